From an optimization exercise on the open Yosys and OpenROAD flow, aimed at small area and a short achievable clock period; shortcuts taken in it are not production practice. RTL that was checked went through simulation tests only; none was proved equivalent to the original. Runs are listed by start time; runs that overlapped did not see each other's results, and the first one shown may already differ from the original design. The series may have gaps, and a smaller design here may also do less where the tests do not look. The RTL of run 2 was laid out without a check of its function. No activity file was given, so power comes from the tool's default toggle rates.

==> flow/design.v <==
module tread_alu (
    input  wire        clk,
    input  wire        rst,
    input  wire        in_valid,
    input  wire [4:0]  in_code,
    input  wire        in_to_flags,    
    input  wire [63:0] in_x,
    input  wire [63:0] in_y,
    output reg         out_valid,
    output reg  [63:0] out_result,
    output reg  [5:0]  flags
);
    localparam [4:0] OP_ADD    = 5'h00;
    localparam [4:0] OP_SUB    = 5'h01;
    localparam [4:0] OP_ADC    = 5'h02;
    localparam [4:0] OP_SBC    = 5'h03;
    localparam [4:0] OP_AND    = 5'h04;
    localparam [4:0] OP_OR     = 5'h05;
    localparam [4:0] OP_XOR    = 5'h06;
    localparam [4:0] OP_ANDN   = 5'h07;
    localparam [4:0] OP_SHL    = 5'h08;
    localparam [4:0] OP_SHR    = 5'h09;
    localparam [4:0] OP_SAR    = 5'h0A;
    localparam [4:0] OP_ROL    = 5'h0B;
    localparam [4:0] OP_CMPEQ  = 5'h0C;
    localparam [4:0] OP_CMPLT  = 5'h0D;
    localparam [4:0] OP_CMPLTU = 5'h0E;
    localparam [4:0] OP_MIN    = 5'h0F;
    localparam [4:0] OP_MAX    = 5'h10;
    localparam [4:0] OP_MINU   = 5'h11;
    localparam [4:0] OP_MAXU   = 5'h12;
    localparam [4:0] OP_POPC   = 5'h13;
    localparam [4:0] OP_CLZ    = 5'h14;
    localparam [4:0] OP_CTZ    = 5'h15;
    localparam [4:0] OP_BREV   = 5'h16;
    localparam F_C  = 0;
    localparam F_V  = 1;
    localparam F_Z  = 2;
    localparam F_N  = 3;
    localparam F_DZ = 4;
    localparam F_VS = 5;
    wire [5:0] sh = in_y[5:0];
    wire       cin = flags[F_C];
    wire [64:0] add_u = {1'b0, in_x} + {1'b0, in_y} +
                        {64'd0, (in_code == OP_ADC) & cin};
    wire [64:0] add_s = {in_x[63], in_x} + {in_y[63], in_y} +
                        {64'd0, (in_code == OP_ADC) & cin};
    wire [64:0] sub_u = {1'b0, in_x} - {1'b0, in_y} -
                        {64'd0, (in_code == OP_SBC) & cin};
    wire [64:0] sub_s = {in_x[63], in_x} - {in_y[63], in_y} -
                        {64'd0, (in_code == OP_SBC) & cin};
    wire signed [63:0] sx = in_x;
    wire signed [63:0] sy = in_y;
    reg [6:0] popc;
    integer i;
    always @(*) begin
        popc = 7'd0;
        for (i = 0; i < 64; i = i + 1)
            popc = popc + {6'd0, in_x[i]};
    end
    reg [6:0] clz;
    always @(*) begin
        clz = 7'd64;
        for (i = 0; i < 64; i = i + 1)
            if (in_x[i]) clz = 63 - i;
    end
    reg [6:0] ctz;
    always @(*) begin
        ctz = 7'd64;
        for (i = 63; i >= 0; i = i - 1)
            if (in_x[i]) ctz = i;
    end
    reg [63:0] brev;
    always @(*) begin
        for (i = 0; i < 64; i = i + 1)
            brev[i] = in_x[63 - i];
    end
    reg [63:0] res;
    reg        set_cvzn;    
    reg        set_zn;      
    reg        chain;       
    reg        c_new;
    reg        v_new;
    always @(*) begin
        res      = 64'd0;
        set_cvzn = 1'b0;
        set_zn   = 1'b0;
        chain    = 1'b0;
        c_new    = 1'b0;
        v_new    = 1'b0;
        case (in_code)
            OP_ADD, OP_ADC: begin
                res      = add_u[63:0];
                set_cvzn = 1'b1;
                chain    = (in_code == OP_ADC);
                c_new    = add_u[64];
                v_new    = add_s[64] ^ add_s[63];
            end
            OP_SUB, OP_SBC: begin
                res      = sub_u[63:0];
                set_cvzn = 1'b1;
                chain    = (in_code == OP_SBC);
                c_new    = sub_u[64];
                v_new    = sub_s[64] ^ sub_s[63];
            end
            OP_AND:    begin res = in_x & in_y;  set_zn = 1'b1; end
            OP_OR:     begin res = in_x | in_y;  set_zn = 1'b1; end
            OP_XOR:    begin res = in_x ^ in_y;  set_zn = 1'b1; end
            OP_ANDN:   begin res = in_x & ~in_y; set_zn = 1'b1; end
            OP_SHL:    res = in_x << sh;
            OP_SHR:    res = in_x >> sh;
            OP_SAR:    res = sx >>> sh;
            OP_ROL:    res = (in_x << sh) | (in_x >> (7'd64 - {1'b0, sh}));
            OP_CMPEQ:  res = {63'd0, in_x == in_y};
            OP_CMPLT:  res = {63'd0, sx < sy};
            OP_CMPLTU: res = {63'd0, in_x < in_y};
            OP_MIN:    res = (sx <= sy) ? in_x : in_y;
            OP_MAX:    res = (sx >= sy) ? in_x : in_y;
            OP_MINU:   res = (in_x <= in_y) ? in_x : in_y;
            OP_MAXU:   res = (in_x >= in_y) ? in_x : in_y;
            OP_POPC:   res = {57'd0, popc};
            OP_CLZ:    res = {57'd0, clz};
            OP_CTZ:    res = {57'd0, ctz};
            OP_BREV:   res = brev;
            default:   res = 64'd0;
        endcase
    end
    wire res_zero = (res == 64'd0);
    reg [5:0] flags_next;
    always @(*) begin
        flags_next = flags;
        if (in_to_flags) begin
            flags_next = res[5:0];
        end else if (set_cvzn) begin
            flags_next[F_C]  = c_new;
            flags_next[F_V]  = v_new;
            flags_next[F_VS] = flags[F_VS] | v_new;
            flags_next[F_Z]  = res_zero & (~chain | flags[F_Z]);
            flags_next[F_N]  = res[63];
        end else if (set_zn) begin
            flags_next[F_Z]  = res_zero;
            flags_next[F_N]  = res[63];
        end
    end
    always @(posedge clk) begin
        if (rst) begin
            out_valid  <= 1'b0;
            out_result <= 64'd0;
            flags      <= 6'd0;
        end else begin
            out_valid <= in_valid;
            if (in_valid) begin
                out_result <= res;
                flags      <= flags_next;
            end
        end
    end
endmodule
==> flow/run.sh <==
#!/bin/bash
# synth_recipe.tcl (not shown) runs the flow's synth.tcl, then flattens the netlist and writes it again
# the make line also repeats each setting of config.mk as NAME=value (left out here)
make -C /OpenROAD-flow-scripts/flow DESIGN_CONFIG=/design/flow/config.mk WORK_HOME=/design/flow/orfs CLKGATE_MAP_FILE= SYNTH_SCRIPT=/design/flow/synth_recipe.tcl finish
==> flow/config.mk <==
export PLATFORM = sky130hd
export DESIGN_NAME = tread_alu
export DESIGN_NICKNAME = tread_alu
export VERILOG_FILES = /design/flow/design.v
export SDC_FILE = /design/flow/constraint.sdc
export NUM_CORES = 8
export LEC_CHECK = 0
export CAP_MARGIN = 20
export CORE_MARGIN = 2
export CORE_UTILIZATION = 40
export SLEW_MARGIN = 20
==> flow/constraint.sdc <==
create_clock -name core_clock -period 13.0 [get_ports {clk}]
set_input_delay 2.6000 -clock core_clock [delete_from_list [all_inputs] [get_ports {clk}]]
set_output_delay 2.6000 -clock core_clock [all_outputs]
set_load 0.01 [all_outputs]
==> impl_summary.txt, run 1 <==
----------------------------------------------------
[Outcome]
  Result of the run ... timing/DRC/antenna clean

[Power]
  Share of power burned in the clock network ... 6.8%
  Total power density per cell area ... 108 nW/um^2
  Internal power ... 1700 uW
  Power spent charging and discharging nets ... 2400 uW
  Sequential cell fraction of total power ... 6.5%
  Leak ... 0.0155 uW
  Net switching fraction of the power ... 58.6%
  Share of total power in combinational logic ... 86.7%
  Maximum resistive drop on vdd ... 0.310 mV

[Synthesis]
  Synthesized-area fraction occupied by xor and xnor cells ... 4.08%
  Cell area after synthesis ... 34,400 sq um
  Adder-cell area share of the yosys netlist ... 15.6%
  Number of synthesis warnings ... 1
  Compound-gate portion of the synthesized area ... 30.2%
  Share of the yosys chip area belonging to registers ... 4.13%
  Combinational family with the most area after synthesis ... compound AO/OA/AOI/OAI gates
  Number of flops mapped to enable cells by yosys ... 0
  FFs w/ async S/R, synth ... 0%
  Syn_nets ... 5,273
  Post-synthesis instance total ... 4,742
  Most frequently used flop master after synthesis ... sky130_fd_sc_hd__dfxtp_1
  Number of distinct library cells after synthesis ... 107
  Seq cells post-synth ... 71
  Mean Syn Cell Area ... 7.25 sq um
  Simple logic cell fraction of the synthesized area ... 19.5%
  Multiplexer fraction of the synthesized cell area ... 17.5%

[Placement]
  # port buffers ... 207
  Placer congestion estimate ... 1.18
  Worst setup slack after placement ... 607 ps
  Post-detailed-placement half-perimeter wirelength ... 200 mm
  Count of placed standard cells including taps ... 5,862

[Die]
  Die boundary height ... 297 um
  I/O pin count ... 208
  Core Rows ... 107
  Initial standard-cell utilization of the core ... 40.4%
  Standard cell core area ... 85,100 sq um
  Overall die area ... 88,400 sq um
  Die Span X ... 297 um

[CTS]
  Buffer levels on the longest clock path ... 2
  Hold buffers post-CTS ... 0
  Setup repair bufs after CTS ... 0
  Number of CTS-inserted buffers ... 9
  Number of resized instances in the post-cts repair step ... 0
  TritonCTS clock tree ... done
  H-Tree Depth ... 3
  CTS clk-pin slew, worst paths ... 70 ps
  Clock sink count ... 71
  Clock root buffer ... sky130_fd_sc_hd__clkbuf_16
  Worst skew pair latency ... 370 ps

[Timing]
  Final Hold Violating Endpoints ... 0
  Setup repair after global routing missed its margin ... false
  Share of the clock period used by the worst path ... 95.3%
  Final setup fails ... 0
  Final critical delay including setup and external delays ... 12,390 ps
  Actual transition at the worst max-transition pin ... 1400 ps
  Upper clock frequency limit ... 0.0807 GHz
  Worst setup slack after layout ... 605 ps
  Number of pins with negative max-slew slack in the final report ... 0
  Total negative slack ... 0 ps
  Worst clock skew on the final layout ... 12.5 ps
  Max_slew headroom ... 5.86%

[Route]
  Count of antenna-violating nets left after detailed routing ... 0
  Via density per instance ... 7.79
  Drt first pass iters ... 13
  Vias post-DR ... 46,100
  DR DRC count ... 0
  Iteration-0 DRC count of the detailed router ... 9,274
  Total routed wirelength ... 261 mm
  Detailed-route wire length per cell ... 44.1 um

[Critical path]
  Setup CP Type ... input port to register
  Largest stage delay, worst path ... 780 ps
  Worst endpoint data arrival time ... 12,710 ps
  Critical Path Slowest Stage Cell ... sky130_fd_sc_hd__clkdlybuf4s50_1
  Critical path startpoint category ... input port
  Most frequent cell on the critical path ... sky130_fd_sc_hd__fa_1
  Largest fanout on the critical path ... 3
  Critical Path RT ... 13,320 ps
  Category of the worst setup path capture point ... register

[Min path]
  Class of the worst hold path ... register to register

[Cells and area]
  Top library cells by usage in the layout, fill and taps aside ... 493 x sky130_fd_sc_hd__nand2_1, 385 x sky130_fd_sc_hd__nor2_1, 335 x sky130_fd_sc_hd__ha_1
  Commonest non-fill, non-tap cell in the layout ... sky130_fd_sc_hd__nand2_1
  Layout Nets ... 5,261
  Proportion of layout cells with a drive suffix above 1 ... 10.7%
  Area growth from synthesis to layout ... 10.6%
  Non-filler cells, final ... 5,920

[Global route]
  Largest net degree at the start of global routing ... 121
  Via count of the first global-routing pass ... 42,100
  Wire length of the first global-routing pass ... 351 mm
  Global-route usage over all layers ... 56.5%
  Global route overflow ... 0
  Antenna violations before repair ... 51

[Job]
  Max Cap Viol ... 0

----------------------------------------------------
[sequential cells by signal, indices dropped and copies added (netlist names)]
register    flops
flags           6
out_result     64
out_valid       1
[synth_stat cells (all sizes together), types with 27 or more instances]
| cell | n | area [sq um] |
|---|---|---|
| nor4 | 50 | 344 |
| nand2 | 497 | 1870 |
| nor2b | 36 | 225 |
| nor3 | 98 | 502 |
| a221oi | 87 | 781 |
| nor2 | 390 | 1470 |
| nand3 | 138 | 691 |
| or3 | 30 | 193 |
| ha | 336 | 4200 |
| fa | 58 | 1160 |
| a21oi | 307 | 1540 |
| o21ai | 304 | 1520 |
| o221ai | 36 | 315 |
| a22oi | 60 | 450 |
| a211oi | 124 | 941 |
| buf | 154 | 937 |
| nand2b | 39 | 244 |
| inv | 304 | 1140 |
| mux4 | 144 | 3280 |
| xor2 | 34 | 317 |
| o211ai | 82 | 626 |
| a31oi | 75 | 469 |
| xnor2 | 121 | 1090 |
| nand4 | 46 | 288 |
| mux2 | 76 | 860 |
| o22ai | 56 | 350 |
| mux2i | 187 | 1870 |
| a21o | 63 | 473 |
| and3 | 36 | 225 |
| and2 | 27 | 169 |
| o31ai | 41 | 308 |
| o2111ai | 49 | 429 |
| clkbuf | 277 | 1040 |
| dfxtp | 71 | 1420 |
[power groups by stage]
stage                     sequential (uW)  combinational [uW]  clock (uW)
after floorplan                       264                2190           0
after global placement                268                3390           0
after detailed placement              267                3380           0
after CTS                             263                3400         278
after global routing                  266                3750         287
final                                 265                3560         279
[metal layers]
| metal | wire length [um] | vias to the layer above | GRT usage [%] |
|---|---|---|---|
| met3 | 43400 | 1679 | 31.0 |
| met5 | 662 | - | 3.35 |
| li1 | - | 17700 | - |
| met2 | 96300 | 4890 | 75.7 |
| met1 | 88600 | 21800 | 63.3 |
| met4 | 32000 | 42 | 50.6 |
[critical path: cells and delay by family]
family,cells,cell delay (ps)
AO/OA/AOI/OAI,5,2250
AND/OR/NAND/NOR,7,1840
buffers and inverters,7,1250
adder cells (fa/ha/maj),10,4760
[metrics by stage]
stage / instance area [sq um] / hold slack [ps] / utilization (%) / total power, uW
final: 38000 / 488 / 44.7 / 4100
after global placement: 37600 / 475 / 44.1 / 3660
after detailed placement: 37600 / 476 / 44.2 / 3650
after CTS: 37900 / 484 / 44.5 / 3940
after global routing: 37900 / 504 / 44.6 / 4310
after floorplan: 34400 / 481 / - / 2460
[kinds of logic (layout without fill, tap and decap cells)]
group           count (synthesis)  in the layout
compound gates               1529           1529
xor+xnor                      155            155
fa+ha+maj                     394            394
buf+inv                       737            730
flops                          71             71
mux                           407            407
other cells                     0             41
simple gates                 1449           1449
[path summary, 6_finish.rpt]
kind                          startpoint                           to  slack (ps)  cells after the start
min reg2reg  out_result[35]$_SDFFE_PP0P_  out_result[35]$_SDFFE_PP0P_         490                      2
min          out_result[35]$_SDFFE_PP0P_  out_result[35]$_SDFFE_PP0P_         490                      2
max                             in_x[63]        flags[2]$_SDFFE_PP0P_         610                     29
max reg2reg        flags[0]$_SDFFE_PP0P_        flags[0]$_SDFFE_PP0P_        4780                     21
[layout make-up]
class | count | area, sq um
fillers | 8935 | 47100
multi-input cells | 3934 | 30000
repair buffers | 408 | 3620
well taps | 1144 | 1430
flip-flops and latches | 71 | 1420
inverters | 306 | 1150
clock buffers | 12 | 256
diodes | 41 | 103
clock inverters | 4 | 52.6
==> run 2, diff against run 1 <==
==> flow/design.v (replaced) <==
module tread_alu (
    input  wire        clk,
    input  wire        rst,
    input  wire        in_valid,
    input  wire [4:0]  in_code,
    input  wire        in_to_flags,    
    input  wire [63:0] in_x,
    input  wire [63:0] in_y,
    output reg         out_valid,
    output wire [63:0] out_result,
    output wire [5:0]  flags
);
    localparam F_C  = 0;
    localparam F_V  = 1;
    localparam F_Z  = 2;
    localparam F_N  = 3;
    localparam F_DZ = 4;
    localparam F_VS = 5;
    integer i;
    wire [4:0]  c = in_code;
    wire [63:0] x = in_x;
    wire [63:0] y = in_y;
    wire op_add    = (c == 5'h00);
    wire op_adc    = (c == 5'h02);
    wire op_arith  = (c[4:2] == 3'b000);
    wire op_logic  = (c[4:2] == 3'b001);
    wire op_shift  = (c[4:2] == 3'b010);
    wire op_cmpeq  = (c == 5'h0C);
    wire op_cmplt  = (c == 5'h0D);
    wire op_cmpltu = (c == 5'h0E);
    wire op_min    = (c == 5'h0F);
    wire op_max    = (c == 5'h10);
    wire op_minu   = (c == 5'h11);
    wire op_maxu   = (c == 5'h12);
    wire op_popc   = (c == 5'h13);
    wire op_clz    = (c == 5'h14);
    wire op_ctz    = (c == 5'h15);
    wire op_brev   = (c == 5'h16);
    wire        sub = ~(op_add | op_adc);
    wire [63:0] b   = y ^ {64{sub}};
    wire [64:0] s0  = {1'b0, x} + {1'b0, b};
    wire        c0  = s0[64];
    wire        eq  = &(x ~^ y);
    wire        lt_u = ~(c0 | eq);                      
    wire        lt_s = (x[63] ^ y[63]) ? x[63] : lt_u;  
    wire        lt   = (op_minu | op_maxu) ? lt_u : lt_s;
    wire        cmp  = op_cmpeq & eq | op_cmplt & lt_s | op_cmpltu & lt_u;
    wire        sel_x = (op_min | op_minu) & lt | (op_max | op_maxu) & ~lt;
    wire        sel_y = (op_min | op_minu) & ~lt | (op_max | op_maxu) & lt;
    reg [63:0] lres;
    always @(*) begin
        case (c[1:0])
            2'd0: lres = x & y;
            2'd1: lres = x | y;
            2'd2: lres = x ^ y;
            default: lres = x & ~y;
        endcase
    end
    wire [5:0] s      = y[5:0];
    wire       right  = c[0] ^ c[1];                  
    wire       is_rol = c[0] & c[1];
    wire [5:0] r      = right ? (6'd0 - s) : s;
    wire [63:0] rot1 = r[0] ? {x[62:0],    x[63]}       : x;
    wire [63:0] rot2 = r[1] ? {rot1[61:0], rot1[63:62]} : rot1;
    wire [63:0] rot3 = r[2] ? {rot2[59:0], rot2[63:60]} : rot2;
    wire [63:0] rot4 = r[3] ? {rot3[55:0], rot3[63:56]} : rot3;
    wire [63:0] rot5 = r[4] ? {rot4[47:0], rot4[63:48]} : rot4;
    wire        fill = c[1] & ~c[0] & x[63];          
    reg  [63:0] keep;    
    reg  [63:0] sres;    
    reg  [6:0]  j;
    always @(*) begin
        for (i = 0; i < 64; i = i + 1) begin
            j = i[6:0] ^ {1'b0, r[5], 5'd0};
            keep[i] = is_rol | (right ? (j + {1'b0, s} <= 7'd63)
                                      : (j >= {1'b0, s}));
            sres[i] = keep[i] ? rot5[i] : fill;
        end
    end
    reg [3:0] pbyte [0:7];
    always @(*) begin
        for (i = 0; i < 8; i = i + 1)
            pbyte[i] = $countones(x[8*i +: 8]);
    end
    wire [31:0] ppart = {pbyte[7], pbyte[6], pbyte[5], pbyte[4],
                         pbyte[3], pbyte[2], pbyte[1], pbyte[0]};
    reg [6:0] clz;
    always @(*) begin
        clz = 7'd64;
        for (i = 0; i < 64; i = i + 1)
            if (x[i]) clz = 63 - i;
    end
    reg [6:0] ctz;
    always @(*) begin
        ctz = 7'd64;
        for (i = 63; i >= 0; i = i - 1)
            if (x[i]) ctz = i;
    end
    reg [63:0] brev;
    always @(*) begin
        for (i = 0; i < 64; i = i + 1)
            brev[i] = x[63 - i];
    end
    wire [63:0] mid_d = {64{op_arith}} & s0[63:0]
                      | {64{op_logic}} & lres
                      | {64{op_shift}} & sres
                      | {64{sel_x}} & x
                      | {64{sel_y}} & y
                      | {64{op_brev}} & brev
                      | {32'd0, {32{op_popc}} & ppart}
                      | {57'd0, {7{op_clz}} & clz | {7{op_ctz}} & ctz}
                      | {63'd0, cmp};
    reg [63:0] mid;
    reg        m_arith, m_sub, m_carry, m_chain, m_logic, m_popc, m_swap;
    reg        m_tf, m_c0, m_x63, m_b63;
    reg [5:0]  fl;       
    always @(posedge clk) begin
        mid     <= mid_d;
        m_arith <= op_arith;
        m_sub   <= sub;
        m_carry <= c[1];             
        m_chain <= c[1];
        m_logic <= op_logic;
        m_popc  <= op_popc;
        m_swap  <= op_shift & r[5];
        m_tf    <= in_to_flags;
        m_c0    <= c0;
        m_x63   <= x[63];
        m_b63   <= b[63];
        if (rst) begin
            out_valid <= 1'b0;
            fl        <= 6'd0;
        end else begin
            out_valid <= in_valid;
            fl        <= flags;
        end
    end
    wire inc = m_arith & (m_carry ? (fl[F_C] ^ m_sub) : m_sub);
    reg [64:0] ones;     
    always @(*) begin
        ones[0] = 1'b1;
        for (i = 1; i <= 64; i = i + 1)
            ones[i] = ones[i-1] & mid[i-1];
    end
    wire [6:0] pc = ((mid[3:0] + mid[7:4]) + (mid[11:8] + mid[15:12]))
                  + ((mid[19:16] + mid[23:20]) + (mid[27:24] + mid[31:28]));
    wire [63:0] sum = mid ^ ({64{inc}} & ones[63:0]);
    assign out_result = m_swap ? {mid[31:0], mid[63:32]} :
                        m_popc ? {57'd0, pc} : sum;
    wire cout     = m_c0 | (inc & ones[64]);
    wire mid_zero = ~|mid;
    wire v_new    = (m_x63 == m_b63) & (sum[63] != m_x63);
    reg [5:0] f_new;
    always @(*) begin
        f_new = fl;
        if (m_tf) begin
            f_new = out_result[5:0];
        end else if (m_arith) begin
            f_new[F_C]  = cout ^ m_sub;
            f_new[F_V]  = v_new;
            f_new[F_VS] = fl[F_VS] | v_new;
            f_new[F_Z]  = (inc ? ones[64] : mid_zero) & (~m_chain | fl[F_Z]);
            f_new[F_N]  = sum[63];
        end else if (m_logic) begin
            f_new[F_Z]  = mid_zero;
            f_new[F_N]  = mid[63];
        end
    end
    assign flags = out_valid ? f_new : fl;
endmodule
==> run 2 against run 1 <==
Effect of this change: still clean; clock power about the same; clock skew up 2.5 ps; sequential power up 61%; wire length down 48%; register-to-register slack better by 3400 ps; global-route usage down 16 points; combinational power down 42%; die area down 27%; critical path type unchanged; highest routed layer unchanged.
==> impl_summary.txt, run 2 <==
----------------------------------------------------
[CTS]
  Setup repair bufs after CTS ... 0
  Buffer levels on the longest clock path ... 2
  H-Tree Depth ... 3
  Worst skew pair latency ... 390 ps
  TritonCTS clock tree ... done
  Clock root buffer ... sky130_fd_sc_hd__clkbuf_16
  Number of CTS-inserted buffers ... 9
  CTS clk-pin slew, worst paths ... 80 ps
  Hold buffers post-CTS ... 0
  Clock sink count ... 81
  Number of resized instances in the post-cts repair step ... 0

[Critical path]
  Crit Reg-Reg Endpoint ... fl[4]$_SDFF_PP0_
  Category of the worst setup path capture point ... register
  Reg-to-reg critical path startpoint ... mid[13]$_DFF_P_
  Setup CP Type ... input port to register
  Delay-heaviest family, CP ... adder cells
  Most frequent cell on the critical path ... sky130_fd_sc_hd__ha_1
  Length in cells of the worst reg-to-reg path ... 17
  Largest fanout on the critical path ... 27
  Critical path startpoint category ... input port
  Largest stage delay, worst path ... 970 ps
  CP bufs+invs ... 4
  Critical Path Slowest Stage Cell ... sky130_fd_sc_hd__ha_1
  Cells traversed along the worst timing path ... clkdlybuf4s50_1 > buf_4 > clkinv_1 > ha_1 > nand2_1 > o21ai_0 > xnor2_1 > inv_1 > ha_1 > ha_1 > nand2_1 > o21ai_0 > a21oi_1 > a211oi_1 > a21oi_1 > a221o_1 > a221o_1
  Reg-to-reg setup timing slack ... 8180 ps
  Worst endpoint data arrival time ... 9710 ps
  Number of cells on the critical path ... 17
  Critical Path RT ... 13,290 ps

[Cells and area]
  Layout Nets ... 3,794
  Top library cells by usage in the layout, fill and taps aside ... 308 x sky130_fd_sc_hd__a21oi_1, 282 x sky130_fd_sc_hd__nand2_1, 243 x sky130_fd_sc_hd__xnor2_1
  Flip-flop count of the largest register after layout ... 64
  Largest registers ... mid: 64 flops, fl: 6 flops
  Area growth from synthesis to layout ... 12.1%
  Proportion of layout cells with a drive suffix above 1 ... 6.99%
  Fill count ... 6,348
  Register containing the most flip-flops in the final layout ... mid
  Commonest non-fill, non-tap cell in the layout ... sky130_fd_sc_hd__a21oi_1
  Non-filler cells, final ... 4,246

[Route]
  Vias post-DR ... 29,200
  Detailed-route wire length per cell ... 31.9 um
  Count of antenna-violating nets left after detailed routing ... 0
  Iteration-0 DRC count of the detailed router ... 4,784
  Drt first pass iters ... 7
  DR DRC count ... 0
  Via density per instance ... 6.88
  Total routed wirelength ... 136 mm

[Timing]
  Final critical delay including setup and external delays ... 9420 ps
  Final Hold Violating Endpoints ... 0
  Worst clock skew on the final layout ... 14.9 ps
  Setup repair after global routing missed its margin ... false
  Max_slew headroom ... 23.8%
  Final setup fails ... 0
  Share of the clock period used by the worst path ... 72.5%
  Upper clock frequency limit ... 0.106 GHz
  Number of pins with negative max-slew slack in the final report ... 0
  Actual transition at the worst max-transition pin ... 1130 ps
  Total negative slack ... 0 ps

[Min path]
  Worst hold endpoint ... fl[5]$_SDFF_PP0_
  Hold depth ... 2
  Worst Min Path Start ... fl[5]$_SDFF_PP0_
  Class of the worst hold path ... register to register

[Power]
  Internal power ... 1230 uW
  Share of total power in combinational logic ... 74.5%
  Maximum resistive drop on vdd ... 0.0759 mV
  Sequential cell fraction of total power ... 15.4%
  Share of power burned in the clock network ... 10.0%
  Leak ... 0.0112 uW
  Total power density per cell area ... 98.1 nW/um^2
  Net switching fraction of the power ... 55.4%
  Power spent charging and discharging nets ... 1530 uW

[Synthesis]
  Most frequently used flop master after synthesis ... sky130_fd_sc_hd__dfxtp_1
  Number of distinct library cells after synthesis ... 95
  Cell area after synthesis ... 25,100 sq um
  Number of flops mapped to enable cells by yosys ... 0
  Mean Syn Cell Area ... 7.43 sq um
  Largest cells by area after synthesis ... sky130_fd_sc_hd__ha_1 9.8%, sky130_fd_sc_hd__mux2i_1 9.0%, sky130_fd_sc_hd__xnor2_1 8.5%
  FFs w/ async S/R, synth ... 0%
  Syn_nets ... 3,772
  Compound-gate portion of the synthesized area ... 28.2%
  Multiplexer fraction of the synthesized cell area ... 15.0%
  Synth area leader ... sky130_fd_sc_hd__ha_1
  Combinational family with the most area after synthesis ... compound AO/OA/AOI/OAI gates
  Portion of synthesized cell area occupied by the leading cell type ... 9.77%
  Synthesized-area fraction occupied by xor and xnor cells ... 11.7%
  Post-synthesis instance total ... 3,379
  Seq cells post-synth ... 81
  Adder-cell area share of the yosys netlist ... 14.6%
  Number of synthesis warnings ... 2
  Cell with the most instances after synthesis ... sky130_fd_sc_hd__a21oi_1
  List of most frequent post-synthesis cells ... 308 x sky130_fd_sc_hd__a21oi_1, 283 x sky130_fd_sc_hd__nand2_1, 245 x sky130_fd_sc_hd__xnor2_1, 233 x sky130_fd_sc_hd__inv_1, 226 x sky130_fd_sc_hd__mux2i_1
  Share of the yosys chip area belonging to registers ... 6.46%
  Simple logic cell fraction of the synthesized area ... 15.8%

[Die]
  Overall die area ... 64,800 sq um
  Die boundary height ... 254 um
  Die Span X ... 254 um
  Standard cell core area ... 61,800 sq um
  Core Rows ... 91
  Initial standard-cell utilization of the core ... 40.6%
  I/O pin count ... 208

[Global route]
  Global-route usage over all layers ... 40.8%
  Largest net degree at the start of global routing ... 89
  Global route overflow ... 0
  Via count of the first global-routing pass ... 27,300
  Antenna violations before repair ... 9
  Wire length of the first global-routing pass ... 193 mm

[Placement]
  Count of placed standard cells including taps ... 4,227
  Post-detailed-placement half-perimeter wirelength ... 103 mm
  Placer congestion estimate ... 1.06
  # port buffers ... 207

[Job]
  Max Cap Viol ... 0

[Outcome]
  Result of the run ... timing/DRC/antenna clean

----------------------------------------------------
## run 2: cell type report
cell class / instances / area (sq um) / share of cell area [%]
Inverter: 239 / 897 / 3.19
Antenna cell: 3 / 7.51 / 0.0267
Multi-Input combinational cell: 2767 / 21500 / 76.4
Tap cell: 837 / 1050 / 3.72
Timing Repair Buffer: 303 / 2790 / 9.92
Clock buffer: 12 / 256 / 0.912
Clock inverter: 4 / 26.3 / 0.0934
Sequential cell: 81 / 1620 / 5.77
## run 2: stage by stage
stage | hold slack [ps] | area, sq um | utilization [%] | total power, uW | setup WS (ps)
5_1_grt | 627 | 28100 | 45.5 | 2890 | 3410
3_5_place_dp | 571 | 27800 | 45.0 | 2390 | 3500
6_report | 576 | 28100 | 45.5 | 2760 | 3580
2_1_floorplan | 537 | 25100 | - | 1630 | 5250
3_3_place_gp | 554 | 27800 | 45.0 | 2390 | 3520
4_1_cts | 584 | 28100 | 45.5 | 2670 | 3920
## run 2: worst max path at each step
stage / start / end / slack, ps
detailed placement: in_y[4] / mid[39]$_DFF_P_ / 3500
global placement: in_code[0] / mid[56]$_DFF_P_ / 3520
floorplan: in_code[0] / mid[54]$_DFF_P_ / 5250
global route: in_y[4] / mid[39]$_DFF_P_ / 3410
CTS: in_code[0] / mid[22]$_DFF_P_ / 3920
finish: in_y[4] / mid[39]$_DFF_P_ / 3580
## run 2: tightest hold or removal path: stages, from the launching register on
cell and delay, ps:
sky130_fd_sc_hd__dfxtp_1 330, sky130_fd_sc_hd__nor3_1 60, sky130_fd_sc_hd__nor3_1 140
## run 2: per-layer routing
layer,global-route usage [%],vias to the layer above,share of wire (%)
li1,-,12500,-
met1,52.5,13800,38
met2,58.1,2343,40
met3,14.4,541,15
met4,24.4,12,7.4
met5,0,-,0.059
## run 2: power by group through the flow
stage,clock network (uW),logic [uW],registers [uW]
after CTS,273,1980,412
after floorplan,0,1290,336
after global routing,282,2190,421
final,277,2060,426
after detailed placement,0,1970,418
after global placement,0,1970,420
## run 2: logic make-up after synthesis
kind of cell	after synthesis
muxes	301
adders and majority gates	256
AOI/OAI and AO/OA	1062
DFF	81
and+or+nand+nor	817
xor gates and xnor gates	331
buffers and inverters	531
==> run 3, diff against run 2 <==
==> flow/design.v (replaced) <==
module tread_alu (
    input  wire        clk,
    input  wire        rst,
    input  wire        in_valid,
    input  wire [4:0]  in_code,
    input  wire        in_to_flags,    
    input  wire [63:0] in_x,
    input  wire [63:0] in_y,
    output reg         out_valid,
    output wire [63:0] out_result,
    output wire [5:0]  flags
);
    localparam F_C  = 0;
    localparam F_V  = 1;
    localparam F_Z  = 2;
    localparam F_N  = 3;
    localparam F_DZ = 4;
    localparam F_VS = 5;
    integer i;
    wire [4:0]  c = in_code;
    wire [63:0] x = in_x;
    wire [63:0] y = in_y;
    wire op_add    = (c == 5'h00);
    wire op_adc    = (c == 5'h02);
    wire op_sbc    = (c == 5'h03);
    wire op_arith  = (c[4:2] == 3'b000);
    wire op_logic  = (c[4:2] == 3'b001);
    wire op_shift  = (c[4:2] == 3'b010);
    wire op_cmpeq  = (c == 5'h0C);
    wire op_cmplt  = (c == 5'h0D);
    wire op_cmpltu = (c == 5'h0E);
    wire op_min    = (c == 5'h0F);
    wire op_max    = (c == 5'h10);
    wire op_minu   = (c == 5'h11);
    wire op_maxu   = (c == 5'h12);
    wire op_popc   = (c == 5'h13);
    wire op_clz    = (c == 5'h14);
    wire op_ctz    = (c == 5'h15);
    wire op_brev   = (c == 5'h16);
    wire        sub = c[4] | c[3] | c[0] & ~(c[2] & ~c[1]);
    wire [63:0] b   = y ^ {64{sub}};
    wire        cin = op_add ? 1'b0 : op_adc ? flags[F_C] :
                      op_sbc ? ~flags[F_C] : 1'b1;
    wire [63:0] p   = x ^ b;
    wire [63:0] gen = x & b;
    wire g0c = gen[0] | p[0] & cin;
    wire pg0_1_g = gen[1] | p[1] & g0c;
    wire pg0_3_g = gen[3] | p[3] & gen[2];
    wire pg0_3_p = p[3] & p[2];
    wire pg0_5_g = gen[5] | p[5] & gen[4];
    wire pg0_5_p = p[5] & p[4];
    wire pg0_7_g = gen[7] | p[7] & gen[6];
    wire pg0_7_p = p[7] & p[6];
    wire pg0_9_g = gen[9] | p[9] & gen[8];
    wire pg0_9_p = p[9] & p[8];
    wire pg0_11_g = gen[11] | p[11] & gen[10];
    wire pg0_11_p = p[11] & p[10];
    wire pg0_13_g = gen[13] | p[13] & gen[12];
    wire pg0_13_p = p[13] & p[12];
    wire pg0_15_g = gen[15] | p[15] & gen[14];
    wire pg0_15_p = p[15] & p[14];
    wire pg0_17_g = gen[17] | p[17] & gen[16];
    wire pg0_17_p = p[17] & p[16];
    wire pg0_19_g = gen[19] | p[19] & gen[18];
    wire pg0_19_p = p[19] & p[18];
    wire pg0_21_g = gen[21] | p[21] & gen[20];
    wire pg0_21_p = p[21] & p[20];
    wire pg0_23_g = gen[23] | p[23] & gen[22];
    wire pg0_23_p = p[23] & p[22];
    wire pg0_25_g = gen[25] | p[25] & gen[24];
    wire pg0_25_p = p[25] & p[24];
    wire pg0_27_g = gen[27] | p[27] & gen[26];
    wire pg0_27_p = p[27] & p[26];
    wire pg0_29_g = gen[29] | p[29] & gen[28];
    wire pg0_29_p = p[29] & p[28];
    wire pg0_31_g = gen[31] | p[31] & gen[30];
    wire pg0_31_p = p[31] & p[30];
    wire pg0_33_g = gen[33] | p[33] & gen[32];
    wire pg0_33_p = p[33] & p[32];
    wire pg0_35_g = gen[35] | p[35] & gen[34];
    wire pg0_35_p = p[35] & p[34];
    wire pg0_37_g = gen[37] | p[37] & gen[36];
    wire pg0_37_p = p[37] & p[36];
    wire pg0_39_g = gen[39] | p[39] & gen[38];
    wire pg0_39_p = p[39] & p[38];
    wire pg0_41_g = gen[41] | p[41] & gen[40];
    wire pg0_41_p = p[41] & p[40];
    wire pg0_43_g = gen[43] | p[43] & gen[42];
    wire pg0_43_p = p[43] & p[42];
    wire pg0_45_g = gen[45] | p[45] & gen[44];
    wire pg0_45_p = p[45] & p[44];
    wire pg0_47_g = gen[47] | p[47] & gen[46];
    wire pg0_47_p = p[47] & p[46];
    wire pg0_49_g = gen[49] | p[49] & gen[48];
    wire pg0_49_p = p[49] & p[48];
    wire pg0_51_g = gen[51] | p[51] & gen[50];
    wire pg0_51_p = p[51] & p[50];
    wire pg0_53_g = gen[53] | p[53] & gen[52];
    wire pg0_53_p = p[53] & p[52];
    wire pg0_55_g = gen[55] | p[55] & gen[54];
    wire pg0_55_p = p[55] & p[54];
    wire pg0_57_g = gen[57] | p[57] & gen[56];
    wire pg0_57_p = p[57] & p[56];
    wire pg0_59_g = gen[59] | p[59] & gen[58];
    wire pg0_59_p = p[59] & p[58];
    wire pg0_61_g = gen[61] | p[61] & gen[60];
    wire pg0_61_p = p[61] & p[60];
    wire pg0_63_g = gen[63] | p[63] & gen[62];
    wire pg0_63_p = p[63] & p[62];
    wire pg1_2_g = gen[2] | p[2] & pg0_1_g;
    wire pg1_3_g = pg0_3_g | pg0_3_p & pg0_1_g;
    wire pg1_6_g = gen[6] | p[6] & pg0_5_g;
    wire pg1_6_p = p[6] & pg0_5_p;
    wire pg1_7_g = pg0_7_g | pg0_7_p & pg0_5_g;
    wire pg1_7_p = pg0_7_p & pg0_5_p;
    wire pg1_10_g = gen[10] | p[10] & pg0_9_g;
    wire pg1_10_p = p[10] & pg0_9_p;
    wire pg1_11_g = pg0_11_g | pg0_11_p & pg0_9_g;
    wire pg1_11_p = pg0_11_p & pg0_9_p;
    wire pg1_14_g = gen[14] | p[14] & pg0_13_g;
    wire pg1_14_p = p[14] & pg0_13_p;
    wire pg1_15_g = pg0_15_g | pg0_15_p & pg0_13_g;
    wire pg1_15_p = pg0_15_p & pg0_13_p;
    wire pg1_18_g = gen[18] | p[18] & pg0_17_g;
    wire pg1_18_p = p[18] & pg0_17_p;
    wire pg1_19_g = pg0_19_g | pg0_19_p & pg0_17_g;
    wire pg1_19_p = pg0_19_p & pg0_17_p;
    wire pg1_22_g = gen[22] | p[22] & pg0_21_g;
    wire pg1_22_p = p[22] & pg0_21_p;
    wire pg1_23_g = pg0_23_g | pg0_23_p & pg0_21_g;
    wire pg1_23_p = pg0_23_p & pg0_21_p;
    wire pg1_26_g = gen[26] | p[26] & pg0_25_g;
    wire pg1_26_p = p[26] & pg0_25_p;
    wire pg1_27_g = pg0_27_g | pg0_27_p & pg0_25_g;
    wire pg1_27_p = pg0_27_p & pg0_25_p;
    wire pg1_30_g = gen[30] | p[30] & pg0_29_g;
    wire pg1_30_p = p[30] & pg0_29_p;
    wire pg1_31_g = pg0_31_g | pg0_31_p & pg0_29_g;
    wire pg1_31_p = pg0_31_p & pg0_29_p;
    wire pg1_34_g = gen[34] | p[34] & pg0_33_g;
    wire pg1_34_p = p[34] & pg0_33_p;
    wire pg1_35_g = pg0_35_g | pg0_35_p & pg0_33_g;
    wire pg1_35_p = pg0_35_p & pg0_33_p;
    wire pg1_38_g = gen[38] | p[38] & pg0_37_g;
    wire pg1_38_p = p[38] & pg0_37_p;
    wire pg1_39_g = pg0_39_g | pg0_39_p & pg0_37_g;
    wire pg1_39_p = pg0_39_p & pg0_37_p;
    wire pg1_42_g = gen[42] | p[42] & pg0_41_g;
    wire pg1_42_p = p[42] & pg0_41_p;
    wire pg1_43_g = pg0_43_g | pg0_43_p & pg0_41_g;
    wire pg1_43_p = pg0_43_p & pg0_41_p;
    wire pg1_46_g = gen[46] | p[46] & pg0_45_g;
    wire pg1_46_p = p[46] & pg0_45_p;
    wire pg1_47_g = pg0_47_g | pg0_47_p & pg0_45_g;
    wire pg1_47_p = pg0_47_p & pg0_45_p;
    wire pg1_50_g = gen[50] | p[50] & pg0_49_g;
    wire pg1_50_p = p[50] & pg0_49_p;
    wire pg1_51_g = pg0_51_g | pg0_51_p & pg0_49_g;
    wire pg1_51_p = pg0_51_p & pg0_49_p;
    wire pg1_54_g = gen[54] | p[54] & pg0_53_g;
    wire pg1_54_p = p[54] & pg0_53_p;
    wire pg1_55_g = pg0_55_g | pg0_55_p & pg0_53_g;
    wire pg1_55_p = pg0_55_p & pg0_53_p;
    wire pg1_58_g = gen[58] | p[58] & pg0_57_g;
    wire pg1_58_p = p[58] & pg0_57_p;
    wire pg1_59_g = pg0_59_g | pg0_59_p & pg0_57_g;
    wire pg1_59_p = pg0_59_p & pg0_57_p;
    wire pg1_62_g = gen[62] | p[62] & pg0_61_g;
    wire pg1_62_p = p[62] & pg0_61_p;
    wire pg1_63_g = pg0_63_g | pg0_63_p & pg0_61_g;
    wire pg1_63_p = pg0_63_p & pg0_61_p;
    wire pg2_4_g = gen[4] | p[4] & pg1_3_g;
    wire pg2_5_g = pg0_5_g | pg0_5_p & pg1_3_g;
    wire pg2_6_g = pg1_6_g | pg1_6_p & pg1_3_g;
    wire pg2_7_g = pg1_7_g | pg1_7_p & pg1_3_g;
    wire pg2_12_g = gen[12] | p[12] & pg1_11_g;
    wire pg2_12_p = p[12] & pg1_11_p;
    wire pg2_13_g = pg0_13_g | pg0_13_p & pg1_11_g;
    wire pg2_13_p = pg0_13_p & pg1_11_p;
    wire pg2_14_g = pg1_14_g | pg1_14_p & pg1_11_g;
    wire pg2_14_p = pg1_14_p & pg1_11_p;
    wire pg2_15_g = pg1_15_g | pg1_15_p & pg1_11_g;
    wire pg2_15_p = pg1_15_p & pg1_11_p;
    wire pg2_20_g = gen[20] | p[20] & pg1_19_g;
    wire pg2_20_p = p[20] & pg1_19_p;
    wire pg2_21_g = pg0_21_g | pg0_21_p & pg1_19_g;
    wire pg2_21_p = pg0_21_p & pg1_19_p;
    wire pg2_22_g = pg1_22_g | pg1_22_p & pg1_19_g;
    wire pg2_22_p = pg1_22_p & pg1_19_p;
    wire pg2_23_g = pg1_23_g | pg1_23_p & pg1_19_g;
    wire pg2_23_p = pg1_23_p & pg1_19_p;
    wire pg2_28_g = gen[28] | p[28] & pg1_27_g;
    wire pg2_28_p = p[28] & pg1_27_p;
    wire pg2_29_g = pg0_29_g | pg0_29_p & pg1_27_g;
    wire pg2_29_p = pg0_29_p & pg1_27_p;
    wire pg2_30_g = pg1_30_g | pg1_30_p & pg1_27_g;
    wire pg2_30_p = pg1_30_p & pg1_27_p;
    wire pg2_31_g = pg1_31_g | pg1_31_p & pg1_27_g;
    wire pg2_31_p = pg1_31_p & pg1_27_p;
    wire pg2_36_g = gen[36] | p[36] & pg1_35_g;
    wire pg2_36_p = p[36] & pg1_35_p;
    wire pg2_37_g = pg0_37_g | pg0_37_p & pg1_35_g;
    wire pg2_37_p = pg0_37_p & pg1_35_p;
    wire pg2_38_g = pg1_38_g | pg1_38_p & pg1_35_g;
    wire pg2_38_p = pg1_38_p & pg1_35_p;
    wire pg2_39_g = pg1_39_g | pg1_39_p & pg1_35_g;
    wire pg2_39_p = pg1_39_p & pg1_35_p;
    wire pg2_44_g = gen[44] | p[44] & pg1_43_g;
    wire pg2_44_p = p[44] & pg1_43_p;
    wire pg2_45_g = pg0_45_g | pg0_45_p & pg1_43_g;
    wire pg2_45_p = pg0_45_p & pg1_43_p;
    wire pg2_46_g = pg1_46_g | pg1_46_p & pg1_43_g;
    wire pg2_46_p = pg1_46_p & pg1_43_p;
    wire pg2_47_g = pg1_47_g | pg1_47_p & pg1_43_g;
    wire pg2_47_p = pg1_47_p & pg1_43_p;
    wire pg2_52_g = gen[52] | p[52] & pg1_51_g;
    wire pg2_52_p = p[52] & pg1_51_p;
    wire pg2_53_g = pg0_53_g | pg0_53_p & pg1_51_g;
    wire pg2_53_p = pg0_53_p & pg1_51_p;
    wire pg2_54_g = pg1_54_g | pg1_54_p & pg1_51_g;
    wire pg2_54_p = pg1_54_p & pg1_51_p;
    wire pg2_55_g = pg1_55_g | pg1_55_p & pg1_51_g;
    wire pg2_55_p = pg1_55_p & pg1_51_p;
    wire pg2_60_g = gen[60] | p[60] & pg1_59_g;
    wire pg2_60_p = p[60] & pg1_59_p;
    wire pg2_61_g = pg0_61_g | pg0_61_p & pg1_59_g;
    wire pg2_61_p = pg0_61_p & pg1_59_p;
    wire pg2_62_g = pg1_62_g | pg1_62_p & pg1_59_g;
    wire pg2_62_p = pg1_62_p & pg1_59_p;
    wire pg2_63_g = pg1_63_g | pg1_63_p & pg1_59_g;
    wire pg2_63_p = pg1_63_p & pg1_59_p;
    wire pg3_8_g = gen[8] | p[8] & pg2_7_g;
    wire pg3_9_g = pg0_9_g | pg0_9_p & pg2_7_g;
    wire pg3_10_g = pg1_10_g | pg1_10_p & pg2_7_g;
    wire pg3_11_g = pg1_11_g | pg1_11_p & pg2_7_g;
    wire pg3_12_g = pg2_12_g | pg2_12_p & pg2_7_g;
    wire pg3_13_g = pg2_13_g | pg2_13_p & pg2_7_g;
    wire pg3_14_g = pg2_14_g | pg2_14_p & pg2_7_g;
    wire pg3_15_g = pg2_15_g | pg2_15_p & pg2_7_g;
    wire pg3_24_g = gen[24] | p[24] & pg2_23_g;
    wire pg3_24_p = p[24] & pg2_23_p;
    wire pg3_25_g = pg0_25_g | pg0_25_p & pg2_23_g;
    wire pg3_25_p = pg0_25_p & pg2_23_p;
    wire pg3_26_g = pg1_26_g | pg1_26_p & pg2_23_g;
    wire pg3_26_p = pg1_26_p & pg2_23_p;
    wire pg3_27_g = pg1_27_g | pg1_27_p & pg2_23_g;
    wire pg3_27_p = pg1_27_p & pg2_23_p;
    wire pg3_28_g = pg2_28_g | pg2_28_p & pg2_23_g;
    wire pg3_28_p = pg2_28_p & pg2_23_p;
    wire pg3_29_g = pg2_29_g | pg2_29_p & pg2_23_g;
    wire pg3_29_p = pg2_29_p & pg2_23_p;
    wire pg3_30_g = pg2_30_g | pg2_30_p & pg2_23_g;
    wire pg3_30_p = pg2_30_p & pg2_23_p;
    wire pg3_31_g = pg2_31_g | pg2_31_p & pg2_23_g;
    wire pg3_31_p = pg2_31_p & pg2_23_p;
    wire pg3_40_g = gen[40] | p[40] & pg2_39_g;
    wire pg3_40_p = p[40] & pg2_39_p;
    wire pg3_41_g = pg0_41_g | pg0_41_p & pg2_39_g;
    wire pg3_41_p = pg0_41_p & pg2_39_p;
    wire pg3_42_g = pg1_42_g | pg1_42_p & pg2_39_g;
    wire pg3_42_p = pg1_42_p & pg2_39_p;
    wire pg3_43_g = pg1_43_g | pg1_43_p & pg2_39_g;
    wire pg3_43_p = pg1_43_p & pg2_39_p;
    wire pg3_44_g = pg2_44_g | pg2_44_p & pg2_39_g;
    wire pg3_44_p = pg2_44_p & pg2_39_p;
    wire pg3_45_g = pg2_45_g | pg2_45_p & pg2_39_g;
    wire pg3_45_p = pg2_45_p & pg2_39_p;
    wire pg3_46_g = pg2_46_g | pg2_46_p & pg2_39_g;
    wire pg3_46_p = pg2_46_p & pg2_39_p;
    wire pg3_47_g = pg2_47_g | pg2_47_p & pg2_39_g;
    wire pg3_47_p = pg2_47_p & pg2_39_p;
    wire pg3_56_g = gen[56] | p[56] & pg2_55_g;
    wire pg3_56_p = p[56] & pg2_55_p;
    wire pg3_57_g = pg0_57_g | pg0_57_p & pg2_55_g;
    wire pg3_57_p = pg0_57_p & pg2_55_p;
    wire pg3_58_g = pg1_58_g | pg1_58_p & pg2_55_g;
    wire pg3_58_p = pg1_58_p & pg2_55_p;
    wire pg3_59_g = pg1_59_g | pg1_59_p & pg2_55_g;
    wire pg3_59_p = pg1_59_p & pg2_55_p;
    wire pg3_60_g = pg2_60_g | pg2_60_p & pg2_55_g;
    wire pg3_60_p = pg2_60_p & pg2_55_p;
    wire pg3_61_g = pg2_61_g | pg2_61_p & pg2_55_g;
    wire pg3_61_p = pg2_61_p & pg2_55_p;
    wire pg3_62_g = pg2_62_g | pg2_62_p & pg2_55_g;
    wire pg3_62_p = pg2_62_p & pg2_55_p;
    wire pg3_63_g = pg2_63_g | pg2_63_p & pg2_55_g;
    wire pg3_63_p = pg2_63_p & pg2_55_p;
    wire pg4_16_g = gen[16] | p[16] & pg3_15_g;
    wire pg4_17_g = pg0_17_g | pg0_17_p & pg3_15_g;
    wire pg4_18_g = pg1_18_g | pg1_18_p & pg3_15_g;
    wire pg4_19_g = pg1_19_g | pg1_19_p & pg3_15_g;
    wire pg4_20_g = pg2_20_g | pg2_20_p & pg3_15_g;
    wire pg4_21_g = pg2_21_g | pg2_21_p & pg3_15_g;
    wire pg4_22_g = pg2_22_g | pg2_22_p & pg3_15_g;
    wire pg4_23_g = pg2_23_g | pg2_23_p & pg3_15_g;
    wire pg4_24_g = pg3_24_g | pg3_24_p & pg3_15_g;
    wire pg4_25_g = pg3_25_g | pg3_25_p & pg3_15_g;
    wire pg4_26_g = pg3_26_g | pg3_26_p & pg3_15_g;
    wire pg4_27_g = pg3_27_g | pg3_27_p & pg3_15_g;
    wire pg4_28_g = pg3_28_g | pg3_28_p & pg3_15_g;
    wire pg4_29_g = pg3_29_g | pg3_29_p & pg3_15_g;
    wire pg4_30_g = pg3_30_g | pg3_30_p & pg3_15_g;
    wire pg4_31_g = pg3_31_g | pg3_31_p & pg3_15_g;
    wire pg4_48_g = gen[48] | p[48] & pg3_47_g;
    wire pg4_48_p = p[48] & pg3_47_p;
    wire pg4_49_g = pg0_49_g | pg0_49_p & pg3_47_g;
    wire pg4_49_p = pg0_49_p & pg3_47_p;
    wire pg4_50_g = pg1_50_g | pg1_50_p & pg3_47_g;
    wire pg4_50_p = pg1_50_p & pg3_47_p;
    wire pg4_51_g = pg1_51_g | pg1_51_p & pg3_47_g;
    wire pg4_51_p = pg1_51_p & pg3_47_p;
    wire pg4_52_g = pg2_52_g | pg2_52_p & pg3_47_g;
    wire pg4_52_p = pg2_52_p & pg3_47_p;
    wire pg4_53_g = pg2_53_g | pg2_53_p & pg3_47_g;
    wire pg4_53_p = pg2_53_p & pg3_47_p;
    wire pg4_54_g = pg2_54_g | pg2_54_p & pg3_47_g;
    wire pg4_54_p = pg2_54_p & pg3_47_p;
    wire pg4_55_g = pg2_55_g | pg2_55_p & pg3_47_g;
    wire pg4_55_p = pg2_55_p & pg3_47_p;
    wire pg4_56_g = pg3_56_g | pg3_56_p & pg3_47_g;
    wire pg4_56_p = pg3_56_p & pg3_47_p;
    wire pg4_57_g = pg3_57_g | pg3_57_p & pg3_47_g;
    wire pg4_57_p = pg3_57_p & pg3_47_p;
    wire pg4_58_g = pg3_58_g | pg3_58_p & pg3_47_g;
    wire pg4_58_p = pg3_58_p & pg3_47_p;
    wire pg4_59_g = pg3_59_g | pg3_59_p & pg3_47_g;
    wire pg4_59_p = pg3_59_p & pg3_47_p;
    wire pg4_60_g = pg3_60_g | pg3_60_p & pg3_47_g;
    wire pg4_60_p = pg3_60_p & pg3_47_p;
    wire pg4_61_g = pg3_61_g | pg3_61_p & pg3_47_g;
    wire pg4_61_p = pg3_61_p & pg3_47_p;
    wire pg4_62_g = pg3_62_g | pg3_62_p & pg3_47_g;
    wire pg4_62_p = pg3_62_p & pg3_47_p;
    wire pg4_63_g = pg3_63_g | pg3_63_p & pg3_47_g;
    wire pg4_63_p = pg3_63_p & pg3_47_p;
    wire pg5_32_g = gen[32] | p[32] & pg4_31_g;
    wire pg5_33_g = pg0_33_g | pg0_33_p & pg4_31_g;
    wire pg5_34_g = pg1_34_g | pg1_34_p & pg4_31_g;
    wire pg5_35_g = pg1_35_g | pg1_35_p & pg4_31_g;
    wire pg5_36_g = pg2_36_g | pg2_36_p & pg4_31_g;
    wire pg5_37_g = pg2_37_g | pg2_37_p & pg4_31_g;
    wire pg5_38_g = pg2_38_g | pg2_38_p & pg4_31_g;
    wire pg5_39_g = pg2_39_g | pg2_39_p & pg4_31_g;
    wire pg5_40_g = pg3_40_g | pg3_40_p & pg4_31_g;
    wire pg5_41_g = pg3_41_g | pg3_41_p & pg4_31_g;
    wire pg5_42_g = pg3_42_g | pg3_42_p & pg4_31_g;
    wire pg5_43_g = pg3_43_g | pg3_43_p & pg4_31_g;
    wire pg5_44_g = pg3_44_g | pg3_44_p & pg4_31_g;
    wire pg5_45_g = pg3_45_g | pg3_45_p & pg4_31_g;
    wire pg5_46_g = pg3_46_g | pg3_46_p & pg4_31_g;
    wire pg5_47_g = pg3_47_g | pg3_47_p & pg4_31_g;
    wire pg5_48_g = pg4_48_g | pg4_48_p & pg4_31_g;
    wire pg5_49_g = pg4_49_g | pg4_49_p & pg4_31_g;
    wire pg5_50_g = pg4_50_g | pg4_50_p & pg4_31_g;
    wire pg5_51_g = pg4_51_g | pg4_51_p & pg4_31_g;
    wire pg5_52_g = pg4_52_g | pg4_52_p & pg4_31_g;
    wire pg5_53_g = pg4_53_g | pg4_53_p & pg4_31_g;
    wire pg5_54_g = pg4_54_g | pg4_54_p & pg4_31_g;
    wire pg5_55_g = pg4_55_g | pg4_55_p & pg4_31_g;
    wire pg5_56_g = pg4_56_g | pg4_56_p & pg4_31_g;
    wire pg5_57_g = pg4_57_g | pg4_57_p & pg4_31_g;
    wire pg5_58_g = pg4_58_g | pg4_58_p & pg4_31_g;
    wire pg5_59_g = pg4_59_g | pg4_59_p & pg4_31_g;
    wire pg5_60_g = pg4_60_g | pg4_60_p & pg4_31_g;
    wire pg5_61_g = pg4_61_g | pg4_61_p & pg4_31_g;
    wire pg5_62_g = pg4_62_g | pg4_62_p & pg4_31_g;
    wire pg5_63_g = pg4_63_g | pg4_63_p & pg4_31_g;
    wire [63:0] carry = {pg5_62_g, pg5_61_g, pg5_60_g, pg5_59_g, pg5_58_g, pg5_57_g, pg5_56_g, pg5_55_g, pg5_54_g, pg5_53_g, pg5_52_g, pg5_51_g, pg5_50_g, pg5_49_g, pg5_48_g, pg5_47_g, pg5_46_g, pg5_45_g, pg5_44_g, pg5_43_g, pg5_42_g, pg5_41_g, pg5_40_g, pg5_39_g, pg5_38_g, pg5_37_g, pg5_36_g, pg5_35_g, pg5_34_g, pg5_33_g, pg5_32_g, pg4_31_g, pg4_30_g, pg4_29_g, pg4_28_g, pg4_27_g, pg4_26_g, pg4_25_g, pg4_24_g, pg4_23_g, pg4_22_g, pg4_21_g, pg4_20_g, pg4_19_g, pg4_18_g, pg4_17_g, pg4_16_g, pg3_15_g, pg3_14_g, pg3_13_g, pg3_12_g, pg3_11_g, pg3_10_g, pg3_9_g, pg3_8_g, pg2_7_g, pg2_6_g, pg2_5_g, pg2_4_g, pg1_3_g, pg1_2_g, pg0_1_g, g0c, cin};
    wire [63:0] sum = p ^ carry;
    wire        cout = pg5_63_g;
    wire        v_new = (x[63] == b[63]) & (sum[63] != x[63]);
    wire        eq    = &p;                              
    wire        lt_u  = ~cout;                           
    wire        lt_s  = (x[63] ^ y[63]) ? x[63] : lt_u;  
    wire        lt    = (op_minu | op_maxu) ? lt_u : lt_s;
    wire        cmp   = op_cmpeq & eq | op_cmplt & lt_s | op_cmpltu & lt_u;
    wire        sel_x = (op_min | op_minu) & lt | (op_max | op_maxu) & ~lt;
    wire        sel_y = (op_min | op_minu) & ~lt | (op_max | op_maxu) & lt;
    wire        sel_g = op_logic & ~c[1] | op_logic & c[0];   
    wire        sel_p = op_logic & (c[1:0] == 2'd1 || c[1:0] == 2'd2);  
    wire [5:0]  s      = y[5:0];
    wire        right  = c[0] ^ c[1];                   
    wire        is_rol = c[0] & c[1];
    wire [5:0]  r      = right ? (6'd0 - s) : s;
    wire [63:0] rot1 = r[0] ? {x[62:0],    x[63]}       : x;
    wire [63:0] rot2 = r[1] ? {rot1[61:0], rot1[63:62]} : rot1;
    wire [63:0] rot3 = r[2] ? {rot2[59:0], rot2[63:60]} : rot2;
    wire [63:0] rot4 = r[3] ? {rot3[55:0], rot3[63:56]} : rot3;
    wire [63:0] rot5 = r[4] ? {rot4[47:0], rot4[63:48]} : rot4;
    wire        fill = c[1] & ~c[0] & x[63];            
    wire [4:0]  u    = s[4:0];
    wire        uz   = (u == 5'd0);
    reg  [31:0] th;     
    reg  [63:0] keep;
    reg  [63:0] sres;
    always @(*) begin
        for (i = 0; i < 32; i = i + 1)
            th[i] = (i >= u);
        for (i = 0; i < 32; i = i + 1)
            keep[i] = is_rol | (right ? (uz ? ~s[5] : th[31 - i]) : th[i]);
        for (i = 32; i < 64; i = i + 1)
            keep[i] = is_rol | ~s[5] | (right & uz);
        for (i = 0; i < 64; i = i + 1)
            sres[i] = keep[i] ? rot5[i] : fill;
    end
    wire [63:0] nz0 = x;
    wire [31:0] nz1;
    wire [31:0] tz1, lz1;
    wire [15:0] nz2;
    wire [31:0] tz2, lz2;
    wire [7:0] nz3;
    wire [23:0] tz3, lz3;
    wire [3:0] nz4;
    wire [15:0] tz4, lz4;
    wire [1:0] nz5;
    wire [9:0] tz5, lz5;
    wire [0:0] nz6;
    wire [5:0] tz6, lz6;
    genvar g;
    generate
        for (g = 0; g < 32; g = g + 1) begin : cz1
            assign nz1[g] = x[2*g] | x[2*g+1];
            assign tz1[g] = ~x[2*g];
            assign lz1[g] = ~x[2*g+1];
        end
        for (g = 0; g < 16; g = g + 1) begin : cz2
            assign nz2[g] = nz1[2*g] | nz1[2*g+1];
            assign tz2[2*g +: 2] = nz1[2*g] ? {1'b0, tz1[1*(2*g) +: 1]}
                                         : {1'b1, tz1[1*(2*g+1) +: 1]};
            assign lz2[2*g +: 2] = nz1[2*g+1] ? {1'b0, lz1[1*(2*g+1) +: 1]}
                                           : {1'b1, lz1[1*(2*g) +: 1]};
        end
        for (g = 0; g < 8; g = g + 1) begin : cz3
            assign nz3[g] = nz2[2*g] | nz2[2*g+1];
            assign tz3[3*g +: 3] = nz2[2*g] ? {1'b0, tz2[2*(2*g) +: 2]}
                                         : {1'b1, tz2[2*(2*g+1) +: 2]};
            assign lz3[3*g +: 3] = nz2[2*g+1] ? {1'b0, lz2[2*(2*g+1) +: 2]}
                                           : {1'b1, lz2[2*(2*g) +: 2]};
        end
        for (g = 0; g < 4; g = g + 1) begin : cz4
            assign nz4[g] = nz3[2*g] | nz3[2*g+1];
            assign tz4[4*g +: 4] = nz3[2*g] ? {1'b0, tz3[3*(2*g) +: 3]}
                                         : {1'b1, tz3[3*(2*g+1) +: 3]};
            assign lz4[4*g +: 4] = nz3[2*g+1] ? {1'b0, lz3[3*(2*g+1) +: 3]}
                                           : {1'b1, lz3[3*(2*g) +: 3]};
        end
        for (g = 0; g < 2; g = g + 1) begin : cz5
            assign nz5[g] = nz4[2*g] | nz4[2*g+1];
            assign tz5[5*g +: 5] = nz4[2*g] ? {1'b0, tz4[4*(2*g) +: 4]}
                                         : {1'b1, tz4[4*(2*g+1) +: 4]};
            assign lz5[5*g +: 5] = nz4[2*g+1] ? {1'b0, lz4[4*(2*g+1) +: 4]}
                                           : {1'b1, lz4[4*(2*g) +: 4]};
        end
        for (g = 0; g < 1; g = g + 1) begin : cz6
            assign nz6[g] = nz5[2*g] | nz5[2*g+1];
            assign tz6[6*g +: 6] = nz5[2*g] ? {1'b0, tz5[5*(2*g) +: 5]}
                                         : {1'b1, tz5[5*(2*g+1) +: 5]};
            assign lz6[6*g +: 6] = nz5[2*g+1] ? {1'b0, lz5[5*(2*g+1) +: 5]}
                                           : {1'b1, lz5[5*(2*g) +: 5]};
        end
    endgenerate
    wire [6:0] ctz = {~nz6, tz6 & {6{nz6}}};
    wire [6:0] clz = {~nz6, lz6 & {6{nz6}}};
    wire pa_1;
    wire pa_10;
    wire pa_100;
    wire pa_101;
    wire pa_102;
    wire pa_103;
    wire pa_104;
    wire pa_11;
    wire pa_12;
    wire pa_13;
    wire pa_14;
    wire pa_15;
    wire pa_16;
    wire pa_17;
    wire pa_18;
    wire pa_19;
    wire pa_2;
    wire pa_20;
    wire pa_21;
    wire pa_22;
    wire pa_23;
    wire pa_24;
    wire pa_25;
    wire pa_26;
    wire pa_27;
    wire pa_28;
    wire pa_29;
    wire pa_3;
    wire pa_30;
    wire pa_31;
    wire pa_32;
    wire pa_33;
    wire pa_34;
    wire pa_35;
    wire pa_36;
    wire pa_37;
    wire pa_38;
    wire pa_39;
    wire pa_4;
    wire pa_40;
    wire pa_41;
    wire pa_42;
    wire pa_43;
    wire pa_44;
    wire pa_45;
    wire pa_46;
    wire pa_47;
    wire pa_48;
    wire pa_49;
    wire pa_5;
    wire pa_50;
    wire pa_51;
    wire pa_52;
    wire pa_53;
    wire pa_54;
    wire pa_55;
    wire pa_56;
    wire pa_57;
    wire pa_58;
    wire pa_59;
    wire pa_6;
    wire pa_60;
    wire pa_61;
    wire pa_62;
    wire pa_63;
    wire pa_64;
    wire pa_65;
    wire pa_66;
    wire pa_67;
    wire pa_68;
    wire pa_69;
    wire pa_7;
    wire pa_70;
    wire pa_71;
    wire pa_72;
    wire pa_73;
    wire pa_74;
    wire pa_75;
    wire pa_76;
    wire pa_77;
    wire pa_78;
    wire pa_79;
    wire pa_8;
    wire pa_80;
    wire pa_81;
    wire pa_82;
    wire pa_83;
    wire pa_84;
    wire pa_85;
    wire pa_86;
    wire pa_87;
    wire pa_88;
    wire pa_89;
    wire pa_9;
    wire pa_90;
    wire pa_91;
    wire pa_92;
    wire pa_93;
    wire pa_94;
    wire pa_95;
    wire pa_96;
    wire pa_97;
    wire pa_98;
    wire pa_99;
    assign pa_1 = x[0] ^ x[1] ^ x[2];
    assign pa_2 = (x[0] & x[1]) | (x[2] & (x[0] ^ x[1]));
    assign pa_3 = x[3] ^ x[4] ^ x[5];
    assign pa_4 = (x[3] & x[4]) | (x[5] & (x[3] ^ x[4]));
    assign pa_5 = x[6] ^ x[7] ^ x[8];
    assign pa_6 = (x[6] & x[7]) | (x[8] & (x[6] ^ x[7]));
    assign pa_7 = x[9] ^ x[10] ^ x[11];
    assign pa_8 = (x[9] & x[10]) | (x[11] & (x[9] ^ x[10]));
    assign pa_9 = x[12] ^ x[13] ^ x[14];
    assign pa_10 = (x[12] & x[13]) | (x[14] & (x[12] ^ x[13]));
    assign pa_11 = x[15] ^ x[16] ^ x[17];
    assign pa_12 = (x[15] & x[16]) | (x[17] & (x[15] ^ x[16]));
    assign pa_13 = x[18] ^ x[19] ^ x[20];
    assign pa_14 = (x[18] & x[19]) | (x[20] & (x[18] ^ x[19]));
    assign pa_15 = x[21] ^ x[22] ^ x[23];
    assign pa_16 = (x[21] & x[22]) | (x[23] & (x[21] ^ x[22]));
    assign pa_17 = x[24] ^ x[25] ^ x[26];
    assign pa_18 = (x[24] & x[25]) | (x[26] & (x[24] ^ x[25]));
    assign pa_19 = x[27] ^ x[28] ^ x[29];
    assign pa_20 = (x[27] & x[28]) | (x[29] & (x[27] ^ x[28]));
    assign pa_21 = x[30] ^ x[31] ^ x[32];
    assign pa_22 = (x[30] & x[31]) | (x[32] & (x[30] ^ x[31]));
    assign pa_23 = x[33] ^ x[34] ^ x[35];
    assign pa_24 = (x[33] & x[34]) | (x[35] & (x[33] ^ x[34]));
    assign pa_25 = x[36] ^ x[37] ^ x[38];
    assign pa_26 = (x[36] & x[37]) | (x[38] & (x[36] ^ x[37]));
    assign pa_27 = x[39] ^ x[40] ^ x[41];
    assign pa_28 = (x[39] & x[40]) | (x[41] & (x[39] ^ x[40]));
    assign pa_29 = x[42] ^ x[43] ^ x[44];
    assign pa_30 = (x[42] & x[43]) | (x[44] & (x[42] ^ x[43]));
    assign pa_31 = x[45] ^ x[46] ^ x[47];
    assign pa_32 = (x[45] & x[46]) | (x[47] & (x[45] ^ x[46]));
    assign pa_33 = x[48] ^ x[49] ^ x[50];
    assign pa_34 = (x[48] & x[49]) | (x[50] & (x[48] ^ x[49]));
    assign pa_35 = x[51] ^ x[52] ^ x[53];
    assign pa_36 = (x[51] & x[52]) | (x[53] & (x[51] ^ x[52]));
    assign pa_37 = x[54] ^ x[55] ^ x[56];
    assign pa_38 = (x[54] & x[55]) | (x[56] & (x[54] ^ x[55]));
    assign pa_39 = x[57] ^ x[58] ^ x[59];
    assign pa_40 = (x[57] & x[58]) | (x[59] & (x[57] ^ x[58]));
    assign pa_41 = x[60] ^ x[61] ^ x[62];
    assign pa_42 = (x[60] & x[61]) | (x[62] & (x[60] ^ x[61]));
    assign pa_43 = pa_1 ^ pa_3 ^ pa_5;
    assign pa_44 = (pa_1 & pa_3) | (pa_5 & (pa_1 ^ pa_3));
    assign pa_45 = pa_7 ^ pa_9 ^ pa_11;
    assign pa_46 = (pa_7 & pa_9) | (pa_11 & (pa_7 ^ pa_9));
    assign pa_47 = pa_13 ^ pa_15 ^ pa_17;
    assign pa_48 = (pa_13 & pa_15) | (pa_17 & (pa_13 ^ pa_15));
    assign pa_49 = pa_19 ^ pa_21 ^ pa_23;
    assign pa_50 = (pa_19 & pa_21) | (pa_23 & (pa_19 ^ pa_21));
    assign pa_51 = pa_25 ^ pa_27 ^ pa_29;
    assign pa_52 = (pa_25 & pa_27) | (pa_29 & (pa_25 ^ pa_27));
    assign pa_53 = pa_31 ^ pa_33 ^ pa_35;
    assign pa_54 = (pa_31 & pa_33) | (pa_35 & (pa_31 ^ pa_33));
    assign pa_55 = pa_37 ^ pa_39 ^ pa_41;
    assign pa_56 = (pa_37 & pa_39) | (pa_41 & (pa_37 ^ pa_39));
    assign pa_57 = pa_2 ^ pa_4 ^ pa_6;
    assign pa_58 = (pa_2 & pa_4) | (pa_6 & (pa_2 ^ pa_4));
    assign pa_59 = pa_8 ^ pa_10 ^ pa_12;
    assign pa_60 = (pa_8 & pa_10) | (pa_12 & (pa_8 ^ pa_10));
    assign pa_61 = pa_14 ^ pa_16 ^ pa_18;
    assign pa_62 = (pa_14 & pa_16) | (pa_18 & (pa_14 ^ pa_16));
    assign pa_63 = pa_20 ^ pa_22 ^ pa_24;
    assign pa_64 = (pa_20 & pa_22) | (pa_24 & (pa_20 ^ pa_22));
    assign pa_65 = pa_26 ^ pa_28 ^ pa_30;
    assign pa_66 = (pa_26 & pa_28) | (pa_30 & (pa_26 ^ pa_28));
    assign pa_67 = pa_32 ^ pa_34 ^ pa_36;
    assign pa_68 = (pa_32 & pa_34) | (pa_36 & (pa_32 ^ pa_34));
    assign pa_69 = pa_38 ^ pa_40 ^ pa_42;
    assign pa_70 = (pa_38 & pa_40) | (pa_42 & (pa_38 ^ pa_40));
    assign pa_71 = pa_43 ^ pa_45 ^ pa_47;
    assign pa_72 = (pa_43 & pa_45) | (pa_47 & (pa_43 ^ pa_45));
    assign pa_73 = pa_49 ^ pa_51 ^ pa_53;
    assign pa_74 = (pa_49 & pa_51) | (pa_53 & (pa_49 ^ pa_51));
    assign pa_75 = pa_55 ^ x[63];
    assign pa_76 = pa_55 & x[63];
    assign pa_77 = pa_44 ^ pa_46 ^ pa_48;
    assign pa_78 = (pa_44 & pa_46) | (pa_48 & (pa_44 ^ pa_46));
    assign pa_79 = pa_50 ^ pa_52 ^ pa_54;
    assign pa_80 = (pa_50 & pa_52) | (pa_54 & (pa_50 ^ pa_52));
    assign pa_81 = pa_56 ^ pa_57 ^ pa_59;
    assign pa_82 = (pa_56 & pa_57) | (pa_59 & (pa_56 ^ pa_57));
    assign pa_83 = pa_61 ^ pa_63 ^ pa_65;
    assign pa_84 = (pa_61 & pa_63) | (pa_65 & (pa_61 ^ pa_63));
    assign pa_85 = pa_67 ^ pa_69;
    assign pa_86 = pa_67 & pa_69;
    assign pa_87 = pa_58 ^ pa_60 ^ pa_62;
    assign pa_88 = (pa_58 & pa_60) | (pa_62 & (pa_58 ^ pa_60));
    assign pa_89 = pa_64 ^ pa_66 ^ pa_68;
    assign pa_90 = (pa_64 & pa_66) | (pa_68 & (pa_64 ^ pa_66));
    assign pa_91 = pa_71 ^ pa_73 ^ pa_75;
    assign pa_92 = (pa_71 & pa_73) | (pa_75 & (pa_71 ^ pa_73));
    assign pa_93 = pa_72 ^ pa_74 ^ pa_76;
    assign pa_94 = (pa_72 & pa_74) | (pa_76 & (pa_72 ^ pa_74));
    assign pa_95 = pa_77 ^ pa_79 ^ pa_81;
    assign pa_96 = (pa_77 & pa_79) | (pa_81 & (pa_77 ^ pa_79));
    assign pa_97 = pa_83 ^ pa_85;
    assign pa_98 = pa_83 & pa_85;
    assign pa_99 = pa_78 ^ pa_80 ^ pa_82;
    assign pa_100 = (pa_78 & pa_80) | (pa_82 & (pa_78 ^ pa_80));
    assign pa_101 = pa_84 ^ pa_86 ^ pa_87;
    assign pa_102 = (pa_84 & pa_86) | (pa_87 & (pa_84 ^ pa_86));
    assign pa_103 = pa_89 ^ pa_70;
    assign pa_104 = pa_89 & pa_70;
    wire [15:0] pc_cut = {pa_90, pa_88, pa_104, pa_102, pa_100, pa_103, pa_101, pa_99, pa_98, pa_96, pa_94, pa_97, pa_95, pa_93, pa_92, pa_91};
    reg [63:0] brev;
    always @(*) begin
        for (i = 0; i < 64; i = i + 1)
            brev[i] = x[63 - i];
    end
    wire [63:0] mid_d = {64{op_arith}} & sum
                      | {64{sel_g}} & gen
                      | {64{sel_p}} & p
                      | {64{op_shift}} & sres
                      | {64{sel_x}} & x
                      | {64{sel_y}} & y
                      | {64{op_brev}} & brev
                      | {48'd0, {16{op_popc}} & pc_cut}
                      | {57'd0, {7{op_clz}} & clz | {7{op_ctz}} & ctz}
                      | {63'd0, cmp};
    reg [63:0] mid;
    reg        m_arith, m_chain, m_logic, m_popc, m_swap, m_tf, m_v;
    reg        m_cw, m_cv;   
    reg [5:0]  fl;       
    always @(posedge clk) begin
        mid     <= mid_d;
        m_arith <= op_arith;
        m_chain <= c[1];             
        m_logic <= op_logic;
        m_popc  <= op_popc;
        m_swap  <= op_shift & r[5];
        m_tf    <= in_to_flags;
        m_cw    <= in_to_flags | op_arith;
        m_cv    <= in_to_flags ? (op_shift & r[5] ? mid_d[32] : mid_d[0])
                               : cout ^ sub;
        m_v     <= v_new;
        if (rst) begin
            out_valid <= 1'b0;
            fl        <= 6'd0;
        end else begin
            out_valid <= in_valid;
            fl        <= flags;
        end
    end
    wire pb_1;
    wire pb_10;
    wire pb_11;
    wire pb_12;
    wire pb_13;
    wire pb_14;
    wire pb_15;
    wire pb_16;
    wire pb_17;
    wire pb_18;
    wire pb_2;
    wire pb_3;
    wire pb_4;
    wire pb_5;
    wire pb_6;
    wire pb_7;
    wire pb_8;
    wire pb_9;
    assign pb_1 = mid[1] ^ mid[2] ^ mid[3];
    assign pb_2 = (mid[1] & mid[2]) | (mid[3] & (mid[1] ^ mid[2]));
    assign pb_3 = mid[5] ^ mid[6] ^ mid[7];
    assign pb_4 = (mid[5] & mid[6]) | (mid[7] & (mid[5] ^ mid[6]));
    assign pb_5 = mid[8] ^ mid[9] ^ mid[10];
    assign pb_6 = (mid[8] & mid[9]) | (mid[10] & (mid[8] ^ mid[9]));
    assign pb_7 = mid[11] ^ mid[12] ^ mid[13];
    assign pb_8 = (mid[11] & mid[12]) | (mid[13] & (mid[11] ^ mid[12]));
    assign pb_9 = mid[14] ^ mid[15];
    assign pb_10 = mid[14] & mid[15];
    assign pb_11 = pb_2 ^ pb_3 ^ pb_5;
    assign pb_12 = (pb_2 & pb_3) | (pb_5 & (pb_2 ^ pb_3));
    assign pb_13 = pb_4 ^ pb_6 ^ pb_7;
    assign pb_14 = (pb_4 & pb_6) | (pb_7 & (pb_4 ^ pb_6));
    assign pb_15 = pb_12 ^ pb_13 ^ pb_9;
    assign pb_16 = (pb_12 & pb_13) | (pb_9 & (pb_12 ^ pb_13));
    assign pb_17 = pb_14 ^ pb_8 ^ pb_10;
    assign pb_18 = (pb_14 & pb_8) | (pb_10 & (pb_14 ^ pb_8));
    wire [6:0] pc_a = {1'b0, pb_18, pb_16, pb_15, pb_11, pb_1, mid[0]};
    wire [6:0] pc_b = {1'b0, 1'b0, pb_17, 1'b0, 1'b0, mid[4], 1'b0};
    wire [6:0] pc = pc_a + pc_b;
    assign out_result = m_swap ? {mid[31:0], mid[63:32]} :
                        m_popc ? {57'd0, pc} : mid;
    wire mid_zero = ~|mid;
    reg [5:0] f_new;
    always @(*) begin
        f_new = fl;
        if (m_tf) begin
            f_new = out_result[5:0];
        end else if (m_arith) begin
            f_new[F_V]  = m_v;
            f_new[F_VS] = fl[F_VS] | m_v;
            f_new[F_Z]  = mid_zero & (~m_chain | fl[F_Z]);
            f_new[F_N]  = mid[63];
        end else if (m_logic) begin
            f_new[F_Z]  = mid_zero;
            f_new[F_N]  = mid[63];
        end
    end
    wire c_out = (out_valid & m_cw) ? m_cv : fl[F_C];
    assign flags = {out_valid ? {f_new[5:1]} : fl[5:1], c_out};
endmodule
==> flow/flow/run.sh (new file) <==
#!/bin/bash
# The standard layout (standard.sh, unchanged synthesis), with timing
# repair aiming for 6 ns more setup slack than the clock period needs, so
# that the resizer also works on the longest paths. The clock period and the
# constraints stay the design's.
set -euo pipefail
bash standard.sh SETUP_SLACK_MARGIN=6 finish > standard.log 2>&1
==> flow/standard.sh (new file) <==
#!/bin/bash
# synth_recipe.tcl (not shown) runs the flow's synth.tcl, then flattens the netlist and writes it again
# the make line also repeats each setting of config.mk as NAME=value (left out here)
make -C /OpenROAD-flow-scripts/flow DESIGN_CONFIG=/design/flow/config.mk WORK_HOME=/design/flow/orfs CLKGATE_MAP_FILE= SYNTH_SCRIPT=/design/flow/synth_recipe.tcl "${@:-finish}"
removed: flow/run.sh
==> run 3 against run 2 <==
Effect of this change: via count down 32%; sequential share of layout area up 2.1 points; setup slack better by 2500 ps; flip-flop and latch count down 1; largest cell class unchanged; clock-buffer cell count down 3; worst hold slack worse by 15 ps; maximum frequency up 36%; highest routed layer unchanged; power down 24%; clock power up 1%; cell count down 34%.
==> impl_summary.txt, run 3 <==
----------------------------------------------------
[Outcome]
  Result of the run ... timing/DRC/antenna clean

[Synthesis]
  Most frequently used flop master after synthesis ... sky130_fd_sc_hd__dfxtp_1
  Number of synthesis warnings ... 1
  Number of flops mapped to enable cells by yosys ... 0
  Cell with the most instances after synthesis ... sky130_fd_sc_hd__nand2_1
  Syn_nets ... 2,429
  Seq cells post-synth ... 80
  Post-synthesis instance total ... 2,136
  Number of distinct library cells after synthesis ... 81
  Largest cells by area after synthesis ... sky130_fd_sc_hd__dfxtp_1 9.6%, sky130_fd_sc_hd__mux4_2 8.8%, sky130_fd_sc_hd__mux2i_1 7.8%
  Cell area after synthesis ... 16,700 sq um
  List of most frequent post-synthesis cells ... 255 x sky130_fd_sc_hd__nand2_1, 144 x sky130_fd_sc_hd__a21oi_1, 133 x sky130_fd_sc_hd__clkbuf_1, 130 x sky130_fd_sc_hd__mux2i_1, 124 x sky130_fd_sc_hd__o21ai_0
  FFs w/ async S/R, synth ... 0%
  Mean Syn Cell Area ... 7.82 sq um
  Portion of synthesized cell area occupied by the leading cell type ... 9.58%
  Share of the yosys chip area belonging to registers ... 9.58%
  Synth area leader ... sky130_fd_sc_hd__dfxtp_1

[Cells and area]
  Footprint of the multi-input gates ... 14,200 sq um
  Area growth from synthesis to layout ... 21.4%
  Top library cells by usage in the layout, fill and taps aside ... 253 x sky130_fd_sc_hd__nand2_1, 187 x sky130_fd_sc_hd__clkdlybuf4s50_1, 140 x sky130_fd_sc_hd__a21oi_1
  Register containing the most flip-flops in the final layout ... mid
  Layout Nets ... 2,571
  Commonest non-fill, non-tap cell in the layout ... sky130_fd_sc_hd__nand2_1
  Area taken by flip-flops and latches ... 1610 sq um
  Proportion of layout cells with a drive suffix above 1 ... 12.6%
  Flip-flop count of the largest register after layout ... 64
  Fill count ... 4,023
  Fin util ... 49.5%
  Largest registers ... mid: 64 flops, fl: 6 flops

[Timing]
  Total negative slack ... 0 ps
  Actual transition at the worst max-transition pin ... 1120 ps
  Final setup fails ... 0
  Number of pins with negative max-slew slack in the final report ... 0
  Worst clock skew on the final layout ... 12.5 ps
  Setup repair after global routing missed its margin ... true
  Final critical delay including setup and external delays ... 6940 ps
  Upper clock frequency limit ... 0.144 GHz
  Final Hold Violating Endpoints ... 0
  Max_slew headroom ... 24.5%
  Share of the clock period used by the worst path ... 53.4%

[Route]
  Vias post-DR ... 19,900
  Iteration-0 DRC count of the detailed router ... 3,396
  DR DRC count ... 0
  Count of antenna-violating nets left after detailed routing ... 0
  Total routed wirelength ... 92.3 mm
  Met2 wirelength from detailed routing ... 37.5 mm
  Drt first pass iters ... 22
  Wl on met1 ... 34.2 mm
  Via density per instance ... 7.04
  Detailed-route wire length per cell ... 32.7 um
  Max layer used ... met5
  Detail Route met3 WL ... 12.7 mm

[Die]
  Initial standard-cell utilization of the core ... 40.7%
  Die Span X ... 208 um
  Standard cell core area ... 41,000 sq um
  I/O pin count ... 208
  Die boundary height ... 208 um
  Overall die area ... 43,400 sq um
  Core Rows ... 74

[Job]
  Max Cap Viol ... 0

[Global route]
  Largest net degree at the start of global routing ... 78
  Antenna violations before repair ... 3
  Via count of the first global-routing pass ... 18,600
  Global route overflow ... 0
  Global-route usage over all layers ... 41.0%
  Wire length of the first global-routing pass ... 130 mm

[CTS]
  Hold buffers post-CTS ... 0
  Number of CTS-inserted buffers ... 9
  CTS clk-pin slew, worst paths ... 70 ps
  TritonCTS clock tree ... done
  H-Tree Depth ... 3
  Clock sink count ... 80
  Clock root buffer ... sky130_fd_sc_hd__clkbuf_16
  Buffer levels on the longest clock path ... 2
  Worst skew pair latency ... 370 ps

[Power]
  Leak ... 0.00820 uW
  Total power density per cell area ... 104 nW/um^2
  Maximum resistive drop on vdd ... 0.0660 mV

[Critical path]
  Critical path startpoint category ... input port
  Critical Path RT ... 13,250 ps
  Worst endpoint data arrival time ... 7190 ps
  Setup CP Type ... input port to register
  Largest fanout on the critical path ... 21
  Category of the worst setup path capture point ... register

[Min path]
  Class of the worst hold path ... register to register

[Placement]
  # port buffers ... 207
  Placer congestion estimate ... 1.11
  Post-detailed-placement half-perimeter wirelength ... 68.3 mm

----------------------------------------------------
## run 3: cell types whose count changed in the layout (fill, tap and decap cells not counted), moves of 29 or more
cell and delta:
sky130_fd_sc_hd__a221o_1 -39, sky130_fd_sc_hd__o21ai_0 -102, sky130_fd_sc_hd__nor3_1 -31, sky130_fd_sc_hd__nand2_1 -29, sky130_fd_sc_hd__a221oi_1 -36, sky130_fd_sc_hd__nor2_1 -59, sky130_fd_sc_hd__xor2_1 -70, sky130_fd_sc_hd__xnor2_1 -166
sky130_fd_sc_hd__mux2i_1 -97, sky130_fd_sc_hd__inv_1 -122, sky130_fd_sc_hd__ha_1 -106, sky130_fd_sc_hd__a21oi_1 -168, sky130_fd_sc_hd__o31ai_1 -44, sky130_fd_sc_hd__a22o_1 +53
## run 3: layer usage
layer / global-route usage (%) / vias up
li1: - / 8385
met1: 51.9 / 9443
met2: 59.7 / 1650
met3: 12.7 / 368
met4: 28.2 / 4
met5: 0 / -
## run 3: report_power, final
part / internal [uW] / switching, uW
clock: 152 / 130
sequential: 288 / 78.7
combinational: 599 / 855
## run 3: timing repair
item	4_1_cts	5_1_grt
cloned	5	0
pin swaps	8	13
setup buffers	21	6
setup endpoints to repair	67	67
gates resized for setup	65	50
## run 3: logic make-up (layout without fill, tap and decap cells)
| group | after synthesis | count (layout) | share of synthesized area, % |
|---|---|---|---|
| buffers and inverters | 297 | 442 | 7.09 |
| AOI/OAI and AO/OA | 721 | 721 | 30.5 |
| other | 0 | 4 | 0 |
| adders and majority gates | 156 | 156 | 14.5 |
| and+or+nand+nor | 586 | 586 | 16.3 |
| DFF | 80 | 80 | 9.58 |
| muxes | 203 | 204 | 17.1 |
| xor gates and xnor gates | 93 | 94 | 4.92 |
## run 3: final timing paths
path | startpoint | end | slack (ps) | depth (start not counted)
hold reg to reg | fl[5]$_SDFF_PP0_ | fl[5]$_SDFF_PP0_ | 560 | 2
setup / recovery | in_code[0] | mid[5]$_DFF_P_ | 6060 | 20
setup reg to reg | out_valid$_SDFF_PP0_ | mid[5]$_DFF_P_ | 8230 | 18
hold / removal | fl[5]$_SDFF_PP0_ | fl[5]$_SDFF_PP0_ | 560 | 2
## run 3: stage by stage
stage	power [uW]	worst slack (ps)	cells	hold slack, ps	area, sq um
4_1_cts	2030	6000	2809	571	20100
2_1_floorplan	1160	6040	2136	483	16700
3_5_place_dp	1720	3570	2767	558	19400
3_3_place_gp	1710	3710	2767	527	19400
5_1_grt	2180	5950	2815	613	20300
6_report	2100	6060	2819	561	20300
## run 3: area by class of cell
| class | instances | share of cell area, % |
|---|---|---|
| Antenna cell | 4 | 0.0493 |
| Clock buffer | 9 | 1.11 |
| Clock inverter | 7 | 0.395 |
| Inverter | 113 | 2.09 |
| Multi-Input combinational cell | 1761 | 70.0 |
| Sequential cell | 80 | 7.92 |
| Tap cell | 532 | 3.28 |
| Timing Repair Buffer | 313 | 15.1 |
## run 3: worst max-delay path, stage by stage
cell and delay, ps:
sky130_fd_sc_hd__dlygate4sd2_1 290, sky130_fd_sc_hd__inv_2 90, sky130_fd_sc_hd__a21oi_2 50, sky130_fd_sc_hd__nor3_4 240, sky130_fd_sc_hd__buf_12 160, sky130_fd_sc_hd__buf_16 180, sky130_fd_sc_hd__xnor2_1 140, sky130_fd_sc_hd__ha_2 340
sky130_fd_sc_hd__a21oi_2 180, sky130_fd_sc_hd__o21ai_1 110, sky130_fd_sc_hd__a221o_1 430, sky130_fd_sc_hd__a2111o_1 530, sky130_fd_sc_hd__a31oi_4 350, sky130_fd_sc_hd__o31ai_4 150, sky130_fd_sc_hd__a22oi_2 240, sky130_fd_sc_hd__buf_4 200
sky130_fd_sc_hd__mux2i_4 100, sky130_fd_sc_hd__buf_12 220, sky130_fd_sc_hd__buf_16 170, sky130_fd_sc_hd__a221o_1 380
==> run 4, diff against run 3 <==
--- a/flow/design.v
+++ b/flow/design.v
@@ -17,13 +17,15 @@
     localparam F_DZ = 4;
     localparam F_VS = 5;
+    localparam CZB = 40;
+    localparam PCB = 48;
     integer i;
+    genvar g;
     wire [4:0]  c = in_code;
     wire [63:0] x = in_x;
     wire [63:0] y = in_y;
-    wire op_add    = (c == 5'h00);
-    wire op_adc    = (c == 5'h02);
-    wire op_sbc    = (c == 5'h03);
     wire op_arith  = (c[4:2] == 3'b000);
     wire op_logic  = (c[4:2] == 3'b001);
+    wire op_or     = (c == 5'h05);
+    wire op_xor    = (c == 5'h06);
     wire op_shift  = (c[4:2] == 3'b010);
     wire op_cmpeq  = (c == 5'h0C);
@@ -38,12 +40,12 @@
     wire op_ctz    = (c == 5'h15);
     wire op_brev   = (c == 5'h16);
-    wire        sub = c[4] | c[3] | c[0] & ~(c[2] & ~c[1]);
+    wire        sub = c[0] | c[3] | c[4];
     wire [63:0] b   = y ^ {64{sub}};
-    wire        cin = op_add ? 1'b0 : op_adc ? flags[F_C] :
-                      op_sbc ? ~flags[F_C] : 1'b1;
+    wire        cin = (c[4:1] == 4'b0001) ? flags[F_C] ^ c[0] : sub;
     wire [63:0] p   = x ^ b;
     wire [63:0] gen = x & b;
-    wire g0c = gen[0] | p[0] & cin;
-    wire pg0_1_g = gen[1] | p[1] & g0c;
+    wire c1 = gen[0] | p[0] & cin;
+    wire pg0_1_g = gen[1] | p[1] & gen[0];
+    wire pg0_1_p = p[1] & p[0];
     wire pg0_3_g = gen[3] | p[3] & gen[2];
     wire pg0_3_p = p[3] & p[2];
@@ -108,6 +110,7 @@
     wire pg0_63_g = gen[63] | p[63] & gen[62];
     wire pg0_63_p = p[63] & p[62];
-    wire pg1_2_g = gen[2] | p[2] & pg0_1_g;
-    wire pg1_3_g = pg0_3_g | pg0_3_p & pg0_1_g;
+    wire g1c = pg0_1_g | pg0_1_p & cin;
+    wire pg1_2_g = gen[2] | p[2] & g1c;
+    wire pg1_3_g = pg0_3_g | pg0_3_p & g1c;
     wire pg1_6_g = gen[6] | p[6] & pg0_5_g;
     wire pg1_6_p = p[6] & pg0_5_p;
@@ -366,5 +369,5 @@
     wire pg5_62_g = pg4_62_g | pg4_62_p & pg4_31_g;
     wire pg5_63_g = pg4_63_g | pg4_63_p & pg4_31_g;
-    wire [63:0] carry = {pg5_62_g, pg5_61_g, pg5_60_g, pg5_59_g, pg5_58_g, pg5_57_g, pg5_56_g, pg5_55_g, pg5_54_g, pg5_53_g, pg5_52_g, pg5_51_g, pg5_50_g, pg5_49_g, pg5_48_g, pg5_47_g, pg5_46_g, pg5_45_g, pg5_44_g, pg5_43_g, pg5_42_g, pg5_41_g, pg5_40_g, pg5_39_g, pg5_38_g, pg5_37_g, pg5_36_g, pg5_35_g, pg5_34_g, pg5_33_g, pg5_32_g, pg4_31_g, pg4_30_g, pg4_29_g, pg4_28_g, pg4_27_g, pg4_26_g, pg4_25_g, pg4_24_g, pg4_23_g, pg4_22_g, pg4_21_g, pg4_20_g, pg4_19_g, pg4_18_g, pg4_17_g, pg4_16_g, pg3_15_g, pg3_14_g, pg3_13_g, pg3_12_g, pg3_11_g, pg3_10_g, pg3_9_g, pg3_8_g, pg2_7_g, pg2_6_g, pg2_5_g, pg2_4_g, pg1_3_g, pg1_2_g, pg0_1_g, g0c, cin};
+    wire [63:0] carry = {pg5_62_g, pg5_61_g, pg5_60_g, pg5_59_g, pg5_58_g, pg5_57_g, pg5_56_g, pg5_55_g, pg5_54_g, pg5_53_g, pg5_52_g, pg5_51_g, pg5_50_g, pg5_49_g, pg5_48_g, pg5_47_g, pg5_46_g, pg5_45_g, pg5_44_g, pg5_43_g, pg5_42_g, pg5_41_g, pg5_40_g, pg5_39_g, pg5_38_g, pg5_37_g, pg5_36_g, pg5_35_g, pg5_34_g, pg5_33_g, pg5_32_g, pg4_31_g, pg4_30_g, pg4_29_g, pg4_28_g, pg4_27_g, pg4_26_g, pg4_25_g, pg4_24_g, pg4_23_g, pg4_22_g, pg4_21_g, pg4_20_g, pg4_19_g, pg4_18_g, pg4_17_g, pg4_16_g, pg3_15_g, pg3_14_g, pg3_13_g, pg3_12_g, pg3_11_g, pg3_10_g, pg3_9_g, pg3_8_g, pg2_7_g, pg2_6_g, pg2_5_g, pg2_4_g, pg1_3_g, pg1_2_g, g1c, c1, cin};
     wire [63:0] sum = p ^ carry;
     wire        cout = pg5_63_g;
@@ -376,7 +379,7 @@
     wire        cmp   = op_cmpeq & eq | op_cmplt & lt_s | op_cmpltu & lt_u;
     wire        sel_x = (op_min | op_minu) & lt | (op_max | op_maxu) & ~lt;
-    wire        sel_y = (op_min | op_minu) & ~lt | (op_max | op_maxu) & lt;
-    wire        sel_g = op_logic & ~c[1] | op_logic & c[0];   
-    wire        sel_p = op_logic & (c[1:0] == 2'd1 || c[1:0] == 2'd2);  
+    wire        sel_y = (op_min | op_minu) & ~lt | (op_max | op_maxu) & lt | op_or;
+    wire        sel_g = op_logic & ~op_xor;           
+    wire        sel_p = op_xor;
     wire [5:0]  s      = y[5:0];
     wire        right  = c[0] ^ c[1];                   
@@ -417,5 +420,4 @@
     wire [0:0] nz6;
     wire [5:0] tz6, lz6;
-    genvar g;
     generate
         for (g = 0; g < 32; g = g + 1) begin : cz1
@@ -671,4 +673,5 @@
     assign pa_104 = pa_89 & pa_70;
     wire [15:0] pc_cut = {pa_90, pa_88, pa_104, pa_102, pa_100, pa_103, pa_101, pa_99, pa_98, pa_96, pa_94, pa_97, pa_95, pa_93, pa_92, pa_91};
+    localparam PCW = 16;
     reg [63:0] brev;
     always @(*) begin
@@ -676,4 +679,5 @@
             brev[i] = x[63 - i];
     end
+    wire [6:0] cz = {7{op_clz}} & clz | {7{op_ctz}} & ctz;
     wire [63:0] mid_d = {64{op_arith}} & sum
                       | {64{sel_g}} & gen
@@ -683,11 +687,14 @@
                       | {64{sel_y}} & y
                       | {64{op_brev}} & brev
-                      | {48'd0, {16{op_popc}} & pc_cut}
-                      | {57'd0, {7{op_clz}} & clz | {7{op_ctz}} & ctz}
+                      | {{(64-PCW){1'b0}}, {PCW{op_popc}} & pc_cut} << PCB
+                      | {57'd0, cz} << CZB
                       | {63'd0, cmp};
+    wire res0 = op_shift & r[5] ? sres[32] :
+                op_popc ? pc_cut[0] :
+                (op_clz | op_ctz) ? cz[0] : mid_d[0];
     reg [63:0] mid;
-    reg        m_arith, m_chain, m_logic, m_popc, m_swap, m_tf, m_v;
+    reg        m_arith, m_chain, m_logic, m_popc, m_cz, m_swap, m_tf, m_v;
     reg        m_cw, m_cv;   
-    reg [5:0]  fl;       
+    reg [5:0]  fl;           
     always @(posedge clk) begin
         mid     <= mid_d;
@@ -696,10 +703,10 @@
         m_logic <= op_logic;
         m_popc  <= op_popc;
+        m_cz    <= op_clz | op_ctz;
         m_swap  <= op_shift & r[5];
         m_tf    <= in_to_flags;
-        m_cw    <= in_to_flags | op_arith;
-        m_cv    <= in_to_flags ? (op_shift & r[5] ? mid_d[32] : mid_d[0])
-                               : cout ^ sub;
         m_v     <= v_new;
+        m_cw    <= in_to_flags | op_arith;
+        m_cv    <= in_to_flags ? res0 : cout ^ sub;
         if (rst) begin
             out_valid <= 1'b0;
@@ -710,4 +717,5 @@
         end
     end
+    wire [PCW-1:0] pm = mid[PCB +: PCW];
     wire pb_1;
     wire pb_10;
@@ -728,14 +736,14 @@
     wire pb_8;
     wire pb_9;
-    assign pb_1 = mid[1] ^ mid[2] ^ mid[3];
-    assign pb_2 = (mid[1] & mid[2]) | (mid[3] & (mid[1] ^ mid[2]));
-    assign pb_3 = mid[5] ^ mid[6] ^ mid[7];
-    assign pb_4 = (mid[5] & mid[6]) | (mid[7] & (mid[5] ^ mid[6]));
-    assign pb_5 = mid[8] ^ mid[9] ^ mid[10];
-    assign pb_6 = (mid[8] & mid[9]) | (mid[10] & (mid[8] ^ mid[9]));
-    assign pb_7 = mid[11] ^ mid[12] ^ mid[13];
-    assign pb_8 = (mid[11] & mid[12]) | (mid[13] & (mid[11] ^ mid[12]));
-    assign pb_9 = mid[14] ^ mid[15];
-    assign pb_10 = mid[14] & mid[15];
+    assign pb_1 = pm[1] ^ pm[2] ^ pm[3];
+    assign pb_2 = (pm[1] & pm[2]) | (pm[3] & (pm[1] ^ pm[2]));
+    assign pb_3 = pm[5] ^ pm[6] ^ pm[7];
+    assign pb_4 = (pm[5] & pm[6]) | (pm[7] & (pm[5] ^ pm[6]));
+    assign pb_5 = pm[8] ^ pm[9] ^ pm[10];
+    assign pb_6 = (pm[8] & pm[9]) | (pm[10] & (pm[8] ^ pm[9]));
+    assign pb_7 = pm[11] ^ pm[12] ^ pm[13];
+    assign pb_8 = (pm[11] & pm[12]) | (pm[13] & (pm[11] ^ pm[12]));
+    assign pb_9 = pm[14] ^ pm[15];
+    assign pb_10 = pm[14] & pm[15];
     assign pb_11 = pb_2 ^ pb_3 ^ pb_5;
     assign pb_12 = (pb_2 & pb_3) | (pb_5 & (pb_2 ^ pb_3));
@@ -746,15 +754,26 @@
     assign pb_17 = pb_14 ^ pb_8 ^ pb_10;
     assign pb_18 = (pb_14 & pb_8) | (pb_10 & (pb_14 ^ pb_8));
-    wire [6:0] pc_a = {1'b0, pb_18, pb_16, pb_15, pb_11, pb_1, mid[0]};
-    wire [6:0] pc_b = {1'b0, 1'b0, pb_17, 1'b0, 1'b0, mid[4], 1'b0};
+    wire [6:0] pc_a = {1'b0, pb_18, pb_16, pb_15, pb_11, pb_1, pm[0]};
+    wire [6:0] pc_b = {1'b0, 1'b0, pb_17, 1'b0, 1'b0, pm[4], 1'b0};
     wire [6:0] pc = pc_a + pc_b;
-    assign out_result = m_swap ? {mid[31:0], mid[63:32]} :
-                        m_popc ? {57'd0, pc} : mid;
+    wire [63:0] cnt_at = ({{(64-PCW){1'b0}}, {PCW{1'b1}}} << PCB)
+                       | ({57'd0, 7'h7F} << CZB);
+    wire        m_cnt  = m_popc | m_cz;
+    reg  [63:0] res;
+    always @(*) begin
+        for (i = 0; i < 64; i = i + 1)
+            res[i] = m_swap ? mid[i ^ 32] : mid[i] & ~(m_cnt & cnt_at[i]);
+        if (m_popc)
+            res[6:0] = pc;
+        else if (m_cz)
+            res[6:0] = mid[CZB +: 7];
+    end
+    assign out_result = res;
     wire mid_zero = ~|mid;
-    reg [5:0] f_new;
+    reg [5:1] f_new;
     always @(*) begin
-        f_new = fl;
+        f_new = fl[5:1];
         if (m_tf) begin
-            f_new = out_result[5:0];
+            f_new = res[5:1];
         end else if (m_arith) begin
             f_new[F_V]  = m_v;
@@ -768,4 +787,4 @@
     end
     wire c_out = (out_valid & m_cw) ? m_cv : fl[F_C];
-    assign flags = {out_valid ? {f_new[5:1]} : fl[5:1], c_out};
+    assign flags = {out_valid ? f_new : fl[5:1], c_out};
 endmodule
==> flow/flow/run.sh (replaced) <==
#!/bin/bash
# The standard layout (standard.sh, with its synthesis unchanged),
# with two changes to how the layout is made:
#  - timing repair aims for 6.5 ns more setup slack than the clock period
#    needs, so that the resizer also works on the longest paths;
#  - the port buffers that buffer_ports inserts are buf_2 cells.
# The clock period and the constraints stay the design's.
set -euo pipefail
bash standard.sh SETUP_SLACK_MARGIN=6.5 \
  "BUFFER_PORTS_ARGS=-buffer_cell sky130_fd_sc_hd__buf_2" finish > standard.log 2>&1
==> run 4 against run 3 <==
Effect of this change: utilization decreased by 3.3 points; non-clock buffer count decreased by 34; die area increased by 4.9%; flip-flop and latch count increased by 1; cell count increased by 3.4%; synthesized area increased by 5.0%; clock-buffer cell count increased by 1; final area decreased by 1.7%; combinational power increased by 6%; clock power decreased by about 10%; wire length increased by 4.2%; critical endpoint is now mid[31]$_DFF_P_; highest routed layer unchanged.
==> impl_summary.txt, run 4 <==
----------------------------------------------------
[Critical path]
  Cells traversed along the worst timing path ... buf_2 > inv_1 > ha_1 > buf_8 > mux2i_4 > buf_12 > bufbuf_16 > mux2i_1 > mux2i_1 > mux2i_1 > mux2i_1 > mux2i_1 > mux2i_1 > a222oi_1 > o31ai_1 > a221o_1
  Critical path startpoint category ... input port
  Most frequent cell on the critical path ... sky130_fd_sc_hd__mux2i_1
  Setup CP Type ... input port to register
  Critical Path Slowest Stage Cell ... sky130_fd_sc_hd__a222oi_1
  Worst endpoint data arrival time ... 6750 ps
  CP bufs+invs ... 5
  Largest stage delay, worst path ... 690 ps
  Critical Path RT ... 13,240 ps
  Delay-heaviest family, CP ... multiplexers
  Category of the worst setup path capture point ... register
  Largest fanout on the critical path ... 19

[Die]
  Standard cell core area ... 43,200 sq um
  Overall die area ... 45,500 sq um
  Die Span X ... 213 um
  Core Rows ... 76
  I/O pin count ... 208
  Die boundary height ... 213 um
  Initial standard-cell utilization of the core ... 40.6%

[Placement]
  # port buffers ... 207
  Post-detailed-placement half-perimeter wirelength ... 70.4 mm
  Count of placed standard cells including taps ... 2,858
  Placer congestion estimate ... 1.08
  Worst setup slack after placement ... 4480 ps

[Route]
  Detailed-route wire length per cell ... 33.0 um
  Drt first pass iters ... 8
  Vias post-DR ... 20,500
  Total routed wirelength ... 96.1 mm
  DR DRC count ... 0
  Detail Route met3 WL ... 13.3 mm
  Count of antenna-violating nets left after detailed routing ... 0
  Met2 wirelength from detailed routing ... 38.6 mm
  Wl on met1 ... 35.9 mm
  Iteration-0 DRC count of the detailed router ... 3,056
  Via density per instance ... 7.04
  Max layer used ... met5

[Synthesis]
  Cell with the most instances after synthesis ... sky130_fd_sc_hd__nand2_1
  Number of synthesis warnings ... 1
  Seq cells post-synth ... 81
  FFs w/ async S/R, synth ... 0%
  Largest cells by area after synthesis ... sky130_fd_sc_hd__mux2i_1 11%, sky130_fd_sc_hd__dfxtp_1 9.2%, sky130_fd_sc_hd__fa_1 7.1%
  Share of the yosys chip area belonging to registers ... 9.24%
  Mean Syn Cell Area ... 7.90 sq um
  List of most frequent post-synthesis cells ... 201 x sky130_fd_sc_hd__nand2_1, 196 x sky130_fd_sc_hd__mux2i_1, 185 x sky130_fd_sc_hd__a21oi_1, 138 x sky130_fd_sc_hd__clkbuf_1, 118 x sky130_fd_sc_hd__o21ai_0
  Most frequently used flop master after synthesis ... sky130_fd_sc_hd__dfxtp_1
  Cell area after synthesis ... 17,500 sq um
  Number of distinct library cells after synthesis ... 86
  Syn_nets ... 2,513
  Post-synthesis instance total ... 2,221
  Synth area leader ... sky130_fd_sc_hd__mux2i_1
  Portion of synthesized cell area occupied by the leading cell type ... 11.2%
  Number of flops mapped to enable cells by yosys ... 0

[Power]
  Share of power burned in the clock network ... 11.5%
  Internal power ... 1050 uW
  Overall Power ... 2190 uW
  Maximum resistive drop on vdd ... 0.0645 mV
  Share of total power in combinational logic ... 70.4%
  Power spent charging and discharging nets ... 1150 uW
  Leak ... 0.00837 uW
  Total power density per cell area ... 110 nW/um^2
  Net switching fraction of the power ... 52.3%
  Sequential cell fraction of total power ... 18.1%

[CTS]
  CTS clk-pin slew, worst paths ... 60 ps
  H-Tree Depth ... 3
  Buffer levels on the longest clock path ... 2
  Number of CTS-inserted buffers ... 9
  Hold buffers post-CTS ... 0
  TritonCTS clock tree ... done
  Worst skew pair latency ... 360 ps
  Clock sink count ... 81
  Clock root buffer ... sky130_fd_sc_hd__clkbuf_16

[Cells and area]
  Layout Nets ... 2,615
  Commonest non-fill, non-tap cell in the layout ... sky130_fd_sc_hd__buf_2
  Flip-flop count of the largest register after layout ... 64
  Non-filler cells, final ... 2,916
  Largest registers ... mid: 64 flops, fl: 6 flops
  Area growth from synthesis to layout ... 13.7%
  Register containing the most flip-flops in the final layout ... mid
  Proportion of layout cells with a drive suffix above 1 ... 20.3%
  Area taken by flip-flops and latches ... 1630 sq um
  Footprint of the multi-input gates ... 15,000 sq um
  Fill count ... 4,380
  Top library cells by usage in the layout, fill and taps aside ... 207 x sky130_fd_sc_hd__buf_2, 198 x sky130_fd_sc_hd__nand2_1, 193 x sky130_fd_sc_hd__mux2i_1

[Timing]
  Share of the clock period used by the worst path ... 50.1%
  Final critical delay including setup and external delays ... 6510 ps
  Total negative slack ... 0 ps
  Max_slew headroom ... 27.7%
  Final Hold Violating Endpoints ... 0
  Worst clock skew on the final layout ... 16.2 ps
  Setup repair after global routing missed its margin ... false
  Number of pins with negative max-slew slack in the final report ... 0
  Actual transition at the worst max-transition pin ... 1080 ps
  Upper clock frequency limit ... 0.154 GHz
  Final setup fails ... 0
  Worst setup slack after layout ... 6490 ps
  Post-route worst hold slack ... 556 ps

[Global route]
  Via count of the first global-routing pass ... 18,400
  Global route overflow ... 0
  Global-route usage over all layers ... 40.2%
  Antenna violations before repair ... 4
  Wire length of the first global-routing pass ... 131 mm
  Largest net degree at the start of global routing ... 72

[Min path]
  Class of the worst hold path ... register to register

[Outcome]
  Result of the run ... timing/DRC/antenna clean

[Job]
  Max Cap Viol ... 0

----------------------------------------------------
==> run 4: through the flow <==
| step | cell area [sq um] | util (%) |
|---|---|---|
| global placement | 18800 | 43.6 |
| global route | 19900 | 46.2 |
| floorplan | 17600 | - |
| CTS | 19500 | 45.1 |
| detailed placement | 18800 | 43.6 |
| finish | 19900 | 46.2 |
==> run 4: power by group through the flow <==
stage	clock network, uW	logic [uW]	registers [uW]
after floorplan	0	959	337
after global placement	0	1390	397
after detailed placement	0	1410	396
after CTS	255	1450	391
after global routing	262	1630	395
final	253	1540	398
==> run 4: what timing repair did <==
action	in CTS	in global routing
cloned	6	7
setup buffers	5	21
setup endpoints to repair	66	64
pin swaps	5	28
gates resized for setup	36	52
==> run 4: logic make-up after synthesis <==
kind of cell	synth area share, %
buffers and inverters	7.33
adders and majority gates	13.7
muxes	20.0
xor gates and xnor gates	5.09
DFF	9.24
and+or+nand+nor	15.3
AOI/OAI and AO/OA	29.3
==> run 4: path summary, 6_finish.rpt <==
kind,start,to,slack (ps),cells after the start
hold reg to reg,m_cv$_DFF_P_,fl[0]$_SDFF_PP0_,560,2
setup / recovery,in_code[0],mid[31]$_DFF_P_,6490,16
setup reg to reg,out_valid$_SDFF_PP0_,mid[30]$_DFF_P_,9440,10
hold / removal,m_cv$_DFF_P_,fl[0]$_SDFF_PP0_,560,2
==> run 4: worst reg2reg max path, cell delays in order (launching register included) <==
cell                       delay [ps]
sky130_fd_sc_hd__dfxtp_1          510
sky130_fd_sc_hd__nand3_1          190
sky130_fd_sc_hd__a211oi_2         270
sky130_fd_sc_hd__xnor2_2          260
sky130_fd_sc_hd__a31oi_4          180
sky130_fd_sc_hd__o21ai_4          340
sky130_fd_sc_hd__nand2_4          160
sky130_fd_sc_hd__a31o_4           270
sky130_fd_sc_hd__or4b_4           600
sky130_fd_sc_hd__and2_4           280
sky130_fd_sc_hd__a221o_1          380
==> run 4: routing by layer <==
metal  global-route usage (%)  vias to the layer above
li1                         -                     8606
met1                     52.2                     9790
met2                     58.4                     1739
met3                     10.7                      399
met4                     27.0                        2
met5                        0                        -
==> run 4: area by class of cell <==
type / count / share of cell area (%)
diodes: 3 / 0.0376
flip-flops and latches: 81 / 8.16
inverters: 118 / 2.22
repair buffers: 279 / 9.25
multi-input cells: 1834 / 75.2
clock inverters: 6 / 0.245
well taps: 585 / 3.67
clock buffers: 10 / 1.20
==> run 5, diff against run 4 <==
--- a/flow/design.v
+++ b/flow/design.v
@@ -471,5 +471,15 @@
     wire pa_103;
     wire pa_104;
+    wire pa_105;
+    wire pa_106;
+    wire pa_107;
+    wire pa_108;
+    wire pa_109;
     wire pa_11;
+    wire pa_110;
+    wire pa_111;
+    wire pa_112;
+    wire pa_113;
+    wire pa_114;
     wire pa_12;
     wire pa_13;
@@ -672,6 +682,16 @@
     assign pa_103 = pa_89 ^ pa_70;
     assign pa_104 = pa_89 & pa_70;
-    wire [15:0] pc_cut = {pa_90, pa_88, pa_104, pa_102, pa_100, pa_103, pa_101, pa_99, pa_98, pa_96, pa_94, pa_97, pa_95, pa_93, pa_92, pa_91};
-    localparam PCW = 16;
+    assign pa_105 = pa_92 ^ pa_93 ^ pa_95;
+    assign pa_106 = (pa_92 & pa_93) | (pa_95 & (pa_92 ^ pa_93));
+    assign pa_107 = pa_94 ^ pa_96 ^ pa_98;
+    assign pa_108 = (pa_94 & pa_96) | (pa_98 & (pa_94 ^ pa_96));
+    assign pa_109 = pa_99 ^ pa_101 ^ pa_103;
+    assign pa_110 = (pa_99 & pa_101) | (pa_103 & (pa_99 ^ pa_101));
+    assign pa_111 = pa_100 ^ pa_102 ^ pa_104;
+    assign pa_112 = (pa_100 & pa_102) | (pa_104 & (pa_100 ^ pa_102));
+    assign pa_113 = pa_88 ^ pa_90;
+    assign pa_114 = pa_88 & pa_90;
+    wire [11:0] pc_cut = {pa_114, pa_112, pa_113, pa_111, pa_110, pa_108, pa_109, pa_107, pa_106, pa_97, pa_105, pa_91};
+    localparam PCW = 12;
     reg [63:0] brev;
     always @(*) begin
@@ -719,13 +739,4 @@
     wire [PCW-1:0] pm = mid[PCB +: PCW];
     wire pb_1;
-    wire pb_10;
-    wire pb_11;
-    wire pb_12;
-    wire pb_13;
-    wire pb_14;
-    wire pb_15;
-    wire pb_16;
-    wire pb_17;
-    wire pb_18;
     wire pb_2;
     wire pb_3;
@@ -735,25 +746,14 @@
     wire pb_7;
     wire pb_8;
-    wire pb_9;
-    assign pb_1 = pm[1] ^ pm[2] ^ pm[3];
-    assign pb_2 = (pm[1] & pm[2]) | (pm[3] & (pm[1] ^ pm[2]));
-    assign pb_3 = pm[5] ^ pm[6] ^ pm[7];
-    assign pb_4 = (pm[5] & pm[6]) | (pm[7] & (pm[5] ^ pm[6]));
-    assign pb_5 = pm[8] ^ pm[9] ^ pm[10];
-    assign pb_6 = (pm[8] & pm[9]) | (pm[10] & (pm[8] ^ pm[9]));
-    assign pb_7 = pm[11] ^ pm[12] ^ pm[13];
-    assign pb_8 = (pm[11] & pm[12]) | (pm[13] & (pm[11] ^ pm[12]));
-    assign pb_9 = pm[14] ^ pm[15];
-    assign pb_10 = pm[14] & pm[15];
-    assign pb_11 = pb_2 ^ pb_3 ^ pb_5;
-    assign pb_12 = (pb_2 & pb_3) | (pb_5 & (pb_2 ^ pb_3));
-    assign pb_13 = pb_4 ^ pb_6 ^ pb_7;
-    assign pb_14 = (pb_4 & pb_6) | (pb_7 & (pb_4 ^ pb_6));
-    assign pb_15 = pb_12 ^ pb_13 ^ pb_9;
-    assign pb_16 = (pb_12 & pb_13) | (pb_9 & (pb_12 ^ pb_13));
-    assign pb_17 = pb_14 ^ pb_8 ^ pb_10;
-    assign pb_18 = (pb_14 & pb_8) | (pb_10 & (pb_14 ^ pb_8));
-    wire [6:0] pc_a = {1'b0, pb_18, pb_16, pb_15, pb_11, pb_1, pm[0]};
-    wire [6:0] pc_b = {1'b0, 1'b0, pb_17, 1'b0, 1'b0, pm[4], 1'b0};
+    assign pb_1 = pm[3] ^ pm[4] ^ pm[5];
+    assign pb_2 = (pm[3] & pm[4]) | (pm[5] & (pm[3] ^ pm[4]));
+    assign pb_3 = pm[6] ^ pm[7] ^ pm[8];
+    assign pb_4 = (pm[6] & pm[7]) | (pm[8] & (pm[6] ^ pm[7]));
+    assign pb_5 = pb_2 ^ pb_3 ^ pm[9];
+    assign pb_6 = (pb_2 & pb_3) | (pm[9] & (pb_2 ^ pb_3));
+    assign pb_7 = pb_4 ^ pm[10] ^ pm[11];
+    assign pb_8 = (pb_4 & pm[10]) | (pm[11] & (pb_4 ^ pm[10]));
+    wire [6:0] pc_a = {1'b0, pb_8, pb_6, pb_5, pb_1, pm[1], pm[0]};
+    wire [6:0] pc_b = {1'b0, 1'b0, pb_7, 1'b0, 1'b0, pm[2], 1'b0};
     wire [6:0] pc = pc_a + pc_b;
     wire [63:0] cnt_at = ({{(64-PCW){1'b0}}, {PCW{1'b1}}} << PCB)
==> flow/flow/run.sh (replaced) <==
#!/bin/bash
# The standard layout (standard.sh, with its synthesis unchanged),
# with three changes to how the layout is made:
#  - timing repair aims for 6.5 ns more setup slack than the clock period
#    needs, so that the resizer also works on the longest paths;
#  - the port buffers that buffer_ports inserts are buf_2 cells;
#  - the core is filled to 55% instead of 40%, for shorter wires.
# The clock period and the constraints stay the design's.
set -euo pipefail
bash standard.sh SETUP_SLACK_MARGIN=6.5 CORE_UTILIZATION=55 \
  "BUFFER_PORTS_ARGS=-buffer_cell sky130_fd_sc_hd__buf_2" finish > standard.log 2>&1
==> run 5 against run 4 <==
Effect of this change: still clean; maximum frequency grew 0.72%; flip-flop and latch count stayed put; sequential power shrank 8.8%; cell count is 7.5% lower; register-to-register slack lost 250 ps; clock power is 6% higher; critical path depth shrank 4; first-iteration DRC count is 27% higher.
==> impl_summary.txt, run 5 <==
----------------------------------------------------
[Timing]
  Post-route worst hold slack ... 588 ps
  Max_slew headroom ... 28.9%
  Upper clock frequency limit ... 0.155 GHz
  Number of pins with negative max-slew slack in the final report ... 0
  Actual transition at the worst max-transition pin ... 1060 ps
  Share of the clock period used by the worst path ... 49.7%
  Worst clock skew on the final layout ... 7.16 ps
  Final Hold Violating Endpoints ... 0
  Final setup fails ... 0
  Setup repair after global routing missed its margin ... true
  Final critical delay including setup and external delays ... 6470 ps
  Total negative slack ... 0 ps

[Placement]
  # port buffers ... 207
  Post-detailed-placement half-perimeter wirelength ... 67.1 mm
  Placer congestion estimate ... 1.10

[Critical path]
  Category of the worst setup path capture point ... register
  Largest fanout on the critical path ... 9
  Critical path startpoint category ... input port
  Length in cells of the worst reg-to-reg path ... 10
  Most frequent cell on the critical path ... sky130_fd_sc_hd__fa_1
  Cells traversed along the worst timing path ... buf_2 > inv_1 > fa_1 > inv_1 > fa_1 > fa_1 > fa_2 > o21ai_0 > nor2_2 > o31ai_1 > o221ai_1 > a31o_1
  Largest stage delay, worst path ... 610 ps
  Critical Path RT ... 13,250 ps
  Setup CP Type ... input port to register
  Critical Path Slowest Stage Cell ... sky130_fd_sc_hd__fa_2
  Worst endpoint data arrival time ... 6720 ps

[Global route]
  Wire length of the first global-routing pass ... 131 mm
  Antenna violations before repair ... 7
  Routing layer with the top usage in global route ... met2
  Via count of the first global-routing pass ... 18,900
  Largest net degree at the start of global routing ... 67
  GR met1 Demand/Resource ... 66.4%
  GR Util met3 ... 24.6%
  M2 GR Usage ... 74.4%
  Global route overflow ... 0
  Global-route usage over all layers ... 54.4%

[Cells and area]
  Fill count ... 2,767
  Layout Nets ... 2,579
  Proportion of layout cells with a drive suffix above 1 ... 21.6%
  Commonest non-fill, non-tap cell in the layout ... sky130_fd_sc_hd__buf_2
  Top library cells by usage in the layout, fill and taps aside ... 203 x sky130_fd_sc_hd__buf_2, 200 x sky130_fd_sc_hd__nand2_1, 176 x sky130_fd_sc_hd__mux2i_1
  Flip-flop count of the largest register after layout ... 64
  Register containing the most flip-flops in the final layout ... mid
  Area growth from synthesis to layout ... 13.2%
  Largest registers ... mid: 64 flops, fl: 6 flops

[Power]
  Sequential cell fraction of total power ... 17.5%
  Maximum resistive drop on vdd ... 0.105 mV
  Leak ... 0.00839 uW
  Internal power ... 988 uW
  Share of total power in combinational logic ... 69.5%
  Share of power burned in the clock network ... 12.9%
  Power spent charging and discharging nets ... 1080 uW
  Total power density per cell area ... 105 nW/um^2
  Net switching fraction of the power ... 52.3%

[Synthesis]
  Synthesized-area fraction occupied by xor and xnor cells ... 5.43%
  Syn_nets ... 2,466
  List of most frequent post-synthesis cells ... 200 x sky130_fd_sc_hd__nand2_1, 179 x sky130_fd_sc_hd__mux2i_1, 140 x sky130_fd_sc_hd__a21oi_1, 124 x sky130_fd_sc_hd__inv_1, 120 x sky130_fd_sc_hd__clkbuf_1
  Share of the yosys chip area belonging to registers ... 9.31%
  Number of distinct library cells after synthesis ... 88
  Number of synthesis warnings ... 1
  Multiplexer fraction of the synthesized cell area ... 20.6%
  Largest cells by area after synthesis ... sky130_fd_sc_hd__mux2i_1 10%, sky130_fd_sc_hd__dfxtp_1 9.3%, sky130_fd_sc_hd__mux4_2 7.2%
  Most frequently used flop master after synthesis ... sky130_fd_sc_hd__dfxtp_1
  Mean Syn Cell Area ... 8.01 sq um
  Simple logic cell fraction of the synthesized area ... 14.8%
  Number of flops mapped to enable cells by yosys ... 0
  Adder-cell area share of the yosys netlist ... 13.7%
  Cell with the most instances after synthesis ... sky130_fd_sc_hd__nand2_1
  Synth area leader ... sky130_fd_sc_hd__mux2i_1
  Portion of synthesized cell area occupied by the leading cell type ... 10.3%
  Post-synthesis instance total ... 2,175
  FFs w/ async S/R, synth ... 0%
  Combinational family with the most area after synthesis ... compound AO/OA/AOI/OAI gates
  Cell area after synthesis ... 17,400 sq um
  Compound-gate portion of the synthesized area ... 28.9%
  Seq cells post-synth ... 81

[CTS]
  Clock root buffer ... sky130_fd_sc_hd__clkbuf_16
  TritonCTS clock tree ... done
  Number of CTS-inserted buffers ... 9
  Clock sink count ... 81
  Buffer levels on the longest clock path ... 2
  CTS clk-pin slew, worst paths ... 60 ps
  Worst skew pair latency ... 360 ps
  H-Tree Depth ... 3
  Hold buffers post-CTS ... 0

[Die]
  Core Rows ... 65
  Die boundary height ... 182 um
  Standard cell core area ... 31,400 sq um
  Overall die area ... 33,100 sq um
  Initial standard-cell utilization of the core ... 55.5%
  I/O pin count ... 208
  Die Span X ... 182 um

[Min path]
  Hold depth ... 2
  Class of the worst hold path ... register to register

[Route]
  DR DRC count ... 0
  Vias post-DR ... 20,700
  Via density per instance ... 7.69
  Iteration-0 DRC count of the detailed router ... 3,869
  Detailed-route wire length per cell ... 34.9 um
  Count of antenna-violating nets left after detailed routing ... 0
  Drt first pass iters ... 9
  Total routed wirelength ... 94.0 mm

[Outcome]
  Result of the run ... timing/DRC/antenna clean

[Job]
  Max Cap Viol ... 0

----------------------------------------------------
## run 5: final timing paths
check	from	endpoint	slack, ps
worst min register to register	fl[4]$_SDFF_PP0_	fl[4]$_SDFF_PP0_	590
worst max-delay path	in_x[0]	m_cv$_DFF_P_	6530
worst max register to register	out_valid$_SDFF_PP0_	mid[22]$_DFF_P_	9190
worst min-delay path	fl[4]$_SDFF_PP0_	fl[4]$_SDFF_PP0_	590
## run 5: layout make-up
cell class | instances | area [sq um] | share of cell area (%)
antenna | 1 | 2.50 | 0.0127
clock buffer | 10 | 229 | 1.16
clock inverter | 6 | 68.8 | 0.349
inverter | 128 | 480 | 2.44
multi-input combinational | 1787 | 15000 | 75.9
sequential | 81 | 1620 | 8.23
tap | 402 | 503 | 2.55
timing repair buffer | 281 | 1850 | 9.40
## run 5: cells by family (layout without fill, tap and decap cells)
group,after synthesis,count (layout)
mux,282,287
fa+ha+maj,154,154
flops,81,81
xor+xnor,108,108
simple gates,532,532
other cells,0,1
buf+inv,312,425
compound gates,706,706
## run 5: power groups by stage
stage | Combinational, uW | Clock (uW) | Sequential, uW
2_1_floorplan | 869 | 0 | 318
3_3_place_gp | 1280 | 0 | 359
4_1_cts | 1320 | 265 | 354
6_report | 1440 | 268 | 363
5_1_grt | 1510 | 271 | 361
3_5_place_dp | 1300 | 0 | 359
## run 5: what timing repair did
action	CTS	global route
pin swaps	7	34
gates cloned	5	6
setup buffers	12	24
endpoints found under the setup margin	66	65
gates resized for setup	23	68
## run 5: per-layer routing
metal / share of wire [%] / vias to the layer above
met5: 0.22 / -
met4: 10 / 16
met3: 17 / 557
met2: 38 / 1969
met1: 34 / 9712
li1: - / 8477
## run 5: per-stage QoR
step,setup WS [ps],cell area [sq um],std cells,utilization [%],power [uW]
after CTS,6500,19200,2665,61.1,1940
after global placement,4480,18500,2631,59.0,1640
after floorplan,6510,17400,2175,-,1190
after detailed placement,4750,18600,2632,59.1,1660
final,6530,19700,2696,62.8,2070
after global routing,6410,19700,2695,62.8,2140
## run 5: worst max-delay path: cells and delay by family
kind	cells	cell delay, ps
fa+ha+maj	4	2250
compound gates	4	1000
buf+inv	3	730
simple gates	1	120
==> run 6, diff against run 5 <==
--- a/flow/design.v
+++ b/flow/design.v
@@ -382,5 +382,5 @@
     wire        sel_g = op_logic & ~op_xor;           
     wire        sel_p = op_xor;
-    wire [5:0]  s      = y[5:0];
+    wire [5:0]  s      = y[5:0] & {6{op_shift}};    
     wire        right  = c[0] ^ c[1];                   
     wire        is_rol = c[0] & c[1];
@@ -471,15 +471,5 @@
     wire pa_103;
     wire pa_104;
-    wire pa_105;
-    wire pa_106;
-    wire pa_107;
-    wire pa_108;
-    wire pa_109;
     wire pa_11;
-    wire pa_110;
-    wire pa_111;
-    wire pa_112;
-    wire pa_113;
-    wire pa_114;
     wire pa_12;
     wire pa_13;
@@ -682,16 +672,6 @@
     assign pa_103 = pa_89 ^ pa_70;
     assign pa_104 = pa_89 & pa_70;
-    assign pa_105 = pa_92 ^ pa_93 ^ pa_95;
-    assign pa_106 = (pa_92 & pa_93) | (pa_95 & (pa_92 ^ pa_93));
-    assign pa_107 = pa_94 ^ pa_96 ^ pa_98;
-    assign pa_108 = (pa_94 & pa_96) | (pa_98 & (pa_94 ^ pa_96));
-    assign pa_109 = pa_99 ^ pa_101 ^ pa_103;
-    assign pa_110 = (pa_99 & pa_101) | (pa_103 & (pa_99 ^ pa_101));
-    assign pa_111 = pa_100 ^ pa_102 ^ pa_104;
-    assign pa_112 = (pa_100 & pa_102) | (pa_104 & (pa_100 ^ pa_102));
-    assign pa_113 = pa_88 ^ pa_90;
-    assign pa_114 = pa_88 & pa_90;
-    wire [11:0] pc_cut = {pa_114, pa_112, pa_113, pa_111, pa_110, pa_108, pa_109, pa_107, pa_106, pa_97, pa_105, pa_91};
-    localparam PCW = 12;
+    wire [15:0] pc_cut = {pa_90, pa_88, pa_104, pa_102, pa_100, pa_103, pa_101, pa_99, pa_98, pa_96, pa_94, pa_97, pa_95, pa_93, pa_92, pa_91};
+    localparam PCW = 16;
     reg [63:0] brev;
     always @(*) begin
@@ -703,6 +683,5 @@
                       | {64{sel_g}} & gen
                       | {64{sel_p}} & p
-                      | {64{op_shift}} & sres
-                      | {64{sel_x}} & x
+                      | {64{op_shift | sel_x}} & sres
                       | {64{sel_y}} & y
                       | {64{op_brev}} & brev
@@ -739,4 +718,13 @@
     wire [PCW-1:0] pm = mid[PCB +: PCW];
     wire pb_1;
+    wire pb_10;
+    wire pb_11;
+    wire pb_12;
+    wire pb_13;
+    wire pb_14;
+    wire pb_15;
+    wire pb_16;
+    wire pb_17;
+    wire pb_18;
     wire pb_2;
     wire pb_3;
@@ -746,14 +734,25 @@
     wire pb_7;
     wire pb_8;
-    assign pb_1 = pm[3] ^ pm[4] ^ pm[5];
-    assign pb_2 = (pm[3] & pm[4]) | (pm[5] & (pm[3] ^ pm[4]));
-    assign pb_3 = pm[6] ^ pm[7] ^ pm[8];
-    assign pb_4 = (pm[6] & pm[7]) | (pm[8] & (pm[6] ^ pm[7]));
-    assign pb_5 = pb_2 ^ pb_3 ^ pm[9];
-    assign pb_6 = (pb_2 & pb_3) | (pm[9] & (pb_2 ^ pb_3));
-    assign pb_7 = pb_4 ^ pm[10] ^ pm[11];
-    assign pb_8 = (pb_4 & pm[10]) | (pm[11] & (pb_4 ^ pm[10]));
-    wire [6:0] pc_a = {1'b0, pb_8, pb_6, pb_5, pb_1, pm[1], pm[0]};
-    wire [6:0] pc_b = {1'b0, 1'b0, pb_7, 1'b0, 1'b0, pm[2], 1'b0};
+    wire pb_9;
+    assign pb_1 = pm[1] ^ pm[2] ^ pm[3];
+    assign pb_2 = (pm[1] & pm[2]) | (pm[3] & (pm[1] ^ pm[2]));
+    assign pb_3 = pm[5] ^ pm[6] ^ pm[7];
+    assign pb_4 = (pm[5] & pm[6]) | (pm[7] & (pm[5] ^ pm[6]));
+    assign pb_5 = pm[8] ^ pm[9] ^ pm[10];
+    assign pb_6 = (pm[8] & pm[9]) | (pm[10] & (pm[8] ^ pm[9]));
+    assign pb_7 = pm[11] ^ pm[12] ^ pm[13];
+    assign pb_8 = (pm[11] & pm[12]) | (pm[13] & (pm[11] ^ pm[12]));
+    assign pb_9 = pm[14] ^ pm[15];
+    assign pb_10 = pm[14] & pm[15];
+    assign pb_11 = pb_2 ^ pb_3 ^ pb_5;
+    assign pb_12 = (pb_2 & pb_3) | (pb_5 & (pb_2 ^ pb_3));
+    assign pb_13 = pb_4 ^ pb_6 ^ pb_7;
+    assign pb_14 = (pb_4 & pb_6) | (pb_7 & (pb_4 ^ pb_6));
+    assign pb_15 = pb_12 ^ pb_13 ^ pb_9;
+    assign pb_16 = (pb_12 & pb_13) | (pb_9 & (pb_12 ^ pb_13));
+    assign pb_17 = pb_14 ^ pb_8 ^ pb_10;
+    assign pb_18 = (pb_14 & pb_8) | (pb_10 & (pb_14 ^ pb_8));
+    wire [6:0] pc_a = {1'b0, pb_18, pb_16, pb_15, pb_11, pb_1, pm[0]};
+    wire [6:0] pc_b = {1'b0, 1'b0, pb_17, 1'b0, 1'b0, pm[4], 1'b0};
     wire [6:0] pc = pc_a + pc_b;
     wire [63:0] cnt_at = ({{(64-PCW){1'b0}}, {PCW{1'b1}}} << PCB)
==> flow/flow/run.sh (replaced) <==
#!/bin/bash
# The standard layout (standard.sh, with its synthesis unchanged),
# with two changes to how the layout is made:
#  - timing repair aims for 6.5 ns more setup slack than the clock period
#    needs, so that the resizer also works on the longest paths;
#  - the port buffers that buffer_ports inserts are buf_2 cells.
# The clock period and the constraints stay the design's.
set -euo pipefail
bash standard.sh SETUP_SLACK_MARGIN=6.5 \
  "BUFFER_PORTS_ARGS=-buffer_cell sky130_fd_sc_hd__buf_2" finish > standard.log 2>&1
==> run 6 against run 5 <==
Effect of this change: still clean; synthesized cell count grew 5.4%; worst hold slack gained 1.8 ps; final area shrank 3.6%; clock power grew 4%; maximum frequency shrank 0.50%; clock-buffer cell count shrank 1; global-route usage shrank 13 points; critical path depth grew 2; die area grew 33%; critical path type unchanged; largest cell class unchanged.
==> impl_summary.txt, run 6 <==
----------------------------------------------------
[Outcome]
  Result of the run ... timing/DRC/antenna clean

[Synthesis]
  Post-synthesis instance total ... 2,292
  Mean Syn Cell Area ... 7.40 sq um
  Number of flops mapped to enable cells by yosys ... 0
  FFs w/ async S/R, synth ... 0%
  Share of the yosys chip area belonging to registers ... 9.56%
  Largest cells by area after synthesis ... sky130_fd_sc_hd__mux2i_1 13%, sky130_fd_sc_hd__dfxtp_1 9.6%, sky130_fd_sc_hd__fa_1 7.3%
  Portion of synthesized cell area occupied by the leading cell type ... 13.0%
  Syn_nets ... 2,584
  Cell with the most instances after synthesis ... sky130_fd_sc_hd__nand2_1
  Synth area leader ... sky130_fd_sc_hd__mux2i_1
  Cell area after synthesis ... 17,000 sq um
  List of most frequent post-synthesis cells ... 297 x sky130_fd_sc_hd__nand2_1, 220 x sky130_fd_sc_hd__mux2i_1, 160 x sky130_fd_sc_hd__a21oi_1, 134 x sky130_fd_sc_hd__nor2_1, 133 x sky130_fd_sc_hd__o21ai_0
  Number of synthesis warnings ... 1
  Number of distinct library cells after synthesis ... 91
  Most frequently used flop master after synthesis ... sky130_fd_sc_hd__dfxtp_1
  Seq cells post-synth ... 81

[CTS]
  Clock root buffer ... sky130_fd_sc_hd__clkbuf_16
  Buffer levels on the longest clock path ... 2
  Number of CTS-inserted buffers ... 9
  H-Tree Depth ... 3
  CTS clk-pin slew, worst paths ... 80 ps
  TritonCTS clock tree ... done
  Worst skew pair latency ... 380 ps
  Clock sink count ... 81

[Die]
  Core Rows ... 75
  Initial standard-cell utilization of the core ... 40.4%
  Standard cell core area ... 41,900 sq um
  Die boundary height ... 210 um
  I/O pin count ... 208
  Die Span X ... 210 um
  Overall die area ... 44,100 sq um

[Route]
  Iteration-0 DRC count of the detailed router ... 3,219
  Max layer used ... met5
  Vias post-DR ... 20,300
  Drt first pass iters ... 7
  Count of antenna-violating nets left after detailed routing ... 0
  Detailed-route wire length per cell ... 32.4 um
  Via density per instance ... 6.90
  Wl on met1 ... 36.4 mm
  Total routed wirelength ... 95.0 mm
  Detail Route met3 WL ... 13.6 mm
  DR DRC count ... 0
  Met2 wirelength from detailed routing ... 37.8 mm

[Cells and area]
  Layout Nets ... 2,679
  Area growth from synthesis to layout ... 12.1%
  Non-filler cells, final ... 2,935
  Proportion of layout cells with a drive suffix above 1 ... 15.6%
  Final cell area excluding filler cells ... 19,000 sq um
  Largest registers ... mid: 64 flops, fl: 6 flops
  Register containing the most flip-flops in the final layout ... mid
  Top library cells by usage in the layout, fill and taps aside ... 295 x sky130_fd_sc_hd__nand2_1, 216 x sky130_fd_sc_hd__mux2i_1, 206 x sky130_fd_sc_hd__buf_2
  Commonest non-fill, non-tap cell in the layout ... sky130_fd_sc_hd__nand2_1
  Flip-flop count of the largest register after layout ... 64

[Timing]
  Share of the clock period used by the worst path ... 50.0%
  Upper clock frequency limit ... 0.154 GHz
  Final setup fails ... 0
  Final Hold Violating Endpoints ... 0
  Total negative slack ... 0 ps
  Worst clock skew on the final layout ... 15.7 ps
  Actual transition at the worst max-transition pin ... 995 ps
  Setup repair after global routing missed its margin ... true
  Number of pins with negative max-slew slack in the final report ... 0
  Final critical delay including setup and external delays ... 6500 ps
  Post-route worst hold slack ... 590 ps
  Max_slew headroom ... 33.7%

[Global route]
  Global-route usage over all layers ... 41.7%
  Via count of the first global-routing pass ... 18,400
  Wire length of the first global-routing pass ... 133 mm
  Largest net degree at the start of global routing ... 67
  Antenna violations before repair ... 6
  Global route overflow ... 0

[Power]
  Net switching fraction of the power ... 54.1%
  Sequential cell fraction of total power ... 20.4%
  Power spent charging and discharging nets ... 1170 uW
  Share of total power in combinational logic ... 66.7%
  Leak ... 0.00853 uW
  Total power density per cell area ... 114 nW/um^2
  Maximum resistive drop on vdd ... 0.103 mV
  Internal power ... 999 uW
  Share of power burned in the clock network ... 12.9%

[Placement]
  Placer congestion estimate ... 1.06
  Post-detailed-placement half-perimeter wirelength ... 71.8 mm
  # port buffers ... 207
  Count of placed standard cells including taps ... 2,900
  Post-placement cell area ... 18,200 sq um

[Job]
  Max Cap Viol ... 0

[Critical path]
  Critical path startpoint category ... input port
  Largest fanout on the critical path ... 8
  Critical Path RT ... 13,240 ps
  Setup CP Type ... input port to register
  Worst endpoint data arrival time ... 6740 ps
  Category of the worst setup path capture point ... register

[Min path]
  Class of the worst hold path ... register to register

----------------------------------------------------
==> run 6: kinds of logic after synthesis <==
family | synth area share, %
muxes | 16.8
and+or+nand+nor | 19.1
buffers and inverters | 7.13
xor gates and xnor gates | 5.94
AOI/OAI and AO/OA | 27.3
adders and majority gates | 14.2
DFF | 9.56
==> run 6: final timing paths <==
path         cells past startpoint                  from               end  slack (ps)
min                              2      fl[4]$_SDFF_PP0_  fl[4]$_SDFF_PP0_         590
max reg2reg                     11  out_valid$_SDFF_PP0_   mid[62]$_DFF_P_        9470
min reg2reg                      2      fl[4]$_SDFF_PP0_  fl[4]$_SDFF_PP0_         590
max                             14              in_x[49]      m_cv$_DFF_P_        6500
==> run 6: what timing repair did <==
| action | 4_1_cts | 5_1_grt |
|---|---|---|
| hold buffers | 0 | 0 |
| setup endpoints to repair | 66 | 65 |
| setup buffers | 4 | 6 |
| pin swaps | 5 | 7 |
| gates cloned | 2 | 3 |
| resized for setup | 39 | 31 |
==> run 6: critical path, stage by stage <==
cell,delay (ps)
sky130_fd_sc_hd__buf_2,220
sky130_fd_sc_hd__inv_1,100
sky130_fd_sc_hd__ha_1,250
sky130_fd_sc_hd__or3b_1,420
sky130_fd_sc_hd__or4b_1,730
sky130_fd_sc_hd__nor2_2,230
sky130_fd_sc_hd__nand3_1,240
sky130_fd_sc_hd__nor2_2,350
sky130_fd_sc_hd__nor2_1,180
sky130_fd_sc_hd__o21a_1,160
sky130_fd_sc_hd__a32oi_1,690
sky130_fd_sc_hd__a21oi_1,170
sky130_fd_sc_hd__nor3b_1,270
sky130_fd_sc_hd__a221oi_2,130
==> run 6: final cells by class <==
class,count,area [sq um]
fill,4311,22900
multi-input combinational,1922,14400
sequential,81,1620
timing repair buffer,250,1550
tap,539,674
inverter,123,462
clock buffer,9,225
clock inverter,7,81.3
antenna,4,10.0
==> run 6: routing by layer <==
metal  global-route usage, %  vias up
li1                        -     8654
met1                    54.8     9540
met2                    59.3     1703
met3                    12.9      348
met4                    26.4        8
met5                       0        -
==> run 6: per-stage QoR <==
stage	setup slack, ps	power, uW	util, %
2_1_floorplan	6510	1230	-
3_3_place_gp	5080	1780	43.4
3_5_place_dp	4930	1800	43.5
4_1_cts	6540	2100	44.8
5_1_grt	6470	2260	45.3
6_report	6500	2170	45.3
==> run 6: power groups by stage <==
stage                     Clock (uW)  Sequential [uW]  Combinational, uW
after floorplan                    0              358                871
after global placement             0              438               1340
after detailed placement           0              438               1360
after CTS                        278              432               1390
after global routing             288              440               1530
final                            280              444               1450

-- afterwards: timing with drivers on the ports --
How much do the figures lean on ideal ports? The routed layouts below were timed once more, with nothing changed but the port constraints.
Step 1 sets driving cells, clkbuf_16 on the clock port and buf_2 on the other inputs (assumed; they add their load-dependent delay and slew).
Step 2 adds t to the input delays and takes it off the output delays; t is the mean of the earliest and latest rising clock arrival at the registers after step 1. Input paths then give back, and output paths get back, about the clock's delay inside the block.
a / b / c = no drivers / after step 1 / after step 2; a / b = the first two.
run | t (ns) | setup WS [ns] | worst setup path after step 2
run 1 | 0.420 | 0.605 / 0.636 / 0.215 | input to register
run 2 | 0.446 | 3.581 / 3.617 / 3.172 | input to register
run 3 | 0.402 | 6.058 / 6.078 / 5.675 | input to register
run 4 | 0.396 | 6.487 / 6.507 / 6.111 | input to register
run 5 | 0.400 | 6.533 / 6.530 / 6.131 | input to register
run 6 | 0.417 | 6.501 / 6.530 / 6.113 | input to register
After both steps every run listed still meets setup and hold. The setup slack of run 2, which loses most, moves by +0.036 ns with the drivers and by -0.409 ns with both steps.
